Background: an optimization exercise with open tools, aiming at small area, a short achievable clock period and few clock cycles per item. Do not read the settings as production practice.
At most, simulation tests tie the RTL to the original design; equivalence was not proved.
The runs stand in the order in which they began. Some may have run side by side, so a run need not build on the results above it, and the first need not be the original design.
Not every run is shown, and edits may drop behaviour that the tests do not exercise.
The RTL of runs 1 and 8 was laid out without a check of its function.

--- flow/run.sh ---
#!/bin/bash
# synth_recipe.tcl (not shown) runs the flow's synth.tcl, then flattens the netlist and writes it again
# the make line also repeats each setting of config.mk as NAME=value (left out here)
make -C /OpenROAD-flow-scripts/flow DESIGN_CONFIG=/design/flow/config.mk WORK_HOME=/design/flow/orfs CLKGATE_MAP_FILE= SYNTH_SCRIPT=/design/flow/synth_recipe.tcl finish
--- flow/config.mk ---
export PLATFORM = sky130hd
export DESIGN_NAME = mdu
export DESIGN_NICKNAME = mdu
export VERILOG_FILES = /design/flow/design.v
export SDC_FILE = /design/flow/constraint.sdc
export NUM_CORES = 4
export LEC_CHECK = 0
export CAP_MARGIN = 20
export CORE_MARGIN = 2
export CORE_UTILIZATION = 40
export SLEW_MARGIN = 20
--- flow/constraint.sdc ---
create_clock -name core_clock -period 18.0 [get_ports {clk}]
set_input_delay 3.6000 -clock core_clock [delete_from_list [all_inputs] [get_ports {clk}]]
set_output_delay 3.6000 -clock core_clock [all_outputs]
set_load 0.01 [all_outputs]
--- flow/design.v ---
module mdu (
    input  wire        clk,
    input  wire        rst,         
    input  wire        in_valid,
    output wire        in_ready,
    input  wire [3:0]  in_op,
    input  wire [31:0] in_a,
    input  wire [31:0] in_b,
    input  wire [63:0] in_acc,      
    output reg         out_valid,
    output reg         out_fault,   
    output reg  [31:0] out_lo,
    output reg  [31:0] out_hi,
    output reg         out_n,
    output reg         out_z,
    output reg         out_v
);
    reg        rdy;               
    reg        go;                
    reg [3:0]  i_op;
    reg [31:0] i_a, i_b;
    reg [63:0] i_acc;
    assign in_ready = rdy;
    wire accept = in_valid & rdy;
    always @(posedge clk)
        if (rdy) begin
            i_op  <= in_op;
            i_a   <= in_a;
            i_b   <= in_b;
            i_acc <= in_acc;
        end
    wire i_mul = ~i_op[3] | (i_op[3:1] == 3'b100);    
    wire m1 = go & i_mul;         
    reg  m2;                      
    reg  fm;                      
    reg  [3:0]  f_op;
    reg  [65:0] pq;
    wire        msg  = (i_op != 4'd2);
    wire [32:0] ma   = {msg & i_a[31], i_a};
    wire [32:0] mb   = {msg & i_b[31], i_b};
    wire        msub = (i_op == 4'd5) | (i_op == 4'd7) | (i_op == 4'd9);
    reg [65:0] init;
    always @(*) begin
        case (i_op)
            4'd4, 4'd5: init = {34'd0, i_acc[31:0]};
            4'd6, 4'd7: init = {{4{i_acc[31]}}, i_acc[31:0], {30{i_op[0]}}};   
            4'd8, 4'd9: init = {{2{i_acc[63]}}, i_acc};
            default:    init = 66'd0;
        endcase
    end
    wire [65:0] initx = init ^ {66{msub}};
    wire signed [16:0] chunk = m2 ? {1'b0, mb[15:0]} : mb[32:16];
    wire signed [49:0] prod  = $signed(ma) * chunk;
    wire [65:0] base = m2 ? {pq[49:0], initx[15:0]} : {{16{initx[65]}}, initx[65:16]};
    wire [65:0] mres = base + {{16{prod[49]}}, prod};
    always @(posedge clk)
        if (m1 | m2) pq <= mres;
    wire        f_sub  = (f_op == 4'd5) | (f_op == 4'd7) | (f_op == 4'd9);
    wire [65:0] fp     = pq ^ {66{f_sub}};
    wire        f_wide = (f_op == 4'd8) | (f_op == 4'd9);
    wire        f_q    = (f_op == 4'd3) | (f_op == 4'd6) | (f_op == 4'd7);
    wire        f_hi   = (f_op == 4'd1) | (f_op == 4'd2);
    wire        ovq    = ~(&fp[65:61] | ~|fp[65:61]);
    wire        ovl    = ~(&fp[65:63] | ~|fp[65:63]);
    reg  [31:0] f_lo, f_hw;
    reg         f_v, f_z;
    always @(*) begin
        f_hw = fp[63:32];
        if (f_wide) begin
            f_v  = ovl;
            f_z  = ~ovl & (fp[63:0] == 64'd0);
            f_lo = ovl ? {32{~fp[65]}} : fp[31:0];
            f_hw = ovl ? {fp[65], {31{~fp[65]}}} : fp[63:32];
        end else if (f_q) begin
            f_v  = ovq;
            f_z  = ~ovq & (fp[61:30] == 32'd0);
            f_lo = ovq ? {fp[65], {31{~fp[65]}}} : fp[61:30];
        end else if (f_hi) begin
            f_v  = 1'b0;
            f_z  = (fp[63:32] == 32'd0);
            f_lo = fp[63:32];
        end else begin
            f_v  = 1'b0;
            f_z  = (fp[31:0] == 32'd0);
            f_lo = fp[31:0];
        end
    end
    wire f_n = f_wide ? f_hw[31] : f_lo[31];
    function [5:0] clz32;
        input [31:0] v;
        integer i;
        begin
            clz32 = 6'd32;
            for (i = 0; i < 32; i = i + 1)
                if (v[i]) clz32 = 31 - i;
        end
    endfunction
    wire dp = go & ~i_mul;        
    reg  dbusy;                   
    reg  [4:0]  dcnt;             
    reg  fx;                      
    reg  d_sq;                    
    reg  d_rem;                   
    reg  d_neg;                   
    reg  d_dz;                    
    reg  [32:0] r;                
    reg  [31:0] q;                
    reg  [33:0] dx;               
    wire p_sq  = (i_op[3:1] == 3'b111);
    wire p_sgn = (i_op == 4'd10) | (i_op == 4'd12);
    wire p_rem = (i_op == 4'd12) | (i_op == 4'd13);
    wire a_neg = p_sgn & i_a[31];
    wire b_neg = p_sgn & i_b[31];
    wire [31:0] am = a_neg ? -i_a : i_a;
    wire [31:0] bm = b_neg ? -i_b : i_b;
    wire [5:0]  ca = clz32(am);
    wire [5:0]  cb = clz32(bm);
    wire        p_dz = ~p_sq & (i_b == 32'd0);
    wire [5:0]  dd   = cb - ca;
    wire        dgo  = (cb >= ca) & ~p_dz;
    wire [5:0]  dsh  = dd | 6'd1;
    wire [4:0]  pairs = 5'd16 - {1'b0, ca[5:1]};
    wire        sq_z  = (i_op[0] & i_a[31]) | (i_a == 32'd0);
    wire [4:0]  sq_st = i_op[0] ? pairs + 5'd15 : pairs;    
    wire [5:0]  ssh   = {ca[5:1], 1'b0} + (sq_st[0] ? 6'd0 : 6'd2);
    wire [4:0]  n_iter = p_sq ? (sq_z ? 5'd0 : ({1'b0, sq_st[4:1]} + {4'd0, sq_st[0]}))
                              : (dgo ? ({1'b0, dsh[5:1]} + 5'd1) : 5'd0);
    wire [31:0] sh_in  = p_sq ? i_a : bm;
    wire [5:0]  sh_amt = p_sq ? ssh : dsh;
    wire [33:0] sh_out = {2'b00, sh_in} << sh_amt;
    function [67:0] dstep;    
        input        sq;
        input [32:0] rr;
        input [31:0] qq;
        input [33:0] xx;
        reg   [34:0] xa, ya;
        reg   [35:0] t;
        reg          bit_;
        begin
            xa = sq ? {rr, xx[33:32]} : {3'b000, rr[31:0]};
            ya = sq ? {1'b0, qq, 2'b01} : {2'b00, xx[32:0]};
            t  = {1'b0, xa} - {1'b0, ya};
            bit_ = ~t[35];
            dstep[67:35] = bit_ ? t[32:0] : xa[32:0];
            dstep[34:3]  = {qq[30:0], bit_};
            dstep[2:0]   = 3'd0;
        end
    endfunction
    wire [67:0] s1 = dstep(d_sq, r, q, dx);
    wire [33:0] dx1 = d_sq ? {dx[31:0], 2'b00} : {1'b0, dx[33:1]};
    wire [67:0] s2 = dstep(d_sq, s1[67:35], s1[34:3], dx1);
    wire [33:0] dx2 = d_sq ? {dx1[31:0], 2'b00} : {1'b0, dx1[33:1]};
    always @(posedge clk) begin
        if (dp) begin
            d_sq  <= p_sq;
            d_rem <= p_rem;
            d_neg <= p_rem ? a_neg : (a_neg ^ b_neg);
            d_dz  <= p_dz;
            r     <= p_sq ? 33'd0 : {1'b0, am};
            q     <= 32'd0;
            dx    <= sh_out;
        end else if (dbusy) begin
            r     <= s2[67:35];
            q     <= s2[34:3];
            dx    <= dx2;
        end
    end
    wire [31:0] fix_v = d_rem ? r[31:0] : q;
    wire [31:0] fix_r = d_neg ? -fix_v : fix_v;
    always @(posedge clk) begin
        if (rst) begin
            rdy       <= 1'b1;
            go        <= 1'b0;
            m2        <= 1'b0;
            fm        <= 1'b0;
            dbusy     <= 1'b0;
            fx        <= 1'b0;
            out_valid <= 1'b0;
        end else begin
            go  <= accept;
            m2  <= m1;
            fm  <= m2;
            fx  <= (dp & (n_iter == 5'd0)) | (dbusy & (dcnt == 5'd1));
            if (dp) begin
                dbusy <= (n_iter != 5'd0);
                dcnt  <= n_iter;
            end else if (dbusy) begin
                dbusy <= (dcnt != 5'd1);
                dcnt  <= dcnt - 5'd1;
            end
            rdy <= ~accept & (m1 ? 1'b1 :
                              dp ? (n_iter <= 5'd1) :
                              dbusy ? (dcnt <= 5'd2) : 1'b1);
            out_valid <= fm | fx;
        end
    end
    always @(posedge clk) begin
        if (m2) f_op <= i_op;
        if (fm) begin
            out_fault <= 1'b0;
            out_lo    <= f_lo;
            out_hi    <= f_hw;
            out_n     <= f_n;
            out_z     <= f_z;
            out_v     <= f_v;
        end else if (fx) begin
            out_fault <= d_dz;
            out_lo    <= fix_r;
        end
    end
endmodule
==> results.py, run 1 <==
metrics = {
    "outcome": {
        "status": "no timing/DRC/antenna violations",
    },
    "drt": {
        "wl_um": 183800,
        "dr.pass1.iters": 6,
        "post_drt_wl_per_cell_um": 24.25,
        "drc": 0,
        "first_iter_violations": 4730,
        "vias_per_cell": 5.875,
        "ant_nets": 0,
        "vias": 44530,
    },
    "final_layout": {
        "area_growth_pct": 10.52,
        "mostFrequentLayoutCells": "inv_1 (574), nand2_1 (559), fa_1 (541), a21oi_1 (425), nor2_1 (358)",
        "drive_gt1_share_pct": 6.374,
        "final_util_pct": 44.40,
        "layout.cells.most_common": "inv_1",
        "n_fill_cell": 12560,
        "fin_nets": 6742,
    },
    "timing": {
        "fmax_mhz": 86.05,
        "setup_viol": 0,
        "clock-skew-final_ns": 0.02740,
        "rsz0062_at_grt": "false",
        "tightest_slew_ns": 1.126,
        "setup_tns_ns": 0,
        "maxSlewHeadroom_pct": 24.95,
        "min_period_over_period_pct": 64.56,
        "slew_viol_final": 0,
        "min_period_ns": 11.62,
        "hold_viol_final": 0,
    },
    "global_route": {
        "grt.total_usage_pct": 27.36,
        "grt_overflow_total": 0,
        "antenna_found_initial": 5,
        "grt_pass1_vias": 43640,
        "grt_pass1_wl_um": 276300,
        "grt_max_degree": 202,
    },
    "synthesis": {
        "synthArstFlopShare_pct": 0,
        "syn-instance-count": 5790,
        "synth_flop_cell": "edfxtp_1",
        "ys_warn_count": 1,
        "synth_area_um2": 51820,
        "ys_seq_elements": 385,
        "ys_seq_area_share_pct": 21.54,
        "synth_edf_count": 345,
        "avgSynthCellArea_um2": 8.950,
        "synth_cell_type_count": 103,
    },
    "worst_setup_path": {
        "reg2reg_to": "pq[63]",
        "crit_path_end_kind": "flip-flop",
        "reg2reg_depth": 39,
        "crit_path_start_kind": "flip-flop",
        "path_common_cell": "fa_1",
        "crit_arrival_ns": 12.01,
        "cp_max_fo": 38,
        "crit_slowest_cell": "dfxtp_4",
        "critPathKind": "flip-flop to flip-flop",
        "crit_required_ns": 18.39,
        "cpPeakStageDelay_ns": 0.85,
        "cp_num_buf_inv": 5,
        "crit-reg2reg-launch": "m2",
        "rrSetupSlack_ns": 6.38,
        "critPathTopFamily": "adder cells",
    },
    "worst_hold_path": {
        "min_to": "out_fault",
        "hold_path.class": "flip-flop to flip-flop",
        "hp-start": "d_dz",
        "min_path_cells": 2,
    },
    "cts": {
        "holdBufCountCts": 0,
        "cts_num_sinks": 385,
        "post_cts_buffers": 0,
        "clk_latency_ns": 0.65,
        "cts_buffers": 50,
        "ctsRootBufferMaster": "clkbuf_16",
        "cts_buffer_depth": 3,
        "h-tree-depth": 2,
        "postCtsResizedCells": 0,
        "path_clk_slew_ns": 0.07,
        "cts_tree": "built",
    },
    "floorplanning": {
        "die_y_um": 363.9,
        "core_area_um2": 129000,
        "die_w_um": 363.9,
        "die_area_um2": 132400,
        "rows": 132,
        "start_util_pct": 40.17,
        "ioPinCount": 205,
    },
    "placement": {
        "io_buffers": 204,
        "place.gp.congestion": 0.9668,
        "hpwl_um": 143200,
    },
    "run": {
        "drv_cap": 0,
    },
}
[worst reg2reg max path: cells and delay by family (launching register included)]
family                     cells  cell delay, ns
and+or+nand+nor                7            2.19
buffers and inverters          5            0.25
DFF                            1            0.85
adders and majority gates      8            3.65
AOI/OAI and AO/OA             16            3.28
xor gates and xnor gates       2            0.26
muxes                          1            0.88
[per-stage QoR]
| stage | hold slack [ns] | cell area (um^2) | cells | setup WS [ns] |
|---|---|---|---|---|
| 2_1_floorplan | 0.4206 | 51820 | 5790 | 7.674 |
| 3_3_place_gp | 0.4757 | 55600 | 7487 | 6.701 |
| 3_5_place_dp | 0.4786 | 55600 | 7487 | 6.522 |
| 4_1_cts | 0.4940 | 57260 | 7578 | 6.508 |
| 5_1_grt | 0.5172 | 57270 | 7578 | 5.808 |
| 6_report | 0.4949 | 57270 | 7580 | 6.379 |
[routing by layer]
metal	GRT usage, %	routed length [um]	vias up
met5	0	0	-
met3	3.878	15110	322
met2	42.70	81990	2011
met1	38.42	79200	22120
li1	-	-	20080
met4	10.37	7553	0
[cell families after synthesis]
kind of cell | synth area share (%)
buffers and inverters | 6.783
AND/OR/NAND/NOR | 15.85
multiplexers | 5.884
adder cells (fa/ha/maj) | 27.40
AO/OA/AOI/OAI | 16.47
XOR/XNOR | 6.085
flip-flops | 21.54
[worst max-delay path by stage]
stage | start | endpoint | slack, ns | cells past startpoint
3_3_place_gp | m2 | pq[63] | 6.70 | 39
5_1_grt | m2 | pq[63] | 5.81 | 38
2_1_floorplan | m2 | pq[63] | 7.67 | 42
6_report | m2 | pq[63] | 6.38 | 39
4_1_cts | m2 | pq[63] | 6.51 | 38
3_5_place_dp | m2 | pq[63] | 6.52 | 38
[flip-flops by register name, summed over array words and instances, names as in the netlist, 4 cells and up]
signal and flops:
r 33, out_hi 32, q 32, pq 66
i_acc 64, f_op 4, i_a 32, dcnt 5
dx 34, i_b 32, i_op 4, out_lo 32
[layout make-up]
cell class	count	area (um^2)	area share [%]
Inverter	580	2177	3.801
Clock buffer	56	1274	2.224
Multi-Input combinational cell	4475	37260	65.06
Tap cell	1742	2180	3.806
Sequential cell	385	11170	19.50
Antenna cell	2	5.005	0.008739
Timing Repair Buffer	305	2813	4.911
Clock inverter	35	389.1	0.6794
[Yosys cell counts, drive strengths merged, types with 70 or more instances]
library cell | instances | share of area [%]
a21oi | 429 | 4.2
xnor2 | 246 | 4.2
fa | 541 | 21
o22ai | 90 | 1.1
mux2i | 185 | 3.6
nor2b | 199 | 2.4
a21o | 93 | 1.3
mux2 | 94 | 2.0
nand3 | 84 | 0.85
nor3 | 74 | 0.73
o21ai | 279 | 2.7
and2 | 70 | 0.85
edfxtp | 345 | 20
nand2 | 560 | 4.1
nand2b | 72 | 0.87
ha | 269 | 6.5
clkbuf | 298 | 2.2
nor2 | 361 | 2.6
xor2 | 114 | 1.9
inv | 575 | 4.2
Power of run 1 is not shown: default switching activity piles up to over one toggle a cycle in this logic, so the estimate is an artifact.
==> inputs of run 2 (changes only) <==
--- a/flow/design.v
+++ b/flow/design.v
@@ -36,7 +36,7 @@
     reg  [3:0]  f_op;
     reg  [65:0] pq;
     wire        msg  = (i_op != 4'd2);
-    wire [32:0] ma   = {msg & i_a[31], i_a};
+    wire signed [32:0] ma = {msg & i_a[31], i_a};
     wire [32:0] mb   = {msg & i_b[31], i_b};
     wire        msub = (i_op == 4'd5) | (i_op == 4'd7) | (i_op == 4'd9);
     reg [65:0] init;
@@ -50,7 +50,7 @@
     end
     wire [65:0] initx = init ^ {66{msub}};
     wire signed [16:0] chunk = m2 ? {1'b0, mb[15:0]} : mb[32:16];
-    wire signed [49:0] prod  = $signed(ma) * chunk;
+    wire signed [49:0] prod  = ma * chunk;
     wire [65:0] base = m2 ? {pq[49:0], initx[15:0]} : {{16{initx[65]}}, initx[65:16]};
     wire [65:0] mres = base + {{16{prod[49]}}, prod};
     always @(posedge clk)
==> run 2 against run 1 <==
Effect of this change: sequential cell count unchanged; clock skew did not move; still clean; cell count unchanged; cell area is the same; global-route usage unchanged; setup slack stayed put; core utilization is the same; wire length unchanged; via count is the same; largest cell class unchanged.
==> results.py, run 2 <==
metrics = {
    "global_route": {
        "grt.total_usage_pct": 27.36,
        "grt_pass1_wl_um": 276300,
        "antenna_found_initial": 5,
        "grt_pass1_vias": 43640,
        "grt_overflow_total": 0,
        "grt_max_degree": 202,
    },
    "placement": {
        "place.gp.congestion": 0.9668,
        "hpwl_um": 143200,
        "dp.cells": 7487,
        "io_buffers": 204,
    },
    "outcome": {
        "status": "no timing/DRC/antenna violations",
    },
    "worst_setup_path": {
        "reg2reg_depth": 39,
        "crit_slowest_cell": "dfxtp_4",
        "cp_num_cells": 39,
        "cpPeakStageDelay_ns": 0.85,
        "rrSetupSlack_ns": 6.38,
        "crit_arrival_ns": 12.01,
        "worstSetupStartpoint": "m2",
        "crit_path_start_kind": "flip-flop",
        "path_common_cell": "fa_1",
        "crit_required_ns": 18.39,
        "critPathKind": "flip-flop to flip-flop",
        "critPathTopFamily": "adder cells",
        "crit-reg2reg-launch": "m2",
        "cp_num_buf_inv": 5,
        "crit_path_end_kind": "flip-flop",
        "endpoint": "pq[63]",
        "cp_max_fo": 38,
        "reg2reg_to": "pq[63]",
    },
    "synthesis": {
        "ys_seq_elements": 385,
        "avgSynthCellArea_um2": 8.950,
        "ys_seq_area_share_pct": 21.54,
        "syn-instance-count": 5790,
        "synth_flop_cell": "edfxtp_1",
        "synth_common_cells": "inv_1 (574), nand2_1 (560), fa_1 (541)",
        "synth_cell_type_count": 103,
        "yosysTopAreaCell": "fa_1",
        "ys_warn_count": 1,
        "yosysTopAreaCellShare_pct": 20.90,
        "synth_area_leaders": "fa_1 (21%), edfxtp_1 (20%), ha_1 (6.5%), inv_1 (4.2%), xnor2_1 (4.2%)",
        "synth_edf_count": 345,
        "synth_area_um2": 51820,
        "synth_most_common_cell": "inv_1",
        "synthArstFlopShare_pct": 0,
    },
    "floorplanning": {
        "start_util_pct": 40.17,
        "die_area_um2": 132400,
        "core_area_um2": 129000,
        "rows": 132,
        "die_w_um": 363.9,
        "die_y_um": 363.9,
        "ioPinCount": 205,
    },
    "final_layout": {
        "area_growth_pct": 10.52,
        "n_fill_cell": 12560,
        "fin_nets": 6742,
        "drive_gt1_share_pct": 6.374,
        "mostFrequentLayoutCells": "inv_1 (574), nand2_1 (559), fa_1 (541), a21oi_1 (425), nor2_1 (358)",
        "largest_reg_flops": 66,
        "top_regs": "pq x66, i_acc x64, dx x34",
        "finalNonFillerCells": 7580,
        "regMostFlops": "pq",
        "layout.cells.most_common": "inv_1",
    },
    "timing": {
        "fmax_mhz": 86.05,
        "maxSlewHeadroom_pct": 24.95,
        "rsz0062_at_grt": "false",
        "tightest_slew_ns": 1.126,
        "setup_tns_ns": 0,
        "min_period_over_period_pct": 64.56,
        "min_period_ns": 11.62,
        "slew_viol_final": 0,
        "hold_viol_final": 0,
        "setup_viol": 0,
        "clock-skew-final_ns": 0.02740,
    },
    "cts": {
        "h-tree-depth": 2,
        "cts_buffers": 50,
        "ctsRootBufferMaster": "clkbuf_16",
        "cts_num_sinks": 385,
        "postCtsResizedCells": 0,
        "holdBufCountCts": 0,
        "cts_tree": "built",
        "post_cts_buffers": 0,
        "cts_buffer_depth": 3,
        "path_clk_slew_ns": 0.07,
        "clk_latency_ns": 0.65,
    },
    "drt": {
        "drc": 0,
        "vias": 44530,
        "first_iter_violations": 4730,
        "post_drt_wl_per_cell_um": 24.25,
        "vias_per_cell": 5.875,
        "wl_um": 183800,
        "dr.pass1.iters": 6,
        "ant_nets": 0,
    },
    "run": {
        "drv_cap": 0,
    },
    "worst_hold_path": {
        "hold_path.class": "flip-flop to flip-flop",
        "min_path_cells": 2,
    },
}
## run 2: cell counts after synthesis
Identical to the previous run, type by type.
## run 2: metal layers
metal	track usage, %	vias up	part of all wire (%)	wire length, um
li1	-	20080	-	-
met1	38.42	22120	43	79200
met2	42.70	2011	45	81990
met3	3.878	322	8.2	15110
met4	10.37	0	4.1	7553
met5	0	-	0	0
## run 2: worst min-delay path, stage by stage (launching register included)
cell and delay [ns]:
edfxtp_1 0.32, mux2i_1 0.06, nor2_1 0.08
## run 2: logic make-up after synthesis
logic type | share of synthesized area, %
multiplexers | 5.884
adder cells (fa/ha/maj) | 27.40
AO/OA/AOI/OAI | 16.47
flip-flops | 21.54
buffers and inverters | 6.783
XOR/XNOR | 6.085
AND/OR/NAND/NOR | 15.85
## run 2: worst min-delay path by stage
stage | startpoint | to | slack [ns]
5_1_grt | d_dz | out_fault | 0.52
3_3_place_gp | d_dz | out_fault | 0.48
2_1_floorplan | i_op[1] | f_op[1] | 0.42
4_1_cts | d_dz | out_fault | 0.49
6_report | d_dz | out_fault | 0.49
3_5_place_dp | d_dz | out_fault | 0.48
## run 2: layout make-up
class | count | area (um^2) | area share [%]
Tap cell | 1742 | 2180 | 3.806
Clock buffer | 56 | 1274 | 2.224
Clock inverter | 35 | 389.1 | 0.6794
Multi-Input combinational cell | 4475 | 37260 | 65.06
Inverter | 580 | 2177 | 3.801
Sequential cell | 385 | 11170 | 19.50
Timing Repair Buffer | 305 | 2813 | 4.911
Antenna cell | 2 | 5.005 | 0.008739
## run 2: stage by stage
stage	hold slack, ns	instance area, um^2	utilization [%]	setup WS, ns
detailed placement	0.4786	55600	43.11	6.522
global route	0.5172	57270	44.40	5.808
floorplan	0.4206	51820	-	7.674
CTS	0.4940	57260	44.39	6.508
global placement	0.4757	55600	43.11	6.701
finish	0.4949	57270	44.40	6.379
Testbench counts for the RTL of run 2, summed over its fixed seeds: cycles 45,639, items 12,000.
Power of run 2 is left out for the same reason.
==> inputs of run 3 (changes only) <==
--- a/flow/design.v
+++ b/flow/design.v
@@ -34,10 +34,9 @@
     reg  m2;                      
     reg  fm;                      
     reg  [3:0]  f_op;
-    reg  [65:0] pq;
+    reg  [65:0] ps, pc;           
     wire        msg  = (i_op != 4'd2);
-    wire signed [32:0] ma = {msg & i_a[31], i_a};
-    wire [32:0] mb   = {msg & i_b[31], i_b};
+    wire [34:0] ax   = {{3{msg & i_a[31]}}, i_a};
     wire        msub = (i_op == 4'd5) | (i_op == 4'd7) | (i_op == 4'd9);
     reg [65:0] init;
     always @(*) begin
@@ -49,12 +48,64 @@
         endcase
     end
     wire [65:0] initx = init ^ {66{msub}};
-    wire signed [16:0] chunk = m2 ? {1'b0, mb[15:0]} : mb[32:16];
-    wire signed [49:0] prod  = ma * chunk;
-    wire [65:0] base = m2 ? {pq[49:0], initx[15:0]} : {{16{initx[65]}}, initx[65:16]};
-    wire [65:0] mres = base + {{16{prod[49]}}, prod};
+    function [26:0] benc;
+        input [18:0] w;
+        integer k;
+        begin
+            for (k = 0; k < 9; k = k + 1) begin
+                benc[3*k]   = w[2*k+1] ^ w[2*k];
+                benc[3*k+1] = (w[2*k+2] & ~w[2*k+1] & ~w[2*k]) | (~w[2*k+2] & w[2*k+1] & w[2*k]);
+                benc[3*k+2] = w[2*k+2] & ~(w[2*k+1] & w[2*k]);
+            end
+        end
+    endfunction
+    wire [35:0] in_bx = {{4{(in_op != 4'd2) & in_b[31]}}, in_b};
+    reg  [26:0] bdig;
     always @(posedge clk)
-        if (m1 | m2) pq <= mres;
+        bdig <= rdy ? benc(in_bx[35:17]) : benc({i_b[17:0], 1'b0});
+    reg  [65:0] row [0:8];
+    reg  [65:0] negs;
+    integer j, i;
+    always @(*) begin
+        negs = 66'd0;
+        for (j = 0; j < 9; j = j + 1) begin : rows
+            reg one, two, neg;
+            reg [34:0] v;
+            one = bdig[3*j];
+            two = bdig[3*j+1];
+            neg = bdig[3*j+2];
+            for (i = 0; i < 35; i = i + 1)
+                v[i] = ((one & ax[i]) | (two & (i > 0 ? ax[i-1] : 1'b0))) ^ neg;
+            v[34] = ~v[34];
+            row[j] = {31'd0, v} << (2*j);
+            negs[2*j] = neg;
+        end
+    end
+    wire [65:0] kn   = ((~(66'd87381 << 34)) + 66'd1) | negs;
+    wire [65:0] s_in = m2 ? {ps[47:0], 18'd0} : {{18{initx[65]}}, initx[65:18]};
+    wire [65:0] c_in = m2 ? {pc[47:0], initx[17:0]} : 66'd0;
+    function [131:0] csa;     
+        input [65:0] x, y, z;
+        begin
+            csa[131:66] = x ^ y ^ z;
+            csa[65:0]   = {((x & y) | (x & z) | (y & z)), 1'b0};
+        end
+    endfunction
+    wire [131:0] l1a = csa(row[0], row[1], row[2]);
+    wire [131:0] l1b = csa(row[3], row[4], row[5]);
+    wire [131:0] l1c = csa(row[6], row[7], row[8]);
+    wire [131:0] l1d = csa(s_in, c_in, kn);
+    wire [131:0] l2a = csa(l1a[131:66], l1a[65:0], l1b[131:66]);
+    wire [131:0] l2b = csa(l1b[65:0], l1c[131:66], l1c[65:0]);
+    wire [131:0] l3a = csa(l2a[131:66], l2a[65:0], l2b[131:66]);
+    wire [131:0] l3b = csa(l2b[65:0], l1d[131:66], l1d[65:0]);
+    wire [131:0] l4a = csa(l3a[131:66], l3a[65:0], l3b[131:66]);
+    wire [131:0] l5a = csa(l4a[131:66], l4a[65:0], l3b[65:0]);
+    always @(posedge clk) begin
+        ps <= l5a[131:66];
+        pc <= l5a[65:0];
+    end
+    wire [65:0] pq = ps + pc;
     wire        f_sub  = (f_op == 4'd5) | (f_op == 4'd7) | (f_op == 4'd9);
     wire [65:0] fp     = pq ^ {66{f_sub}};
     wire        f_wide = (f_op == 4'd8) | (f_op == 4'd9);
@@ -103,9 +154,9 @@
     reg  d_rem;                   
     reg  d_neg;                   
     reg  d_dz;                    
-    reg  [32:0] r;                
-    reg  [31:0] q;                
-    reg  [33:0] dx;               
+    reg  [36:0] m;
+    reg  [35:0] y;
+    reg  [31:0] q;
     wire p_sq  = (i_op[3:1] == 3'b111);
     wire p_sgn = (i_op == 4'd10) | (i_op == 4'd12);
     wire p_rem = (i_op == 4'd12) | (i_op == 4'd13);
@@ -113,59 +164,52 @@
     wire b_neg = p_sgn & i_b[31];
     wire [31:0] am = a_neg ? -i_a : i_a;
     wire [31:0] bm = b_neg ? -i_b : i_b;
-    wire [5:0]  ca = clz32(am);
-    wire [5:0]  cb = clz32(bm);
+    wire [5:0]  ca_r = clz32(a_neg ? ~i_a : i_a);
+    wire [5:0]  ca_e = ca_r - {5'd0, a_neg};
+    wire [5:0]  cb_e = clz32(b_neg ? ~i_b : i_b);
     wire        p_dz = ~p_sq & (i_b == 32'd0);
-    wire [5:0]  dd   = cb - ca;
-    wire        dgo  = (cb >= ca) & ~p_dz;
+    wire [5:0]  dd   = cb_e - ca_e;
+    wire        dgo  = (cb_e >= ca_e) & ~p_dz;
     wire [5:0]  dsh  = dd | 6'd1;
-    wire [4:0]  pairs = 5'd16 - {1'b0, ca[5:1]};
+    wire [4:0]  pairs = 5'd16 - {1'b0, ca_r[5:1]};
     wire        sq_z  = (i_op[0] & i_a[31]) | (i_a == 32'd0);
     wire [4:0]  sq_st = i_op[0] ? pairs + 5'd15 : pairs;    
-    wire [5:0]  ssh   = {ca[5:1], 1'b0} + (sq_st[0] ? 6'd0 : 6'd2);
+    wire [5:0]  ssh   = {ca_r[5:1], 1'b0} + (sq_st[0] ? 6'd0 : 6'd2);
     wire [4:0]  n_iter = p_sq ? (sq_z ? 5'd0 : ({1'b0, sq_st[4:1]} + {4'd0, sq_st[0]}))
                               : (dgo ? ({1'b0, dsh[5:1]} + 5'd1) : 5'd0);
     wire [31:0] sh_in  = p_sq ? i_a : bm;
     wire [5:0]  sh_amt = p_sq ? ssh : dsh;
-    wire [33:0] sh_out = {2'b00, sh_in} << sh_amt;
-    function [67:0] dstep;    
-        input        sq;
-        input [32:0] rr;
-        input [31:0] qq;
-        input [33:0] xx;
-        reg   [34:0] xa, ya;
-        reg   [35:0] t;
-        reg          bit_;
-        begin
-            xa = sq ? {rr, xx[33:32]} : {3'b000, rr[31:0]};
-            ya = sq ? {1'b0, qq, 2'b01} : {2'b00, xx[32:0]};
-            t  = {1'b0, xa} - {1'b0, ya};
-            bit_ = ~t[35];
-            dstep[67:35] = bit_ ? t[32:0] : xa[32:0];
-            dstep[34:3]  = {qq[30:0], bit_};
-            dstep[2:0]   = 3'd0;
-        end
-    endfunction
-    wire [67:0] s1 = dstep(d_sq, r, q, dx);
-    wire [33:0] dx1 = d_sq ? {dx[31:0], 2'b00} : {1'b0, dx[33:1]};
-    wire [67:0] s2 = dstep(d_sq, s1[67:35], s1[34:3], dx1);
-    wire [33:0] dx2 = d_sq ? {dx1[31:0], 2'b00} : {1'b0, dx1[33:1]};
+    wire [35:0] sh_out = {4'd0, sh_in} << sh_amt;
+    wire [35:0] yh  = {1'b0, y[35:4], d_sq ? 3'b001 : y[3:1]};
+    wire [35:0] yh5 = {1'b0, y[35:4], d_sq ? 3'b101 : y[3:1]};
+    wire [37:0] t1  = {1'b0, m} - {2'b00, y};
+    wire [37:0] t2b = {1'b0, m} - {2'b00, yh};
+    wire [37:0] t2a = {1'b0, m} - {2'b00, y} - {2'b00, yh5};
+    wire        b1  = ~t1[37];
+    wire        b2  = b1 ? ~t2a[37] : ~t2b[37];
+    wire [36:0] rn  = b1 ? (b2 ? t2a[36:0] : t1[36:0]) : (b2 ? t2b[36:0] : m);
     always @(posedge clk) begin
         if (dp) begin
             d_sq  <= p_sq;
             d_rem <= p_rem;
             d_neg <= p_rem ? a_neg : (a_neg ^ b_neg);
             d_dz  <= p_dz;
-            r     <= p_sq ? 33'd0 : {1'b0, am};
-            q     <= 32'd0;
-            dx    <= sh_out;
-        end else if (dbusy) begin
-            r     <= s2[67:35];
-            q     <= s2[34:3];
-            dx    <= dx2;
-        end
-    end
-    wire [31:0] fix_v = d_rem ? r[31:0] : q;
+        end
+        if (dp) begin
+            m <= p_sq ? {33'd0, sh_out[33:30]} : {5'd0, am};
+            y <= p_sq ? 36'd4 : sh_out;
+            q <= p_sq ? {sh_out[29:0], 2'b00} : 32'd0;
+        end else if (d_sq) begin
+            m <= {rn[32:0], q[31:28]};
+            y <= {y[33:4], b1, b2, 4'b0100};
+            q <= {q[27:0], 4'd0};
+        end else begin
+            m <= rn;
+            y <= {2'b00, y[35:2]};
+            q <= {q[29:0], b1, b2};
+        end
+    end
+    wire [31:0] fix_v = d_sq ? y[35:4] : d_rem ? m[31:0] : q;
     wire [31:0] fix_r = d_neg ? -fix_v : fix_v;
     always @(posedge clk) begin
         if (rst) begin
@@ -195,17 +239,12 @@
         end
     end
     always @(posedge clk) begin
-        if (m2) f_op <= i_op;
-        if (fm) begin
-            out_fault <= 1'b0;
-            out_lo    <= f_lo;
-            out_hi    <= f_hw;
-            out_n     <= f_n;
-            out_z     <= f_z;
-            out_v     <= f_v;
-        end else if (fx) begin
-            out_fault <= d_dz;
-            out_lo    <= fix_r;
-        end
+        f_op <= i_op;
+        out_fault <= ~fm & d_dz;
+        out_lo    <= fm ? f_lo : fix_r;
+        out_hi    <= f_hw;
+        out_n     <= f_n;
+        out_z     <= f_z;
+        out_v     <= f_v;
     end
 endmodule
==> run 3 against run 2 <==
Effect of this change: synthesized cell count up 0.95%; synthesized area decreased by 2.8%; via count grew 1.4%; clock skew up 0.036 ns; first-iteration DRC count rose by 4.7%; non-clock buffer count fell by 14; sequential share of layout area up 0.53 points; critical path type unchanged.
==> results.py, run 3 <==
metrics = {
    "global_route": {
        "grt_pass1_wl_um": 289400,
        "grt_pass1_vias": 44200,
        "antenna_found_initial": 8,
        "grt_max_degree": 160,
        "grt.total_usage_pct": 29.48,
        "grt_overflow_total": 0,
    },
    "synthesis": {
        "synth_edf_count": 145,
        "ys_seq_area_share_pct": 22.04,
        "synth_area_um2": 50360,
        "synth_most_common_cell": "inv_1",
        "synthArstFlopShare_pct": 0,
        "synth_flop_cell": "dfxtp_1",
        "avgSynthCellArea_um2": 8.616,
        "syn-instance-count": 5845,
        "synth_cell_type_count": 95,
        "ys_warn_count": 2,
        "yosysTopAreaCellShare_pct": 13.40,
        "synth_area_leaders": "dfxtp_1 (13%), fa_1 (13%), edfxtp_1 (8.6%), ha_1 (8.6%), xnor2_1 (8.5%)",
        "yosysTopAreaCell": "dfxtp_1",
        "synth_common_cells": "inv_1 (517), xnor2_1 (490), nand2_1 (389)",
        "ys_seq_elements": 482,
    },
    "floorplanning": {
        "start_util_pct": 40.21,
        "die_w_um": 358.8,
        "die_area_um2": 128800,
        "ioPinCount": 205,
        "core_area_um2": 125200,
        "die_y_um": 358.8,
        "rows": 130,
    },
    "worst_hold_path": {
        "hold_path.class": "flip-flop to flip-flop",
    },
    "timing": {
        "fmax_mhz": 129.2,
        "min_period_over_period_pct": 43.01,
        "setup_viol": 0,
        "setup_tns_ns": 0,
        "min_period_ns": 7.742,
        "tightest_slew_ns": 1.096,
        "maxSlewHeadroom_pct": 26.91,
        "rsz0062_at_grt": "false",
        "slew_viol_final": 0,
        "clock-skew-final_ns": 0.06320,
        "hold_viol_final": 0,
    },
    "final_layout": {
        "layout.cells.most_common": "inv_1",
        "drive_gt1_share_pct": 5.469,
        "largest_reg_flops": 66,
        "area_growth_pct": 10.41,
        "top_regs": "ps x66, i_acc x64, pc x64",
        "n_fill_cell": 12310,
        "fin_nets": 6566,
        "regMostFlops": "ps",
        "mostFrequentLayoutCells": "inv_1 (516), xnor2_1 (490), nand2_1 (389), ha_1 (348), a21oi_1 (344)",
    },
    "drt": {
        "vias": 45140,
        "wl_um": 196100,
        "ant_nets": 0,
        "dr.pass1.iters": 7,
        "post_drt_wl_per_cell_um": 26.27,
        "vias_per_cell": 6.046,
        "first_iter_violations": 4951,
        "drc": 0,
    },
    "worst_setup_path": {
        "cp_max_fo": 41,
        "critPathTopFamily": "compound AO/OA/AOI/OAI gates",
        "path_common_cell": "a21o_1",
        "crit_path_end_kind": "flip-flop",
        "cp_num_buf_inv": 3,
        "cpPeakStageDelay_ns": 0.77,
        "crit_path_start_kind": "flip-flop",
        "crit_arrival_ns": 8.29,
        "critPathKind": "flip-flop to flip-flop",
        "crit_slowest_cell": "a2111oi_0",
        "crit_required_ns": 18.55,
    },
    "cts": {
        "path_clk_slew_ns": 0.06,
        "cts_num_sinks": 482,
        "holdBufCountCts": 0,
        "post_cts_buffers": 0,
        "cts_buffer_depth": 3,
        "cts_buffers": 58,
        "cts_tree": "built",
        "clk_latency_ns": 0.72,
        "h-tree-depth": 2,
        "ctsRootBufferMaster": "clkbuf_16",
        "postCtsResizedCells": 0,
    },
    "placement": {
        "hpwl_um": 150000,
        "io_buffers": 204,
        "place.gp.congestion": 0.9844,
    },
    "outcome": {
        "status": "no timing/DRC/antenna violations",
    },
    "run": {
        "drv_cap": 0,
    },
}
run 3: worst min-delay path: cells and delay by family, from the launching register on:
family	cells	cell delay, ns
and+or+nand+nor	1	0.07
AOI/OAI and AO/OA	1	0.06
DFF	1	0.31
run 3: layout make-up:
| class | instances | area (um^2) | area share [%] |
|---|---|---|---|
| inverters | 529 | 1986 | 3.571 |
| diodes | 1 | 2.502 | 0.004500 |
| clock inverters | 40 | 422.9 | 0.7606 |
| repair buffers | 291 | 2708 | 4.869 |
| flip-flops and latches | 482 | 11140 | 20.03 |
| multi-input cells | 4404 | 35680 | 64.18 |
| well taps | 1650 | 2064 | 3.713 |
| clock buffers | 69 | 1598 | 2.874 |
run 3: worst paths after layout:
path | startpoint | endpoint | cells after the start | slack, ns
setup / recovery | m[0] | m[7] | 28 | 10.26
hold / removal | dbusy | fx | 2 | 0.49
setup reg to reg | m[0] | m[7] | 28 | 10.26
hold reg to reg | dbusy | fx | 2 | 0.49
run 3: through the flow:
stage          hold WS [ns]  worst slack, ns  instances  area [um^2]  utilization [%]
3_5_place_dp         0.4902            10.46       7356        53570            42.78
5_1_grt              0.5252            9.821       7465        55600            44.39
3_3_place_gp         0.4834            10.52       7356        53570            42.78
6_report             0.4947            10.26       7466        55600            44.40
4_1_cts              0.4991            10.45       7465        55590            44.39
2_1_floorplan        0.3427            11.16       5849        50370                -
run 3: routing by layer:
metal / track usage (%) / routed length [um] / up-vias / share of wire [%]
li1: - / - / 20320 / -
met1: 37.74 / 79950 / 22140 / 41
met2: 49.15 / 91620 / 2202 / 47
met3: 4.062 / 14280 / 467 / 7.3
met4: 13.73 / 10200 / 12 / 5.2
met5: 0 / 89 / - / 0.045
run 3: logic make-up after synthesis:
group                      share of synthesized area [%]
other                                            0.01491
buffers and inverters                              7.245
adders and majority gates                          21.25
and+or+nand+nor                                    10.97
xor gates and xnor gates                           12.24
AOI/OAI and AO/OA                                  21.76
muxes                                              4.477
DFF                                                22.04
Testbench counts for the RTL of run 3, summed over its fixed seeds: cycles 45,834, items 12,000.
Power of run 3 is left out for the same reason.
==> inputs of run 4 (changes only) <==
--- a/flow/design.v
+++ b/flow/design.v
@@ -16,27 +16,33 @@
     output reg         out_v
 );
     reg        rdy;               
+    reg        hold;              
     reg        go;                
     reg [3:0]  i_op;
     reg [31:0] i_a, i_b;
     reg [63:0] i_acc;
     assign in_ready = rdy;
     wire accept = in_valid & rdy;
+    reg        i_an, i_bn, i_as, i_ml;
+    wire       in_sdiv = (in_op == 4'd10) | (in_op == 4'd12);
     always @(posedge clk)
-        if (rdy) begin
+        if (~hold) begin
+            i_an  <= in_sdiv & in_a[31];
+            i_bn  <= in_sdiv & in_b[31];
+            i_as  <= (in_op != 4'd2) & in_a[31];
+            i_ml  <= ~in_op[3] | (in_op[3:1] == 3'b100);    
             i_op  <= in_op;
             i_a   <= in_a;
             i_b   <= in_b;
             i_acc <= in_acc;
         end
-    wire i_mul = ~i_op[3] | (i_op[3:1] == 3'b100);    
+    wire i_mul = i_ml;
     wire m1 = go & i_mul;         
     reg  m2;                      
     reg  fm;                      
     reg  [3:0]  f_op;
     reg  [65:0] ps, pc;           
-    wire        msg  = (i_op != 4'd2);
-    wire [34:0] ax   = {{3{msg & i_a[31]}}, i_a};
+    wire [34:0] ax   = {{3{i_as}}, i_a};
     wire        msub = (i_op == 4'd5) | (i_op == 4'd7) | (i_op == 4'd9);
     reg [65:0] init;
     always @(*) begin
@@ -137,13 +143,23 @@
         end
     end
     wire f_n = f_wide ? f_hw[31] : f_lo[31];
-    function [5:0] clz32;
+    function [5:0] clz32;        
         input [31:0] v;
-        integer i;
+        reg   [2:0] c [0:3];
+        reg   [3:0] z;
+        integer i, k;
         begin
-            clz32 = 6'd32;
-            for (i = 0; i < 32; i = i + 1)
-                if (v[i]) clz32 = 31 - i;
+            for (i = 0; i < 4; i = i + 1) begin
+                z[i] = (v[8*i +: 8] == 8'd0);
+                c[i] = 3'd7;
+                for (k = 0; k < 8; k = k + 1)
+                    if (v[8*i + k]) c[i] = 7 - k;
+            end
+            if (!z[3])      clz32 = {3'd0, c[3]};
+            else if (!z[2]) clz32 = {3'd1, c[2]};
+            else if (!z[1]) clz32 = {3'd2, c[1]};
+            else if (!z[0]) clz32 = {3'd3, c[0]};
+            else            clz32 = 6'd32;
         end
     endfunction
     wire dp = go & ~i_mul;        
@@ -151,6 +167,7 @@
     reg  [4:0]  dcnt;             
     reg  fx;                      
     reg  d_sq;                    
+    reg  sq_l;                    
     reg  d_rem;                   
     reg  d_neg;                   
     reg  d_dz;                    
@@ -160,8 +177,8 @@
     wire p_sq  = (i_op[3:1] == 3'b111);
     wire p_sgn = (i_op == 4'd10) | (i_op == 4'd12);
     wire p_rem = (i_op == 4'd12) | (i_op == 4'd13);
-    wire a_neg = p_sgn & i_a[31];
-    wire b_neg = p_sgn & i_b[31];
+    wire a_neg = i_an;
+    wire b_neg = i_bn;
     wire [31:0] am = a_neg ? -i_a : i_a;
     wire [31:0] bm = b_neg ? -i_b : i_b;
     wire [5:0]  ca_r = clz32(a_neg ? ~i_a : i_a);
@@ -180,8 +197,8 @@
     wire [31:0] sh_in  = p_sq ? i_a : bm;
     wire [5:0]  sh_amt = p_sq ? ssh : dsh;
     wire [35:0] sh_out = {4'd0, sh_in} << sh_amt;
-    wire [35:0] yh  = {1'b0, y[35:4], d_sq ? 3'b001 : y[3:1]};
-    wire [35:0] yh5 = {1'b0, y[35:4], d_sq ? 3'b101 : y[3:1]};
+    wire [35:0] yh  = {1'b0, y[35:4], sq_l ? 3'b001 : y[3:1]};
+    wire [35:0] yh5 = {1'b0, y[35:4], sq_l ? 3'b101 : y[3:1]};
     wire [37:0] t1  = {1'b0, m} - {2'b00, y};
     wire [37:0] t2b = {1'b0, m} - {2'b00, yh};
     wire [37:0] t2a = {1'b0, m} - {2'b00, y} - {2'b00, yh5};
@@ -211,9 +228,14 @@
     end
     wire [31:0] fix_v = d_sq ? y[35:4] : d_rem ? m[31:0] : q;
     wire [31:0] fix_r = d_neg ? -fix_v : fix_v;
+    wire rdy_n = ~accept & (m1 ? 1'b1 :
+                            dp ? (n_iter <= 5'd1) :
+                            dbusy ? (dcnt <= 5'd2) : 1'b1);
     always @(posedge clk) begin
         if (rst) begin
             rdy       <= 1'b1;
+            hold      <= 1'b0;
+            sq_l      <= 1'b0;
             go        <= 1'b0;
             m2        <= 1'b0;
             fm        <= 1'b0;
@@ -227,14 +249,15 @@
             fx  <= (dp & (n_iter == 5'd0)) | (dbusy & (dcnt == 5'd1));
             if (dp) begin
                 dbusy <= (n_iter != 5'd0);
+                sq_l  <= (n_iter != 5'd0) & p_sq;
                 dcnt  <= n_iter;
             end else if (dbusy) begin
                 dbusy <= (dcnt != 5'd1);
+                sq_l  <= (dcnt != 5'd1) & sq_l;
                 dcnt  <= dcnt - 5'd1;
             end
-            rdy <= ~accept & (m1 ? 1'b1 :
-                              dp ? (n_iter <= 5'd1) :
-                              dbusy ? (dcnt <= 5'd2) : 1'b1);
+            rdy  <= rdy_n;
+            hold <= ~rdy_n;
             out_valid <= fm | fx;
         end
     end
==> run 4 against run 3 <==
Effect of this change: clock skew shrank 0.0093 ns; wire length rose by 8.3%; sequential cell count increased by 6; die area grew 1.9%; sequential share of layout area fell by 0.083 points; critical endpoint is now m[33].
==> results.py, run 4 <==
metrics = {
    "drt": {
        "dr.pass1.iters": 6,
        "first_iter_violations": 5060,
        "met3_length_um": 14980,
        "wl_um": 212400,
        "post_drt_wl_per_cell_um": 27.86,
        "drc": 0,
        "vias_per_cell": 6.103,
        "vias": 46520,
        "wl_met2_um": 97550,
        "top_layer_used": "met5",
        "ant_nets": 0,
        "wl_met1_um": 89500,
    },
    "timing": {
        "hold_viol_final": 0,
        "slew_viol_final": 0,
        "clock-skew-final_ns": 0.05393,
        "worst_slack_ns": 10.95,
        "tightest_slew_ns": 1.145,
        "min_period_over_period_pct": 39.15,
        "fmax_mhz": 141.9,
        "min_period_ns": 7.047,
        "setup_viol": 0,
        "maxSlewHeadroom_pct": 23.11,
        "rsz0062_at_grt": "false",
        "setup_tns_ns": 0,
    },
    "cts": {
        "cts_buffer_depth": 3,
        "cts_buffers": 58,
        "postCtsResizedCells": 0,
        "cts_tree": "built",
        "clk_latency_ns": 0.71,
        "ctsRootBufferMaster": "clkbuf_16",
        "h-tree-depth": 2,
        "cts_num_sinks": 488,
        "path_clk_slew_ns": 0.07,
        "post_cts_buffers": 0,
        "holdBufCountCts": 0,
    },
    "floorplanning": {
        "die_y_um": 362.2,
        "start_util_pct": 40.29,
        "ioPinCount": 205,
        "core_area_um2": 127400,
        "rows": 131,
        "die_w_um": 362.2,
        "die_area_um2": 131200,
    },
    "global_route": {
        "grt_max_degree": 74,
        "grt.total_usage_pct": 31.69,
        "grt_pass1_wl_um": 311100,
        "grt_overflow_total": 0,
        "antenna_found_initial": 6,
        "grt_pass1_vias": 45470,
    },
    "synthesis": {
        "yosysTopAreaCellShare_pct": 13.23,
        "avgSynthCellArea_um2": 8.585,
        "ys_seq_area_share_pct": 21.95,
        "synth_area_um2": 51310,
        "synth_edf_count": 149,
        "synth_flop_cell": "dfxtp_1",
        "ys_warn_count": 4,
        "synth_most_common_cell": "inv_1",
        "yosysTopAreaCell": "dfxtp_1",
        "syn-instance-count": 5977,
        "synth_common_cells": "inv_1 (506), xnor2_1 (454), a21oi_1 (382)",
        "synth_cell_type_count": 119,
        "ys_seq_elements": 488,
        "synthArstFlopShare_pct": 0,
        "synth_area_leaders": "dfxtp_1 (13%), fa_1 (12%), edfxtp_1 (8.7%), ha_1 (8.5%), xnor2_1 (7.7%)",
    },
    "worst_setup_path": {
        "crit_required_ns": 18.43,
        "cp_max_fo": 24,
        "critPathKind": "flip-flop to flip-flop",
        "crit_slowest_cell": "nor2_2",
        "critPathTopFamily": "compound AO/OA/AOI/OAI gates",
        "crit_path_start_kind": "flip-flop",
        "cpPeakStageDelay_ns": 0.84,
        "cp_cell_sequence": "inv_1 -> ha_1 -> a2111oi_0 -> nand2_1 -> nand2_1 -> o21ai_0 -> a211oi_1 -> nor4_1 -> a211oi_1 -> xnor2_1 -> ha_1 -> a21oi_1 -> o211a_1 -> o21ai_0 -> o21ai_1 -> o21ai_1 -> a221oi_2 -> buf_4 -> nand2_2 -> nor2_2 -> nor3_1 -> a2111oi_0 -> a211oi_1",
        "cp_num_buf_inv": 2,
        "crit_arrival_ns": 7.48,
        "path_common_cell": "a211oi_1",
        "crit_path_end_kind": "flip-flop",
    },
    "final_layout": {
        "regMostFlops": "ps",
        "mostFrequentLayoutCells": "inv_1 (505), xnor2_1 (454), a21oi_1 (382), nand2_1 (354), ha_1 (349)",
        "multi_input_area_um2": 36430,
        "fin_nets": 6708,
        "drive_gt1_share_pct": 5.641,
        "regArea_um2": 11290,
        "top_regs": "ps x66, i_acc x64, pc x64",
        "layout.cells.most_common": "inv_1",
        "area_growth_pct": 10.27,
        "n_fill_cell": 12520,
        "largest_reg_flops": 66,
        "final_util_pct": 44.43,
    },
    "placement": {
        "place.gp.congestion": 1.022,
        "pre_cts_slack_ns": 11.01,
        "hpwl_um": 166800,
        "io_buffers": 204,
    },
    "run": {
        "drv_cap": 0,
    },
    "worst_hold_path": {
        "hold_path.class": "flip-flop to flip-flop",
    },
    "outcome": {
        "status": "no timing/DRC/antenna violations",
    },
}
-- run 4: changes by cell type after synthesis, moves of 34 or more --
cell      change
clkbuf_1     -38
nor2_1       +45
a21o_1       -69
nand2_1      -34
a21oi_1      +38
o21ai_0      +68
xnor2_1      -36
-- run 4: path summary, 6_finish.rpt --
kind / startpoint / end / slack, ns / depth (start not counted)
min: y[2] / y[0] / 0.47 / 2
max: y[6] / m[33] / 10.95 / 23
min reg2reg: y[2] / y[0] / 0.47 / 2
max reg2reg: y[6] / m[33] / 10.95 / 23
-- run 4: final cells by class --
cell class	count	share of cell area, %
Timing Repair Buffer	306	4.989
Clock inverter	32	0.6767
Antenna cell	5	0.02211
Clock buffer	77	2.895
Sequential cell	488	19.95
Tap cell	1662	3.675
Multi-Input combinational cell	4540	64.38
Inverter	513	3.412
-- run 4: worst reg2reg max path: stages (launching register included) --
cell and delay (ns):
dfxtp_1 0.40, inv_1 0.12, ha_1 0.38, a2111oi_0 0.79, nand2_1 0.12, nand2_1 0.13, o21ai_0 0.21, a211oi_1 0.30
nor4_1 0.12, a211oi_1 0.34, xnor2_1 0.20, ha_1 0.33, a21oi_1 0.23, o211a_1 0.19, o21ai_0 0.10, o21ai_1 0.31
o21ai_1 0.23, a221oi_2 0.25, buf_4 0.24, nand2_2 0.36, nor2_2 0.85, nor3_1 0.11, a2111oi_0 0.42, a211oi_1 0.09
-- run 4: cell families after synthesis --
family / after synthesis / share of synthesized area (%)
flops: 488 / 21.95
compound gates: 1723 / 22.26
xor+xnor: 684 / 11.78
fa+ha+maj: 666 / 20.88
mux: 211 / 4.236
other cells: 2 / 0.01464
buf+inv: 953 / 7.179
simple gates: 1250 / 11.70
-- run 4: per-stage QoR --
stage,hold slack (ns),cells,cell area (um^2)
floorplan,0.3462,5981,51330
global placement,0.4750,7507,54510
detailed placement,0.4654,7507,54510
CTS,0.4764,7616,56530
global route,0.5062,7618,56570
finish,0.4717,7623,56580
-- run 4: layer usage --
metal,vias up,GRT usage [%]
met4,6,13.63
met1,23150,42.22
met3,379,4.237
met2,2028,51.38
met5,-,0
li1,20960,-
Testbench counts for the RTL of run 4, summed over its fixed seeds: cycles 45,834, items 12,000.
Power of run 4 is left out for the same reason.
==> inputs of run 5 (changes only) <==
==> flow/flow/run.sh (new file) <==
#!/bin/bash
set -e
export SETUP_SLACK_MARGIN=12.5
bash standard.sh > standard.log 2>&1
==> flow/standard.sh (new file) <==
#!/bin/bash
# synth_recipe.tcl (not shown) runs the flow's synth.tcl, then flattens the netlist and writes it again
# the make line also repeats each setting of config.mk as NAME=value (left out here)
make -C /OpenROAD-flow-scripts/flow DESIGN_CONFIG=/design/flow/config.mk WORK_HOME=/design/flow/orfs CLKGATE_MAP_FILE= SYNTH_SCRIPT=/design/flow/synth_recipe.tcl "${@:-finish}"
removed: flow/run.sh
==> run 5 against run 4 <==
Effect of this change: clock-buffer cell count is the same; clock skew increased by 0.0043 ns; cell count up 1.5%; first-iteration DRC count increased by 1.9%; wire length is 2.8% higher; via count grew 2.0%; non-clock buffer count is 110 higher; sequential cell count did not move; hold slack better by 0.0017 ns.
==> results.py, run 5 <==
metrics = {
    "worst_setup_path": {
        "reg2reg_depth": 23,
        "cp_max_fo": 6,
        "critPathTopFamily": "compound AO/OA/AOI/OAI gates",
        "crit_required_ns": 18.62,
        "critPathKind": "flip-flop to flip-flop",
        "crit_path_start_kind": "flip-flop",
        "crit-reg2reg-launch": "y[17]",
        "reg2reg_to": "m[31]",
        "rrSetupSlack_ns": 12.54,
        "cp_cell_sequence": "inv_2 -> ha_4 -> and4_4 -> nor3b_4 -> or4b_4 -> a21oi_4 -> or2_4 -> a21oi_4 -> o21ai_2 -> xor2_2 -> ha_4 -> a21o_1 -> a21oi_1 -> o21bai_1 -> a21o_1 -> a221oi_4 -> buf_6 -> buf_12 -> nand3_4 -> buf_12 -> mux2i_4 -> mux4_2 -> o22ai_1",
        "crit_path_end_kind": "flip-flop",
        "cpPeakStageDelay_ns": 0.53,
        "crit_slowest_cell": "or4b_4",
        "crit_arrival_ns": 6.08,
        "cp_num_buf_inv": 4,
    },
    "final_layout": {
        "drive_gt1_share_pct": 10.54,
        "area_growth_pct": 14.86,
        "regArea_um2": 11300,
        "layout.cells.most_common": "inv_1",
        "n_fill_cell": 12330,
        "top_regs": "ps x66, i_acc x64, pc x64",
        "mostFrequentLayoutCells": "inv_1 (491), xnor2_1 (446), a21oi_1 (365), nand2_1 (347), nor2_1 (341)",
        "largest_reg_flops": 66,
        "multi_input_area_um2": 37690,
        "finalNonFillerCells": 7737,
        "fin_nets": 6824,
        "design_area_um2": 58940,
        "regMostFlops": "ps",
    },
    "drt": {
        "vias_per_cell": 6.133,
        "first_iter_violations": 5156,
        "drc": 0,
        "wl_um": 218300,
        "ant_nets": 0,
        "dr.pass1.iters": 6,
        "post_drt_wl_per_cell_um": 28.21,
        "vias": 47450,
    },
    "placement": {
        "dp.cells": 7507,
        "hpwl_um": 166800,
        "io_buffers": 204,
        "dpl-instance-area_um2": 54510,
        "place.gp.congestion": 1.022,
    },
    "timing": {
        "setup_viol": 0,
        "slew_viol_final": 0,
        "min_period_over_period_pct": 30.34,
        "tightest_slew_ns": 1.153,
        "rsz0062_at_grt": "true",
        "maxSlewHeadroom_pct": 22.57,
        "min_period_ns": 5.462,
        "clock-skew-final_ns": 0.05821,
        "hold_viol_final": 0,
        "setup_tns_ns": 0,
        "fmax_mhz": 183.1,
    },
    "global_route": {
        "grt_pass1_vias": 46100,
        "grt_pass1_wl_um": 316000,
        "grt_max_degree": 74,
        "grt.total_usage_pct": 32.24,
        "grt_overflow_total": 0,
        "antenna_found_initial": 5,
    },
    "floorplanning": {
        "die_w_um": 362.2,
        "rows": 131,
        "die_y_um": 362.2,
        "core_area_um2": 127400,
        "die_area_um2": 131200,
        "start_util_pct": 40.29,
        "ioPinCount": 205,
    },
    "cts": {
        "path_clk_slew_ns": 0.07,
        "cts_tree": "built",
        "cts_num_sinks": 488,
        "cts_buffer_depth": 3,
        "clk_latency_ns": 0.71,
        "cts_buffers": 58,
        "ctsRootBufferMaster": "clkbuf_16",
        "h-tree-depth": 2,
    },
    "run": {
        "drv_cap": 0,
    },
    "synthesis": {
        "synthArstFlopShare_pct": 0,
        "synth_cell_type_count": 119,
        "synth_area_um2": 51310,
        "ys_seq_elements": 488,
        "synth_edf_count": 149,
        "syn-instance-count": 5977,
        "yosysTopAreaCell": "dfxtp_1",
        "synth_most_common_cell": "inv_1",
        "ys_seq_area_share_pct": 21.95,
        "synth_area_leaders": "dfxtp_1 (13%), fa_1 (12%), edfxtp_1 (8.7%), ha_1 (8.5%), xnor2_1 (7.7%)",
        "yosysTopAreaCellShare_pct": 13.23,
        "avgSynthCellArea_um2": 8.585,
        "ys_warn_count": 4,
        "synth_flop_cell": "dfxtp_1",
        "synth_common_cells": "inv_1 (506), xnor2_1 (454), a21oi_1 (382)",
    },
    "worst_hold_path": {
        "min_to": "y[0]",
        "hold_path.class": "flip-flop to flip-flop",
        "hp-start": "y[2]",
        "min_path_cells": 2,
    },
    "outcome": {
        "status": "no timing/DRC/antenna violations",
    },
}
## run 5: changes by cell type in the layout (fill, tap and decap cells not counted), moves of 14 or more
cell / previous run / this run
ha_1: 349 / 323
inv_1: 505 / 491
ha_4: 0 / 18
buf_4: 100 / 177
a21oi_1: 382 / 365
a21oi_2: 3 / 17
o21ai_0: 342 / 323
buf_6: 0 / 16
## run 5: repair_timing
item,4_1_cts,5_1_grt
setup buffers,48,59
pin swaps,18,73
hold buffers,0,0
gates resized for setup,118,187
setup endpoints to repair,112,121
gates cloned,5,6
## run 5: worst max path at each step
| stage | start | endpoint | slack, ns | cells after the start |
|---|---|---|---|---|
| after global routing | m[13] | m[31] | 12.36 | 22 |
| after floorplan | y[9] | m[15] | 12.65 | 21 |
| after global placement | y[11] | m[33] | 11.03 | 21 |
| after CTS | i_a[29] | m[0] | 12.48 | 19 |
| final | y[17] | m[31] | 12.54 | 23 |
| after detailed placement | y[11] | m[33] | 11.01 | 21 |
## run 5: cell families (layout without fill, tap and decap cells)
| kind of cell | after synthesis | after routing | synth area share, % |
|---|---|---|---|
| AO/OA/AOI/OAI | 1723 | 1723 | 22.26 |
| multiplexers | 211 | 211 | 4.236 |
| flip-flops | 488 | 488 | 21.95 |
| adder cells (fa/ha/maj) | 666 | 666 | 20.88 |
| buffers and inverters | 953 | 1038 | 7.179 |
| other | 2 | 9 | 0.01464 |
| AND/OR/NAND/NOR | 1250 | 1256 | 11.70 |
| XOR/XNOR | 684 | 684 | 11.78 |
## run 5: routing by layer
metal | GRT usage, % | wire (um)
met1 | 42.41 | 90160
met2 | 52.19 | 99850
met3 | 4.996 | 16640
met4 | 14.36 | 11610
met5 | 0 | 27
## run 5: stage by stage
| stage | util (%) | setup WS [ns] | hold WS [ns] |
|---|---|---|---|
| finish | 46.28 | 12.54 | 0.4734 |
| global route | 46.27 | 12.36 | 0.5062 |
| CTS | 45.18 | 12.48 | 0.4764 |
| detailed placement | 42.80 | 11.01 | 0.4654 |
| global placement | 42.80 | 11.03 | 0.4750 |
| floorplan | - | 12.65 | 0.3462 |
## run 5: tightest hold or removal path: cells and delay by family (launching register included)
kind,cells,cell delay (ns)
buffers and inverters,1,0.07
DFF,1,0.31
and+or+nand+nor,1,0.05
## run 5: cell type report
class | instances | share of cell area (%)
tap | 1662 | 3.528
inverter | 513 | 3.286
timing repair buffer | 416 | 6.607
multi-input combinational | 4546 | 63.96
sequential | 488 | 19.18
clock inverter | 32 | 0.6496
clock buffer | 77 | 2.779
antenna | 3 | 0.01274
Power of run 5 is left out for the same reason.
==> inputs of run 6 (changes only) <==
==> flow/run.sh (new file) <==
#!/bin/bash
# synth_recipe.tcl (not shown) runs the flow's synth.tcl, then flattens the netlist and writes it again
# the make line also repeats each setting of config.mk as NAME=value (left out here)
make -C /OpenROAD-flow-scripts/flow DESIGN_CONFIG=/design/flow/config.mk WORK_HOME=/design/flow/orfs CLKGATE_MAP_FILE= SYNTH_SCRIPT=/design/flow/synth_recipe.tcl finish
--- a/flow/config.mk
+++ b/flow/config.mk
@@ -7,5 +7,6 @@
 export LEC_CHECK = 0
 export CAP_MARGIN = 20
 export CORE_MARGIN = 2
-export CORE_UTILIZATION = 40
+export CORE_UTILIZATION = 65
+export PLACE_DENSITY = 0.75
 export SLEW_MARGIN = 20
removed: flow/flow/run.sh
removed: flow/standard.sh
==> run 6 against run 5 <==
Effect of this change: via count increased by 0.77%; register-to-register slack got worse by 1.4 ns; die area decreased by 38%; largest cell class unchanged; critical path depth increased by 2; hold slack improved by 0.018 ns; cell area decreased by 5.5%; still clean on timing, DRC and antenna.
==> results.py, run 6 <==
metrics = {
    "synthesis": {
        "synth_most_common_cell": "inv_1",
        "synth_area_leaders": "dfxtp_1 (13%), fa_1 (12%), edfxtp_1 (8.7%), ha_1 (8.5%), xnor2_1 (7.7%)",
        "ys_seq_area_share_pct": 21.95,
        "synth_flop_cell": "dfxtp_1",
        "synth_edf_count": 149,
        "ys_warn_count": 4,
        "synth_cell_type_count": 119,
        "syn-instance-count": 5977,
        "yosysTopAreaCellShare_pct": 13.23,
        "synth_area_um2": 51310,
        "synthArstFlopShare_pct": 0,
        "avgSynthCellArea_um2": 8.585,
        "yosysTopAreaCell": "dfxtp_1",
        "ys_seq_elements": 488,
        "synth_common_cells": "inv_1 (506), xnor2_1 (454), a21oi_1 (382)",
    },
    "final_layout": {
        "top_regs": "ps x66, i_acc x64, pc x64",
        "largest_reg_flops": 66,
        "mostFrequentLayoutCells": "inv_1 (505), xnor2_1 (454), a21oi_1 (382), nand2_1 (355), ha_1 (349)",
        "fin_nets": 6700,
        "regMostFlops": "ps",
        "area_growth_pct": 8.527,
        "layout.cells.most_common": "inv_1",
        "design_area_um2": 55690,
        "drive_gt1_share_pct": 5.500,
    },
    "placement": {
        "place.gp.congestion": 1.085,
        "io_buffers": 204,
        "hpwl_um": 141300,
        "dpl-instance-area_um2": 53710,
    },
    "floorplanning": {
        "die_y_um": 285.0,
        "start_util_pct": 65.27,
        "die_area_um2": 81210,
        "core_area_um2": 78610,
        "rows": 103,
        "ioPinCount": 205,
        "die_w_um": 285.0,
    },
    "global_route": {
        "use_met2_pct": 67.00,
        "grt_pass1_wl_um": 277000,
        "met3_usage_pct": 11.53,
        "busiest_layer": "met2",
        "grt_pass1_vias": 45070,
        "grt.total_usage_pct": 44.39,
        "grt_max_degree": 122,
        "grt_overflow_total": 0,
        "met1_usage_pct": 58.85,
        "antenna_found_initial": 7,
    },
    "drt": {
        "first_iter_violations": 7271,
        "vias": 47810,
        "vias_per_cell": 6.831,
        "drc": 0,
        "dr.pass1.iters": 9,
        "wl_um": 185600,
        "post_drt_wl_per_cell_um": 26.51,
        "ant_nets": 0,
    },
    "cts": {
        "post_cts_buffers": 0,
        "holdBufCountCts": 0,
        "ctsRootBufferMaster": "clkbuf_16",
        "clk_latency_ns": 0.66,
        "cts_buffer_depth": 3,
        "path_clk_slew_ns": 0.07,
        "postCtsResizedCells": 0,
        "cts_num_sinks": 488,
        "h-tree-depth": 2,
        "cts_tree": "built",
        "cts_buffers": 54,
    },
    "worst_setup_path": {
        "crit_path_end_kind": "flip-flop",
        "crit_required_ns": 18.38,
        "cp_max_fo": 24,
        "crit_arrival_ns": 7.25,
        "path_common_cell": "o21ai_0",
        "cpPeakStageDelay_ns": 0.80,
        "critPathKind": "flip-flop to flip-flop",
        "crit_slowest_cell": "nor2_2",
        "crit_path_start_kind": "flip-flop",
    },
    "worst_hold_path": {
        "hold_path.class": "flip-flop to flip-flop",
    },
    "run": {
        "drv_cap": 0,
    },
    "timing": {
        "setup_tns_ns": 0,
        "min_period_over_period_pct": 38.19,
        "slew_viol_final": 0,
        "tightest_slew_ns": 1.097,
        "clock-skew-final_ns": 0.02926,
        "min_period_ns": 6.874,
        "rsz0062_at_grt": "false",
        "setup_viol": 0,
        "hold_viol_final": 0,
        "maxSlewHeadroom_pct": 26.89,
        "fmax_mhz": 145.5,
    },
    "outcome": {
        "status": "no timing/DRC/antenna violations",
    },
}
[run 6: cell counts after synthesis]
Identical to the previous run, type by type.
[run 6: through the flow]
stage | hold WS (ns) | util, % | setup WS [ns] | cells
after global placement | 0.4672 | 68.32 | 11.54 | 6892
after detailed placement | 0.4767 | 68.32 | 11.35 | 6892
after global routing | 0.5198 | 70.83 | 10.85 | 6997
after floorplan | 0.3462 | - | 12.65 | 5981
after CTS | 0.4900 | 70.80 | 11.34 | 6994
final | 0.4915 | 70.84 | 11.13 | 7000
[run 6: layout make-up]
type                       instances  area [um^2]
clock buffer                      69         1588
sequential                       488        11280
tap                             1050         1314
timing repair buffer             302         2798
antenna                            5        12.51
clock inverter                    33        366.6
multi-input combinational       4540        36400
inverter                         513         1931
fill                            6241        22930
[run 6: metal layers]
layer	routed length, um	vias up	part of all wire [%]
met2	79240	3504	43
met4	12140	2	6.5
met5	13	-	0.0070
li1	-	20950	-
met3	23770	740	13
met1	70420	22620	38
[run 6: final timing paths]
kind	from	to	slack, ns	cells past startpoint
setup / recovery	m[0]	m[33]	11.13	25
setup reg to reg	m[0]	m[33]	11.13	25
hold reg to reg	q[1]	q[3]	0.49	2
hold / removal	q[1]	q[3]	0.49	2
[run 6: kinds of logic (layout without fill, tap and decap cells)]
logic type	Yosys count	after routing	share of synthesized area [%]
AOI/OAI and AO/OA	1723	1723	22.26
and+or+nand+nor	1250	1250	11.70
buffers and inverters	953	917	7.179
xor gates and xnor gates	684	684	11.78
adders and majority gates	666	666	20.88
DFF	488	488	21.95
muxes	211	211	4.236
other	2	11	0.01464
[run 6: worst max-delay path, delay by kind of cell (launching register included)]
kind            cells  cell delay [ns]
buf+inv             3             0.38
compound gates     14             3.27
simple gates        4             1.49
fa+ha+maj           3             0.93
flops               1             0.31
xor+xnor            1             0.21
Power of run 6 is left out for the same reason.
==> inputs of run 7 (changes only) <==
--- a/flow/design.v
+++ b/flow/design.v
@@ -192,8 +192,9 @@
     wire        sq_z  = (i_op[0] & i_a[31]) | (i_a == 32'd0);
     wire [4:0]  sq_st = i_op[0] ? pairs + 5'd15 : pairs;    
     wire [5:0]  ssh   = {ca_r[5:1], 1'b0} + (sq_st[0] ? 6'd0 : 6'd2);
-    wire [4:0]  n_iter = p_sq ? (sq_z ? 5'd0 : ({1'b0, sq_st[4:1]} + {4'd0, sq_st[0]}))
-                              : (dgo ? ({1'b0, dsh[5:1]} + 5'd1) : 5'd0);
+    wire [4:0]  n_iter = p_sq ? (sq_z ? 5'd1 : ({1'b0, sq_st[4:1]} + {4'd0, sq_st[0]}))
+                              : (dgo ? ({1'b0, dsh[5:1]} + 5'd1) : 5'd1);
+    wire        sq_n  = i_op[0] & i_a[31];
     wire [31:0] sh_in  = p_sq ? i_a : bm;
     wire [5:0]  sh_amt = p_sq ? ssh : dsh;
     wire [35:0] sh_out = {4'd0, sh_in} << sh_amt;
@@ -213,9 +214,9 @@
             d_dz  <= p_dz;
         end
         if (dp) begin
-            m <= p_sq ? {33'd0, sh_out[33:30]} : {5'd0, am};
-            y <= p_sq ? 36'd4 : sh_out;
-            q <= p_sq ? {sh_out[29:0], 2'b00} : 32'd0;
+            m <= p_sq ? {33'd0, sh_out[33:30] & {4{~sq_n}}} : {5'd0, am};
+            y <= p_sq ? 36'd4 : dgo ? sh_out : 36'h8_0000_0000;
+            q <= p_sq ? {sh_out[29:0] & {30{~sq_n}}, 2'b00} : 32'd0;
         end else if (d_sq) begin
             m <= {rn[32:0], q[31:28]};
             y <= {y[33:4], b1, b2, 4'b0100};
@@ -226,11 +227,17 @@
             q <= {q[29:0], b1, b2};
         end
     end
-    wire [31:0] fix_v = d_sq ? y[35:4] : d_rem ? m[31:0] : q;
-    wire [31:0] fix_r = d_neg ? -fix_v : fix_v;
+    reg  [31:0] res;
+    reg         r_neg, r_dz;
+    always @(posedge clk) begin
+        res   <= d_sq ? {y[33:4], b1, b2} : d_rem ? rn[31:0] : {q[29:0], b1, b2};
+        r_neg <= d_neg;
+        r_dz  <= d_dz;
+    end
+    wire [31:0] fix_r = r_neg ? -res : res;
     wire rdy_n = ~accept & (m1 ? 1'b1 :
-                            dp ? (n_iter <= 5'd1) :
-                            dbusy ? (dcnt <= 5'd2) : 1'b1);
+                            dp ? (n_iter <= 5'd2) :
+                            dbusy ? (dcnt <= 5'd3) : 1'b1);
     always @(posedge clk) begin
         if (rst) begin
             rdy       <= 1'b1;
@@ -246,10 +253,10 @@
             go  <= accept;
             m2  <= m1;
             fm  <= m2;
-            fx  <= (dp & (n_iter == 5'd0)) | (dbusy & (dcnt == 5'd1));
+            fx  <= dbusy & (dcnt == 5'd1);
             if (dp) begin
-                dbusy <= (n_iter != 5'd0);
-                sq_l  <= (n_iter != 5'd0) & p_sq;
+                dbusy <= 1'b1;
+                sq_l  <= p_sq;
                 dcnt  <= n_iter;
             end else if (dbusy) begin
                 dbusy <= (dcnt != 5'd1);
@@ -263,7 +270,7 @@
     end
     always @(posedge clk) begin
         f_op <= i_op;
-        out_fault <= ~fm & d_dz;
+        out_fault <= ~fm & r_dz;
         out_lo    <= fm ? f_lo : fix_r;
         out_hi    <= f_hw;
         out_n     <= f_n;
==> flow/flow/run.sh (new file) <==
#!/bin/bash
set -e
export SETUP_SLACK_MARGIN=12.5
bash standard.sh > standard.log 2>&1
==> flow/standard.sh (new file) <==
#!/bin/bash
# synth_recipe.tcl (not shown) runs the flow's synth.tcl, then flattens the netlist and writes it again
# the make line also repeats each setting of config.mk as NAME=value (left out here)
make -C /OpenROAD-flow-scripts/flow DESIGN_CONFIG=/design/flow/config.mk WORK_HOME=/design/flow/orfs CLKGATE_MAP_FILE= SYNTH_SCRIPT=/design/flow/synth_recipe.tcl "${@:-finish}"
--- a/flow/config.mk
+++ b/flow/config.mk
@@ -7,6 +7,5 @@
 export LEC_CHECK = 0
 export CAP_MARGIN = 20
 export CORE_MARGIN = 2
-export CORE_UTILIZATION = 65
-export PLACE_DENSITY = 0.75
+export CORE_UTILIZATION = 40
 export SLEW_MARGIN = 20
removed: flow/run.sh
==> run 7 against run 6 <==
Effect of this change: still clean; maximum frequency increased by 23%; die area is 63% higher; register-to-register slack improved by 1.3 ns; sequential share of layout area down 0.13 points; via count up 0.21%; synthesized area is 0.66% higher; cell count increased by 11%.
==> results.py, run 7 <==
metrics = {
    "outcome": {
        "status": "no timing/DRC/antenna violations",
    },
    "cts": {
        "cts_buffer_depth": 3,
        "clk_latency_ns": 0.69,
        "h-tree-depth": 3,
        "cts_tree": "built",
        "holdBufCountCts": 0,
        "path_clk_slew_ns": 0.06,
        "cts_num_sinks": 522,
        "ctsRootBufferMaster": "clkbuf_16",
        "cts_buffers": 66,
    },
    "synthesis": {
        "avgSynthCellArea_um2": 8.574,
        "syn-instance-count": 6024,
        "synth_cell_type_count": 106,
        "synth_common_cells": "inv_1 (510), xnor2_1 (469), a21oi_1 (377)",
        "synth_flop_cell": "dfxtp_1",
        "synth_edf_count": 149,
        "synthArstFlopShare_pct": 0,
        "ys_seq_elements": 522,
        "synth_area_leaders": "dfxtp_1 (14%), fa_1 (12%), edfxtp_1 (8.7%), ha_1 (8.5%), xnor2_1 (8.0%)",
        "yosysTopAreaCellShare_pct": 14.46,
        "yosysTopAreaCell": "dfxtp_1",
        "synth_most_common_cell": "inv_1",
        "ys_seq_area_share_pct": 23.12,
        "ys_warn_count": 4,
        "synth_area_um2": 51650,
    },
    "timing": {
        "tightest_slew_ns": 1.141,
        "rsz0062_at_grt": "true",
        "clock-skew-final_ns": 0.03794,
        "slew_viol_final": 0,
        "maxSlewHeadroom_pct": 23.37,
        "fmax_mhz": 178.3,
        "min_period_ns": 5.608,
        "hold_viol_final": 0,
        "hold_ws_ns": 0.3817,
        "min_period_over_period_pct": 31.16,
        "setup_viol": 0,
        "setup_tns_ns": 0,
    },
    "floorplanning": {
        "die_y_um": 363.3,
        "core_area_um2": 127800,
        "start_util_pct": 40.40,
        "die_w_um": 363.3,
        "ioPinCount": 205,
        "rows": 131,
        "die_area_um2": 132000,
    },
    "global_route": {
        "grt_pass1_vias": 45700,
        "grt_pass1_wl_um": 309800,
        "antenna_found_initial": 9,
        "grt.total_usage_pct": 31.32,
        "grt_overflow_total": 0,
        "grt_max_degree": 84,
    },
    "run": {
        "drv_cap": 0,
    },
    "drt": {
        "dr.pass1.iters": 6,
        "first_iter_violations": 5513,
        "ant_nets": 0,
        "post_drt_wl_per_cell_um": 27.31,
        "wl_um": 212800,
        "drc": 0,
        "vias_per_cell": 6.151,
        "vias": 47910,
    },
    "final_layout": {
        "fin_nets": 6874,
        "n_fill_cell": 12480,
        "top_regs": "ps x66, i_acc x64, pc x64",
        "finalNonFillerCells": 7790,
        "largest_reg_flops": 66,
        "layout.cells.most_common": "inv_1",
        "final_util_pct": 46.48,
        "area_growth_pct": 15.06,
        "drive_gt1_share_pct": 9.812,
        "regMostFlops": "ps",
        "mostFrequentLayoutCells": "inv_1 (501), xnor2_1 (463), nand2_1 (365), dfxtp_1 (360)",
    },
    "worst_setup_path": {
        "reg2reg_depth": 21,
        "critPathTopFamily": "compound AO/OA/AOI/OAI gates",
        "crit_required_ns": 18.61,
        "worstSetupStartpoint": "y[13]",
        "crit_path_end_kind": "flip-flop",
        "cp_cell_sequence": "inv_1 -> ha_1 -> nand3_1 -> nor2_2 -> nand4_1 -> o31a_1 -> a21oi_1 -> nor2_1 -> xnor2_1 -> ha_1 -> a21oi_2 -> o21ai_0 -> a21oi_2 -> o31ai_4 -> a21oi_2 -> buf_4 -> nand3_4 -> buf_12 -> a311o_1 -> a211o_1 -> o21ai_1",
        "cp_num_buf_inv": 3,
        "rrSetupSlack_ns": 12.39,
        "crit_path_start_kind": "flip-flop",
        "crit_slowest_cell": "xnor2_1",
        "critPathKind": "flip-flop to flip-flop",
        "cp_num_cells": 21,
        "reg2reg_to": "res[26]",
        "cpPeakStageDelay_ns": 0.45,
        "crit_arrival_ns": 6.22,
        "path_common_cell": "a21oi_2",
        "cp_max_fo": 7,
        "crit-reg2reg-launch": "y[13]",
    },
    "placement": {
        "place.gp.congestion": 1.012,
        "dp.cells": 7562,
        "io_buffers": 204,
        "hpwl_um": 161300,
    },
    "worst_hold_path": {
        "min_to": "r_neg",
        "hp-start": "d_neg",
        "hold_path.class": "flip-flop to flip-flop",
        "min_path_cells": 0,
    },
}
[run 7: cell count changes in the layout (fill, tap and decap cells not counted), moves of 21 or more]
| cell | delta |
|---|---|
| a21oi_1 | -30 |
| o211ai_1 | +29 |
| buf_6 | +26 |
| xor2_1 | -24 |
| buf_4 | +70 |
| o21ai_0 | -66 |
| nor3_1 | -21 |
| dfxtp_1 | +33 |
| mux2i_1 | -49 |
| o21ai_1 | +38 |
[run 7: worst max-delay path by stage]
stage / to / slack (ns)
after floorplan: m[0] / 12.51
after detailed placement: m[10] / 10.94
after global routing: res[26] / 12.19
after global placement: m[10] / 11.07
final: res[26] / 12.39
after CTS: res[28] / 12.48
[run 7: metal layers]
layer | share of wire, % | track usage [%]
met5 | 0.051 | 0
met3 | 9.2 | 6.965
met4 | 4.7 | 12.12
met1 | 42 | 41.82
met2 | 44 | 49.18
[run 7: logic make-up after synthesis]
group                      synth area share [%]
AOI/OAI and AO/OA                         22.43
xor gates and xnor gates                  11.48
other                                   0.01454
buffers and inverters                     7.059
adders and majority gates                 20.74
DFF                                       23.12
muxes                                     3.239
and+or+nand+nor                           11.92
[run 7: through the flow]
step / instance area [um^2] / setup WS (ns)
2_1_floorplan: 51660 / 12.51
3_3_place_gp: 54950 / 11.07
3_5_place_dp: 54950 / 10.94
4_1_cts: 57870 / 12.48
5_1_grt: 59420 / 12.19
6_report: 59430 / 12.39
[run 7: cell type report]
class                   count  area, um^2  share of cell area, %
repair buffers            412        3875                  6.521
diodes                      3       7.507                0.01263
flip-flops and latches    522       11960                  20.12
inverters                 518        1954                  3.289
clock inverters            29       272.8                 0.4590
repair inverters            1       5.005               0.008422
well taps                1662        2079                  3.499
clock buffers              91        1889                  3.179
multi-input cells        4552       37380                  62.91
[run 7: worst register-to-register path, stage by stage, from the launching register on]
cell	delay, ns
dfxtp_1	0.39
inv_1	0.12
ha_1	0.42
nand3_1	0.19
nor2_2	0.30
nand4_1	0.13
o31a_1	0.34
a21oi_1	0.39
nor2_1	0.10
xnor2_1	0.45
ha_1	0.42
a21oi_2	0.24
o21ai_0	0.16
a21oi_2	0.20
o31ai_4	0.11
a21oi_2	0.16
buf_4	0.15
nand3_4	0.19
buf_12	0.27
a311o_1	0.44
a211o_1	0.29
o21ai_1	0.07
[run 7: timing repair]
item | in CTS | in global routing
cloned | 3 | 7
pin swaps | 11 | 88
setup buffers | 40 | 55
gates resized for setup | 89 | 224
endpoints found under the setup margin | 142 | 141
Testbench counts for the RTL of run 7, summed over its fixed seeds: cycles 42,985, items 12,000.
Power of run 7 is left out for the same reason.
==> inputs of run 8 (changes only) <==
--- a/flow/design.v
+++ b/flow/design.v
@@ -23,26 +23,34 @@
     reg [63:0] i_acc;
     assign in_ready = rdy;
     wire accept = in_valid & rdy;
-    reg        i_an, i_bn, i_as, i_ml;
+    reg        i_an, i_bn, i_as, i_bs, i_ml;
     wire       in_sdiv = (in_op == 4'd10) | (in_op == 4'd12);
     always @(posedge clk)
         if (~hold) begin
             i_an  <= in_sdiv & in_a[31];
             i_bn  <= in_sdiv & in_b[31];
             i_as  <= (in_op != 4'd2) & in_a[31];
-            i_ml  <= ~in_op[3] | (in_op[3:1] == 3'b100);    
+            i_bs  <= (in_op != 4'd2) & in_b[31];
+            i_ml  <= in_mul;    
             i_op  <= in_op;
             i_a   <= in_a;
             i_b   <= in_b;
             i_acc <= in_acc;
         end
     wire i_mul = i_ml;
-    wire m1 = go & i_mul;         
+    reg  pend;
+    wire m1 = i_mul & (go | pend) & ~m2;    
+    wire mwait = i_mul & go & m2;           
     reg  m2;                      
     reg  fm;                      
     reg  [3:0]  f_op;
     reg  [65:0] ps, pc;           
-    wire [34:0] ax   = {{3{i_as}}, i_a};
+    reg  [32:0] ma_r;
+    reg  [17:0] mlo;
+    wire [34:0] ax   = {{2{ma_r[32]}}, ma_r};
+    always @(posedge clk)
+        if (mwait | (rdy & ~m1))
+            ma_r <= mwait ? {i_as, i_a} : {(in_op != 4'd2) & in_a[31], in_a};
     wire        msub = (i_op == 4'd5) | (i_op == 4'd7) | (i_op == 4'd9);
     reg [65:0] init;
     always @(*) begin
@@ -68,7 +76,8 @@
     wire [35:0] in_bx = {{4{(in_op != 4'd2) & in_b[31]}}, in_b};
     reg  [26:0] bdig;
     always @(posedge clk)
-        bdig <= rdy ? benc(in_bx[35:17]) : benc({i_b[17:0], 1'b0});
+        bdig <= m1 ? benc({i_b[17:0], 1'b0}) :
+                mwait ? benc({{4{i_bs}}, i_b[31:17]}) : benc(in_bx[35:17]);
     reg  [65:0] row [0:8];
     reg  [65:0] negs;
     integer j, i;
@@ -89,7 +98,9 @@
     end
     wire [65:0] kn   = ((~(66'd87381 << 34)) + 66'd1) | negs;
     wire [65:0] s_in = m2 ? {ps[47:0], 18'd0} : {{18{initx[65]}}, initx[65:18]};
-    wire [65:0] c_in = m2 ? {pc[47:0], initx[17:0]} : 66'd0;
+    wire [65:0] c_in = m2 ? {pc[47:0], mlo} : 66'd0;
+    always @(posedge clk)
+        mlo <= initx[17:0];
     function [131:0] csa;     
         input [65:0] x, y, z;
         begin
@@ -235,13 +246,15 @@
         r_dz  <= d_dz;
     end
     wire [31:0] fix_r = r_neg ? -res : res;
-    wire rdy_n = ~accept & (m1 ? 1'b1 :
-                            dp ? (n_iter <= 5'd2) :
-                            dbusy ? (dcnt <= 5'd3) : 1'b1);
+    wire in_mul = ~in_op[3] | (in_op[3:1] == 3'b100);
+    wire rdy_n = accept ? (in_mul & ~m1) :
+                 dp ? (n_iter <= 5'd2) :
+                 dbusy ? (dcnt <= 5'd3) : 1'b1;
     always @(posedge clk) begin
         if (rst) begin
             rdy       <= 1'b1;
             hold      <= 1'b0;
+            pend      <= 1'b0;
             sq_l      <= 1'b0;
             go        <= 1'b0;
             m2        <= 1'b0;
@@ -251,6 +264,7 @@
             out_valid <= 1'b0;
         end else begin
             go  <= accept;
+            pend <= mwait;
             m2  <= m1;
             fm  <= m2;
             fx  <= dbusy & (dcnt == 5'd1);
@@ -269,7 +283,7 @@
         end
     end
     always @(posedge clk) begin
-        f_op <= i_op;
+        if (m1) f_op <= i_op;
         out_fault <= ~fm & r_dz;
         out_lo    <= fm ? f_lo : fix_r;
         out_hi    <= f_hw;
==> flow/flow/run.sh (replaced) <==
#!/bin/bash
set -e
export SETUP_SLACK_MARGIN=13.5
bash standard.sh > standard.log 2>&1
--- a/flow/config.mk
+++ b/flow/config.mk
@@ -7,5 +7,5 @@
 export LEC_CHECK = 0
 export CAP_MARGIN = 20
 export CORE_MARGIN = 2
-export CORE_UTILIZATION = 40
+export CORE_UTILIZATION = 55
 export SLEW_MARGIN = 20
==> run 8 against run 7 <==
Effect of this change: still clean on timing, DRC and antenna; maximum frequency is 0.19% lower; clock skew shrank 0.0077 ns; die area down 23%; synthesized cell count up 4.5%; critical path depth is 5 higher; non-clock buffer count up 176; critical endpoint is now m[26].
==> results.py, run 8 <==
metrics = {
    "drt": {
        "post_drt_wl_per_cell_um": 27.52,
        "first_iter_violations": 6908,
        "ant_nets": 0,
        "wl_um": 216100,
        "dr.pass1.iters": 9,
        "vias": 52020,
        "drc": 0,
        "vias_per_cell": 6.623,
    },
    "synthesis": {
        "ys_seq_area_share_pct": 24.60,
        "synth_most_common_cell": "inv_1",
        "yosysTopAreaCellShare_pct": 14.28,
        "yosys.area_share.simple_pct": 12.72,
        "yosysTopAreaCell": "dfxtp_1",
        "synth_area_um2": 54390,
        "syn-instance-count": 6294,
        "ys_warn_count": 4,
        "synth_area_leaders": "dfxtp_1 (14%), fa_1 (12%), edfxtp_1 (10%), ha_1 (8.5%), xnor2_1 (7.7%)",
        "synth_edf_count": 187,
        "synthArstFlopShare_pct": 0,
        "synth_cell_type_count": 94,
        "synthMuxAreaShare_pct": 2.940,
        "synth_flop_cell": "dfxtp_1",
        "synth-adder-area-share_pct": 20.51,
        "synth_common_cells": "inv_1 (547), nand2_1 (494), xnor2_1 (478)",
        "synth_compound_area_share_pct": 21.32,
        "yosys.area_share.xor_xnor_pct": 11.01,
        "ys_seq_elements": 575,
        "avgSynthCellArea_um2": 8.642,
        "synth_comb_area_leader": "compound AO/OA/AOI/OAI gates",
    },
    "final_layout": {
        "top_regs": "ps x66, i_acc x64, pc x64",
        "largest_reg_flops": 66,
        "regMostFlops": "ps",
        "layout.cells.most_common": "inv_1",
        "fin_nets": 7344,
        "drive_gt1_share_pct": 17.09,
        "mostFrequentLayoutCells": "inv_1 (528), nand2_1 (478), xnor2_1 (465), a22oi_1 (347), ha_1 (346)",
        "area_growth_pct": 20.64,
    },
    "global_route": {
        "grt_pass1_wl_um": 317900,
        "busiest_layer": "met2",
        "antenna_found_initial": 11,
        "grt_pass1_vias": 49550,
        "grt.total_usage_pct": 41.01,
        "grt_max_degree": 109,
        "met1_usage_pct": 54.17,
        "use_met2_pct": 64.10,
        "met3_usage_pct": 7.282,
        "grt_overflow_total": 0,
    },
    "floorplanning": {
        "start_util_pct": 55.35,
        "core_area_um2": 98280,
        "die_y_um": 318.5,
        "die_w_um": 318.5,
        "die_area_um2": 101400,
        "rows": 115,
        "ioPinCount": 205,
    },
    "timing": {
        "rsz0062_at_grt": "true",
        "clock-skew-final_ns": 0.03023,
        "min_period_ns": 5.619,
        "maxSlewHeadroom_pct": 18.24,
        "setup_viol": 0,
        "min_period_over_period_pct": 31.22,
        "tightest_slew_ns": 1.226,
        "setup_tns_ns": 0,
        "fmax_mhz": 178.0,
        "slew_viol_final": 0,
        "worst_slack_ns": 12.38,
        "hold_viol_final": 0,
    },
    "run": {
        "drv_cap": 0,
    },
    "cts": {
        "clk_latency_ns": 0.65,
        "cts_buffers": 69,
        "ctsRootBufferMaster": "clkbuf_16",
        "cts_buffer_depth": 3,
        "holdBufCountCts": 0,
        "cts_tree": "built",
        "h-tree-depth": 3,
        "path_clk_slew_ns": 0.06,
        "cts_num_sinks": 575,
    },
    "worst_setup_path": {
        "crit_required_ns": 18.49,
        "crit_path_end_kind": "flip-flop",
        "cp_max_fo": 5,
        "crit-reg2reg-launch": "y[6]",
        "crit_arrival_ns": 6.11,
        "critPathKind": "flip-flop to flip-flop",
        "crit_path_start_kind": "flip-flop",
        "crit_slowest_cell": "or4_4",
        "path_common_cell": "a21oi_2",
        "worstSetupStartpoint": "y[6]",
        "cpPeakStageDelay_ns": 0.57,
    },
    "worst_hold_path": {
        "hold_path.class": "flip-flop to flip-flop",
        "hp-start": "d_dz",
    },
    "placement": {
        "hpwl_um": 155700,
        "pre_cts_slack_ns": 11.36,
        "place.gp.congestion": 1.001,
        "io_buffers": 204,
    },
    "outcome": {
        "status": "no timing/DRC/antenna violations",
    },
}
[run 8: cell count changes in the layout (fill, tap and decap cells not counted), sizes merged, moves of 27 or more]
cell	delta
inv	+37
edfxtp	+38
o221ai	-27
buf	+242
a22oi	+42
a21oi	-31
clkdlybuf4s50	-73
nand2	+123
a21o	+40
[run 8: final timing paths]
kind                            slack (ns)  endpoint  cells past startpoint
worst max register to register       12.38     m[26]                     26
worst max-delay path                 12.38     m[26]                     26
worst min register to register        0.35      r_dz                      0
worst min-delay path                  0.35      r_dz                      0
[run 8: worst max-delay path, delay by kind of cell, from the launching register on]
family                   cells  cell delay [ns]
AND/OR/NAND/NOR              3             0.81
flip-flops                   1             0.35
multiplexers                 1             0.31
XOR/XNOR                     1             0.15
adder cells (fa/ha/maj)      2             0.49
buffers and inverters        5             0.80
AO/OA/AOI/OAI               14             2.54
[run 8: logic make-up (layout without fill, tap and decap cells)]
group	Yosys count	in the layout
multiplexers	155	155
buffers and inverters	995	1264
XOR/XNOR	682	682
flip-flops	575	575
AND/OR/NAND/NOR	1456	1458
adder cells (fa/ha/maj)	696	696
other	0	1
AO/OA/AOI/OAI	1735	1736
[run 8: stage by stage]
stage | utilization, % | area, um^2 | cells | hold slack, ns
after floorplan | - | 54780 | 6294 | 0.3233
after global placement | 58.37 | 57360 | 7419 | 0.3310
after detailed placement | 58.38 | 57370 | 7420 | 0.3337
after CTS | 64.49 | 63380 | 7746 | 0.3543
after global routing | 66.77 | 65620 | 7853 | 0.3700
final | 66.77 | 65620 | 7854 | 0.3511
[run 8: layer usage]
layer / part of all wire (%) / wire length (um) / up-vias
met5: 0.037 / 81 / -
met4: 7.0 / 15030 / 12
met3: 9.6 / 20660 / 763
met2: 44 / 95930 / 3322
met1: 39 / 84440 / 25240
li1: - / - / 22680
[run 8: final cells by class]
class / instances / area, um^2
Sequential cell: 575 / 13490
Timing Repair Buffer: 588 / 5710
Inverter: 551 / 2087
Antenna cell: 1 / 2.502
Clock inverter: 30 / 329.1
Clock buffer: 94 / 1932
Multi-Input combinational cell: 4727 / 40460
Tap cell: 1287 / 1610
Timing Repair inverter: 1 / 5.005
Fill cell: 8145 / 32650
[run 8: what timing repair did]
item	in CTS	in global routing
gates cloned	16	4
resized for setup	796	280
setup buffers	186	103
pin swaps	135	144
endpoints found under the setup margin	336	276
Power of run 8 is left out for the same reason.
==> inputs of run 9 (changes only) <==
--- a/flow/design.v
+++ b/flow/design.v
@@ -17,7 +17,9 @@
 );
     reg        rdy;               
     reg        hold;              
-    reg        go;                
+    reg        iv;                
+    reg        dbusy;             
+    reg  [4:0] dcnt;              
     reg [3:0]  i_op;
     reg [31:0] i_a, i_b;
     reg [63:0] i_acc;
@@ -38,9 +40,10 @@
             i_acc <= in_acc;
         end
     wire i_mul = i_ml;
-    reg  pend;
-    wire m1 = i_mul & (go | pend) & ~m2;    
-    wire mwait = i_mul & go & m2;           
+    wire ok    = ~dbusy | (dcnt == 5'd1);
+    wire m1    = iv & i_mul & ~m2 & ok;     
+    wire dp    = iv & ~i_mul & ok;          
+    wire ivw   = iv & ~(m1 | dp);           
     reg  m2;                      
     reg  fm;                      
     reg  [3:0]  f_op;
@@ -49,8 +52,8 @@
     reg  [17:0] mlo;
     wire [34:0] ax   = {{2{ma_r[32]}}, ma_r};
     always @(posedge clk)
-        if (mwait | (rdy & ~m1))
-            ma_r <= mwait ? {i_as, i_a} : {(in_op != 4'd2) & in_a[31], in_a};
+        if (~m1)
+            ma_r <= ivw ? {i_as, i_a} : {(in_op != 4'd2) & in_a[31], in_a};
     wire        msub = (i_op == 4'd5) | (i_op == 4'd7) | (i_op == 4'd9);
     reg [65:0] init;
     always @(*) begin
@@ -77,7 +80,7 @@
     reg  [26:0] bdig;
     always @(posedge clk)
         bdig <= m1 ? benc({i_b[17:0], 1'b0}) :
-                mwait ? benc({{4{i_bs}}, i_b[31:17]}) : benc(in_bx[35:17]);
+                ivw ? benc({{4{i_bs}}, i_b[31:17]}) : benc(in_bx[35:17]);
     reg  [65:0] row [0:8];
     reg  [65:0] negs;
     integer j, i;
@@ -173,9 +176,6 @@
             else            clz32 = 6'd32;
         end
     endfunction
-    wire dp = go & ~i_mul;        
-    reg  dbusy;                   
-    reg  [4:0]  dcnt;             
     reg  fx;                      
     reg  d_sq;                    
     reg  sq_l;                    
@@ -247,24 +247,23 @@
     end
     wire [31:0] fix_r = r_neg ? -res : res;
     wire in_mul = ~in_op[3] | (in_op[3:1] == 3'b100);
-    wire rdy_n = accept ? (in_mul & ~m1) :
-                 dp ? (n_iter <= 5'd2) :
-                 dbusy ? (dcnt <= 5'd3) : 1'b1;
+    wire iv_n  = accept | ivw;
+    wire mul_n = accept ? in_mul : i_mul;
+    wire ok_n  = dp ? (n_iter == 5'd1) : dbusy ? (dcnt <= 5'd2) : 1'b1;
+    wire rdy_n = ~iv_n | (ok_n & ~(mul_n & m1));
     always @(posedge clk) begin
         if (rst) begin
             rdy       <= 1'b1;
             hold      <= 1'b0;
-            pend      <= 1'b0;
             sq_l      <= 1'b0;
-            go        <= 1'b0;
+            iv        <= 1'b0;
             m2        <= 1'b0;
             fm        <= 1'b0;
             dbusy     <= 1'b0;
             fx        <= 1'b0;
             out_valid <= 1'b0;
         end else begin
-            go  <= accept;
-            pend <= mwait;
+            iv  <= iv_n;
             m2  <= m1;
             fm  <= m2;
             fx  <= dbusy & (dcnt == 5'd1);
==> flow/flow/run.sh (replaced) <==
#!/bin/bash
set -e
export SETUP_SLACK_MARGIN=12.5
bash standard.sh > standard.log 2>&1
--- a/flow/config.mk
+++ b/flow/config.mk
@@ -7,5 +7,5 @@
 export LEC_CHECK = 0
 export CAP_MARGIN = 20
 export CORE_MARGIN = 2
-export CORE_UTILIZATION = 55
+export CORE_UTILIZATION = 40
 export SLEW_MARGIN = 20
==> run 9 against run 8 <==
Effect of this change: still clean on timing, DRC and antenna; clock skew fell by 0.0027 ns; synthesized cell count fell by 2.0%; sequential share of layout area rose by 1.3 points; critical path depth fell by 4.
==> results.py, run 9 <==
metrics = {
    "worst_setup_path": {
        "rrSetupSlack_ns": 12.54,
        "reg2reg_depth": 22,
        "cp_max_fo": 5,
        "crit-reg2reg-launch": "i_a[13]",
        "cpPeakStageDelay_ns": 0.68,
        "crit_path_start_kind": "flip-flop",
        "cp_cell_sequence": "or2_2 -> o32ai_4 -> o211ai_2 -> o311a_2 -> o21ai_4 -> inv_2 -> ha_1 -> inv_1 -> o21ai_1 -> xnor2_1 -> ha_1 -> o21ai_0 -> nand2b_1 -> buf_4 -> xor2_4 -> nand2_2 -> o21ai_4 -> nor2_1 -> nand2_1 -> o21ai_0 -> a222oi_1 -> o211ai_1",
        "critPathKind": "flip-flop to flip-flop",
        "crit_slowest_cell": "a222oi_1",
        "crit_required_ns": 18.54,
        "crit_path_end_kind": "flip-flop",
        "cp_num_buf_inv": 3,
        "critPathTopFamily": "compound AO/OA/AOI/OAI gates",
        "reg2reg_to": "m[3]",
        "worstSetupStartpoint": "i_a[13]",
        "crit_arrival_ns": 6.00,
    },
    "cts": {
        "ctsRootBufferMaster": "clkbuf_16",
        "cts_buffers": 71,
        "path_clk_slew_ns": 0.06,
        "cts_num_sinks": 574,
        "clk_latency_ns": 0.70,
        "holdBufCountCts": 0,
        "cts_buffer_depth": 3,
        "cts_tree": "built",
        "h-tree-depth": 3,
    },
    "final_layout": {
        "multi_input_area_um2": 37920,
        "regArea_um2": 13400,
        "n_antenna_cell": 0,
        "largest_reg_flops": 66,
        "layout.cells.most_common": "inv_1",
        "area_growth_pct": 14.34,
        "finalNonFillerCells": 7995,
        "mostFrequentLayoutCells": "inv_1 (532), nand2_1 (497), xnor2_1 (453), a22oi_1 (359), dfxtp_1 (358)",
        "drive_gt1_share_pct": 9.427,
        "top_regs": "ps x66, i_acc x64, pc x64",
        "n_fill_cell": 13030,
        "fin_nets": 7000,
        "regMostFlops": "ps",
    },
    "synthesis": {
        "synth_area_um2": 53720,
        "synth_most_common_cell": "inv_1",
        "yosys.area_share.simple_pct": 11.43,
        "yosys.area_share.xor_xnor_pct": 11.28,
        "synth_common_cells": "inv_1 (542), nand2_1 (507), xnor2_1 (458)",
        "ys_seq_elements": 574,
        "synth_flop_cell": "dfxtp_1",
        "synth_compound_area_share_pct": 21.83,
        "synth_cell_type_count": 106,
        "avgSynthCellArea_um2": 8.706,
        "synth-adder-area-share_pct": 20.76,
        "yosysTopAreaCell": "dfxtp_1",
        "yosysTopAreaCellShare_pct": 14.42,
        "syn-instance-count": 6171,
        "synthArstFlopShare_pct": 0,
        "synthMuxAreaShare_pct": 2.755,
        "synth_edf_count": 187,
        "synth_area_leaders": "dfxtp_1 (14%), fa_1 (12%), edfxtp_1 (10%), ha_1 (8.6%), xnor2_1 (7.5%)",
        "ys_seq_area_share_pct": 24.87,
        "ys_warn_count": 4,
        "synth_comb_area_leader": "compound AO/OA/AOI/OAI gates",
    },
    "timing": {
        "fmax_mhz": 183.2,
        "min_period_over_period_pct": 30.33,
        "setup_tns_ns": 0,
        "clock-skew-final_ns": 0.02751,
        "hold_viol_final": 0,
        "rsz0062_at_grt": "true",
        "tightest_slew_ns": 1.211,
        "slew_viol_final": 0,
        "setup_viol": 0,
        "maxSlewHeadroom_pct": 19.05,
        "min_period_ns": 5.459,
    },
    "floorplanning": {
        "start_util_pct": 40.26,
        "ioPinCount": 205,
        "die_w_um": 370.5,
        "die_y_um": 370.5,
        "rows": 134,
        "die_area_um2": 137300,
        "core_area_um2": 133500,
    },
    "placement": {
        "io_buffers": 204,
        "place.gp.congestion": 0.9947,
        "dp.cells": 7772,
        "hpwl_um": 158800,
    },
    "drt": {
        "post_drt_wl_per_cell_um": 26.23,
        "dr.pass1.iters": 6,
        "vias": 47920,
        "vias_per_cell": 5.994,
        "first_iter_violations": 5834,
        "drc": 0,
        "ant_nets": 0,
        "wl_um": 209700,
    },
    "global_route": {
        "grt_pass1_wl_um": 307200,
        "grt_max_degree": 78,
        "grt.total_usage_pct": 29.69,
        "antenna_found_initial": 7,
        "grt_pass1_vias": 46020,
        "grt_overflow_total": 0,
    },
    "run": {
        "drv_cap": 0,
    },
    "worst_hold_path": {
        "hp-start": "d_dz",
        "min_path_cells": 0,
        "hold_path.class": "flip-flop to flip-flop",
        "min_to": "r_dz",
    },
    "outcome": {
        "status": "no timing/DRC/antenna violations",
    },
}
[run 9: cell count changes after synthesis, moves of 19 or more]
| cell | change |
|---|---|
| a21oi_1 | +19 |
| buf_2 | +25 |
| nand3_1 | -33 |
| and2_1 | -21 |
| nor3_1 | -24 |
| clkbuf_1 | -32 |
| nor2_1 | -33 |
| xor2_1 | +22 |
| a221oi_1 | +23 |
| o21ai_0 | +57 |
| xnor2_1 | -20 |
[run 9: metrics by stage]
| stage | setup WS [ns] | hold WS [ns] | area (um^2) | utilization, % |
|---|---|---|---|---|
| floorplan | 12.79 | 0.3233 | 53720 | - |
| global placement | 10.56 | 0.3294 | 56840 | 42.59 |
| detailed placement | 10.39 | 0.3509 | 56850 | 42.60 |
| CTS | 12.50 | 0.3415 | 60100 | 45.03 |
| global route | 12.42 | 0.3569 | 61430 | 46.03 |
| finish | 12.54 | 0.3488 | 61430 | 46.03 |
[run 9: cell type report]
class                           instances  share of cell area, %
Tap cell                             1768                  3.601
Clock buffer                          101                  3.495
Sequential cell                       574                  21.82
Clock inverter                         30                 0.4583
Timing Repair Buffer                  358                  5.514
Inverter                              551                  3.375
Multi-Input combinational cell       4613                  61.74
[run 9: timing repair]
action | 4_1_cts | 5_1_grt
setup buffers | 33 | 55
resized for setup | 117 | 181
gates cloned | 1 | 3
endpoints found under the setup margin | 128 | 168
pin swaps | 16 | 73
[run 9: how the worst max path moves through the flow]
stage | cells past startpoint | endpoint | slack, ns
6_report | 22 | m[3] | 12.54
5_1_grt | 22 | m[3] | 12.42
4_1_cts | 25 | m[34] | 12.50
3_5_place_dp | 21 | m[5] | 10.39
3_3_place_gp | 21 | m[5] | 10.56
2_1_floorplan | 22 | m[33] | 12.79
[run 9: cells by family (layout without fill, tap and decap cells)]
| kind of cell | Yosys count | after routing |
|---|---|---|
| AO/OA/AOI/OAI | 1763 | 1764 |
| XOR/XNOR | 687 | 687 |
| adder cells (fa/ha/maj) | 696 | 696 |
| buffers and inverters | 985 | 1040 |
| flip-flops | 574 | 574 |
| multiplexers | 145 | 145 |
| AND/OR/NAND/NOR | 1321 | 1321 |
[run 9: metal layers]
| layer | track usage (%) | up-vias | wire length, um |
|---|---|---|---|
| met5 | 0 | - | 0 |
| met3 | 3.941 | 346 | 15570 |
| met1 | 41.14 | 23590 | 91270 |
| met4 | 9.958 | 0 | 8358 |
| met2 | 47.53 | 2301 | 94470 |
| li1 | - | 21680 | - |
[run 9: worst register-to-register path: cells and delay by family (launching register included)]
kind,cells,cell delay (ns)
AO/OA/AOI/OAI,10,2.54
AND/OR/NAND/NOR,5,0.87
adder cells (fa/ha/maj),2,0.62
flip-flops,1,0.52
XOR/XNOR,2,0.41
buffers and inverters,3,0.37
Testbench counts for the RTL of run 9, summed over its fixed seeds: cycles 36,833, items 12,000.
Power of run 9 is left out for the same reason.
==> inputs of run 10 (changes only) <==
==> flow/flow/run.sh (replaced) <==
#!/bin/bash
set -e
export SETUP_SLACK_MARGIN=12.5
export BUFFER_PORTS_ARGS="-buffer_cell sky130_fd_sc_hd__buf_2"
bash standard.sh > standard.log 2>&1
--- a/flow/config.mk
+++ b/flow/config.mk
@@ -8,4 +8,5 @@
 export CAP_MARGIN = 20
 export CORE_MARGIN = 2
 export CORE_UTILIZATION = 40
+export CTS_BUF_LIST = sky130_fd_sc_hd__clkbuf_8
 export SLEW_MARGIN = 20
==> run 10 against run 9 <==
Effect of this change: wire length decreased by 0.84%; clock skew is 0.013 ns higher; global-route usage is 0.22 points lower; cell count is 0.80% higher; synthesized cell count unchanged; register-to-register slack better by 0.02 ns; core utilization is 0.97 points lower; non-clock buffer count is 3 lower; setup slack better by 0.020 ns; hold slack improved by 0.074 ns; critical path depth down 5; critical path type unchanged; largest cell class unchanged.
==> results.py, run 10 <==
metrics = {
    "worst_hold_path": {
        "hp-start": "d_dz",
        "hold_path.class": "flip-flop to flip-flop",
        "min_to": "r_dz",
        "min_path_cells": 0,
    },
    "final_layout": {
        "mostFrequentLayoutCells": "inv_1 (563), nand2_1 (499), xnor2_1 (450), a22oi_1 (361), dfxtp_1 (359)",
        "multi_input_area_um2": 37770,
        "top_regs": "ps x66, i_acc x64, pc x64",
        "largest_reg_flops": 66,
        "design_area_um2": 60140,
        "layout.cells.most_common": "inv_1",
        "regArea_um2": 13400,
        "n_fill_cell": 13240,
        "regMostFlops": "ps",
        "final_util_pct": 45.06,
        "area_growth_pct": 11.94,
        "fin_nets": 7029,
        "drive_gt1_share_pct": 12.82,
    },
    "synthesis": {
        "yosysTopAreaCell": "dfxtp_1",
        "synth_compound_area_share_pct": 21.83,
        "synth_most_common_cell": "inv_1",
        "yosysTopAreaCellShare_pct": 14.42,
        "syn-instance-count": 6171,
        "yosys.area_share.xor_xnor_pct": 11.28,
        "synth-adder-area-share_pct": 20.76,
        "yosys.area_share.simple_pct": 11.43,
        "synth_cell_type_count": 106,
        "ys_seq_elements": 574,
        "ys_warn_count": 4,
        "synth_edf_count": 187,
        "avgSynthCellArea_um2": 8.706,
        "synth_common_cells": "inv_1 (542), nand2_1 (507), xnor2_1 (458)",
        "synth_flop_cell": "dfxtp_1",
        "synthArstFlopShare_pct": 0,
        "ys_seq_area_share_pct": 24.87,
        "synth_area_leaders": "dfxtp_1 (14%), fa_1 (12%), edfxtp_1 (10%), ha_1 (8.6%), xnor2_1 (7.5%)",
        "synth_comb_area_leader": "compound AO/OA/AOI/OAI gates",
        "synth_area_um2": 53720,
        "synthMuxAreaShare_pct": 2.755,
    },
    "drt": {
        "post_drt_wl_per_cell_um": 25.80,
        "first_iter_violations": 5537,
        "drc": 0,
        "vias": 47640,
        "vias_per_cell": 5.912,
        "wl_um": 207900,
        "ant_nets": 0,
        "dr.pass1.iters": 9,
    },
    "floorplanning": {
        "die_y_um": 370.5,
        "ioPinCount": 205,
        "die_area_um2": 137300,
        "rows": 134,
        "die_w_um": 370.5,
        "start_util_pct": 40.26,
        "core_area_um2": 133500,
    },
    "cts": {
        "cts_buffers": 103,
        "ctsRootBufferMaster": "clkbuf_8",
        "cts_buffer_depth": 3,
        "clk_latency_ns": 0.84,
        "h-tree-depth": 3,
        "cts_num_sinks": 574,
        "path_clk_slew_ns": 0.06,
        "holdBufCountCts": 0,
        "cts_tree": "built",
    },
    "timing": {
        "setup_tns_ns": 0,
        "min_period_ns": 5.439,
        "fmax_mhz": 183.9,
        "maxSlewHeadroom_pct": 22.31,
        "clock-skew-final_ns": 0.04029,
        "min_period_over_period_pct": 30.22,
        "hold_viol_final": 0,
        "tightest_slew_ns": 1.162,
        "hold_ws_ns": 0.4231,
        "setup_viol": 0,
        "rsz0062_at_grt": "true",
        "slew_viol_final": 0,
    },
    "global_route": {
        "grt_max_degree": 83,
        "grt_pass1_wl_um": 305500,
        "antenna_found_initial": 7,
        "grt_overflow_total": 0,
        "grt_pass1_vias": 46250,
        "grt.total_usage_pct": 29.47,
    },
    "worst_setup_path": {
        "crit_required_ns": 18.61,
        "reg2reg_to": "m[6]",
        "reg2reg_depth": 17,
        "cp_cell_sequence": "nand2b_1 -> ha_1 -> nor2b_1 -> o211ai_1 -> a32oi_1 -> a221oi_2 -> o31ai_2 -> a221oi_2 -> o41ai_4 -> buf_4 -> nor2_1 -> a21oi_4 -> buf_12 -> buf_12 -> mux2i_4 -> a22oi_1 -> o21ai_0",
        "crit_path_end_kind": "flip-flop",
        "crit_arrival_ns": 6.05,
        "cp_max_fo": 28,
        "crit_path_start_kind": "flip-flop",
        "crit_slowest_cell": "a221oi_2",
        "critPathKind": "flip-flop to flip-flop",
        "rrSetupSlack_ns": 12.56,
        "crit-reg2reg-launch": "sq_l",
        "cpPeakStageDelay_ns": 0.72,
    },
    "placement": {
        "place.gp.congestion": 0.9950,
        "io_buffers": 204,
        "hpwl_um": 158500,
        "dpl-instance-area_um2": 55860,
    },
    "outcome": {
        "status": "no timing/DRC/antenna violations",
    },
    "run": {
        "drv_cap": 0,
    },
}
==> run 10: cell counts after synthesis <==
No cell type changed its count.
==> run 10: layer usage <==
metal	global-route usage [%]	share of wire [%]
met1	40.37	43
met2	46.62	45
met3	5.346	8.1
met4	9.981	3.9
met5	0	0
==> run 10: worst max path at each step <==
stage / start / endpoint / cells past startpoint / slack [ns]
after floorplan: y[6] / m[33] / 22 / 12.79
after global placement: y[6] / m[5] / 21 / 10.58
after detailed placement: y[6] / m[5] / 21 / 10.45
after CTS: m[0] / m[10] / 25 / 12.50
after global routing: y[4] / m[10] / 22 / 12.37
final: sq_l / m[6] / 17 / 12.56
==> run 10: repair_timing <==
action,in CTS,in global routing
setup endpoints to repair,126,159
setup buffers,25,54
gates cloned,0,5
pin swaps,18,67
hold endpoints to repair,0,0
resized for setup,110,147
==> run 10: cell type report <==
| class | instances | area share (%) |
|---|---|---|
| multi-input cells | 4613 | 62.80 |
| flip-flops and latches | 574 | 22.28 |
| repair buffers | 355 | 3.882 |
| well taps | 1768 | 3.678 |
| inverters | 551 | 3.454 |
| clock buffers | 115 | 2.632 |
| clock inverters | 78 | 1.248 |
| diodes | 5 | 0.02081 |
==> run 10: cell families (layout without fill, tap and decap cells) <==
| family | Yosys count | count (layout) |
|---|---|---|
| adder cells (fa/ha/maj) | 696 | 696 |
| multiplexers | 145 | 145 |
| AO/OA/AOI/OAI | 1763 | 1764 |
| XOR/XNOR | 687 | 687 |
| flip-flops | 574 | 574 |
| buffers and inverters | 985 | 1099 |
| AND/OR/NAND/NOR | 1321 | 1321 |
| other | 0 | 5 |
==> run 10: metrics by stage <==
stage / cells / setup WS, ns
3_5_place_dp: 7777 / 10.45
6_report: 8059 / 12.56
4_1_cts: 7995 / 12.50
5_1_grt: 8057 / 12.37
3_3_place_gp: 7777 / 10.58
2_1_floorplan: 6171 / 12.79
==> run 10: critical path: cells and delay by family, from the launching register on <==
kind,cells,cell delay [ns]
AO/OA/AOI/OAI,9,2.75
buffers and inverters,3,0.60
flip-flops,1,0.60
adder cells (fa/ha/maj),1,0.26
AND/OR/NAND/NOR,3,0.83
multiplexers,1,0.19
Power of run 10 is left out for the same reason.
==> inputs of run 11 (changes only) <==
--- a/flow/config.mk
+++ b/flow/config.mk
@@ -8,5 +8,5 @@
 export CAP_MARGIN = 20
 export CORE_MARGIN = 2
 export CORE_UTILIZATION = 40
-export CTS_BUF_LIST = sky130_fd_sc_hd__clkbuf_8
+export CTS_BUF_LIST = sky130_fd_sc_hd__clkbuf_4
 export SLEW_MARGIN = 20
==> run 11 against run 10 <==
Effect of this change: register-to-register slack about the same; cell count increased by 1.3%; global-route usage increased by 0.21 points; sequential share of layout area increased by 0.084 points; synthesized cell count unchanged; maximum frequency decreased by 0.21%; setup slack got worse by 0.011 ns; highest routed layer unchanged.
==> results.py, run 11 <==
metrics = {
    "timing": {
        "slew_viol_final": 0,
        "min_period_over_period_pct": 30.28,
        "tightest_slew_ns": 1.147,
        "maxSlewHeadroom_pct": 23.33,
        "min_period_ns": 5.450,
        "clock-skew-final_ns": 0.06207,
        "setup_tns_ns": 0,
        "rsz0062_at_grt": "true",
        "hold_viol_final": 0,
        "fmax_mhz": 183.5,
        "setup_viol": 0,
    },
    "drt": {
        "drc": 0,
        "post_drt_wl_per_cell_um": 25.58,
        "wl_um": 208900,
        "vias_per_cell": 5.928,
        "ant_nets": 0,
        "first_iter_violations": 5277,
        "dr.pass1.iters": 6,
        "vias": 48400,
    },
    "cts": {
        "cts_buffer_depth": 3,
        "cts_num_sinks": 574,
        "holdBufCountCts": 0,
        "h-tree-depth": 4,
        "cts_tree": "built",
        "ctsRootBufferMaster": "clkbuf_4",
        "path_clk_slew_ns": 0.07,
        "cts_buffers": 164,
        "clk_latency_ns": 1.19,
    },
    "worst_hold_path": {
        "hold_path.class": "flip-flop to flip-flop",
        "hp-start": "d_dz",
    },
    "run": {
        "drv_cap": 0,
    },
    "worst_setup_path": {
        "crit_path_start_kind": "flip-flop",
        "critPathKind": "flip-flop to flip-flop",
        "cp_max_fo": 31,
        "worstSetupStartpoint": "i_a[12]",
        "crit_arrival_ns": 6.47,
        "crit-reg2reg-launch": "i_a[12]",
        "crit_path_end_kind": "flip-flop",
        "crit_required_ns": 19.02,
    },
    "final_layout": {
        "largest_reg_flops": 66,
        "area_growth_pct": 11.52,
        "top_regs": "ps x66, i_acc x64, pc x64",
        "mostFrequentLayoutCells": "inv_1 (532), nand2_1 (499), xnor2_1 (449), a22oi_1 (361), dfxtp_1 (359)",
        "layout.cells.most_common": "inv_1",
        "regMostFlops": "ps",
        "fin_nets": 7082,
        "final_util_pct": 44.89,
        "drive_gt1_share_pct": 14.09,
        "n_fill_cell": 13290,
    },
    "synthesis": {
        "synth_compound_area_share_pct": 21.83,
        "ys_seq_elements": 574,
        "synth_cell_type_count": 106,
        "syn-instance-count": 6171,
        "synth_common_cells": "inv_1 (542), nand2_1 (507), xnor2_1 (458)",
        "synthMuxAreaShare_pct": 2.755,
        "synthArstFlopShare_pct": 0,
        "yosys.area_share.simple_pct": 11.43,
        "synth_most_common_cell": "inv_1",
        "synth_comb_area_leader": "compound AO/OA/AOI/OAI gates",
        "ys_warn_count": 4,
        "synth_area_um2": 53720,
        "synth_edf_count": 187,
        "yosysTopAreaCell": "dfxtp_1",
        "yosys.area_share.xor_xnor_pct": 11.28,
        "synth-adder-area-share_pct": 20.76,
        "yosysTopAreaCellShare_pct": 14.42,
        "avgSynthCellArea_um2": 8.706,
        "ys_seq_area_share_pct": 24.87,
        "synth_area_leaders": "dfxtp_1 (14%), fa_1 (12%), edfxtp_1 (10%), ha_1 (8.6%), xnor2_1 (7.5%)",
        "synth_flop_cell": "dfxtp_1",
    },
    "global_route": {
        "grt_overflow_total": 0,
        "antenna_found_initial": 11,
        "met3_usage_pct": 5.464,
        "grt_max_degree": 83,
        "use_met2_pct": 46.88,
        "busiest_layer": "met2",
        "grt_pass1_vias": 46780,
        "met1_usage_pct": 40.43,
        "grt.total_usage_pct": 29.67,
        "grt_pass1_wl_um": 307300,
    },
    "outcome": {
        "status": "no timing/DRC/antenna violations",
    },
    "floorplanning": {
        "ioPinCount": 205,
        "die_y_um": 370.5,
        "die_w_um": 370.5,
        "rows": 134,
        "die_area_um2": 137300,
        "core_area_um2": 133500,
        "start_util_pct": 40.26,
    },
    "placement": {
        "hpwl_um": 158500,
        "io_buffers": 204,
        "place.gp.congestion": 0.9950,
    },
}
==> run 11: worst paths after layout <==
path / to / slack [ns] / cells past startpoint
max: m[3] / 12.55 / 19
min: r_dz / 0.43 / 0
max reg2reg: m[3] / 12.55 / 19
min reg2reg: r_dz / 0.43 / 0
==> run 11: kinds of logic (layout without fill, tap and decap cells) <==
logic type	after synthesis	count (layout)
mux	145	145
buf+inv	985	1200
other cells	0	11
simple gates	1321	1321
flops	574	574
fa+ha+maj	696	696
compound gates	1763	1764
xor+xnor	687	687
==> run 11: critical path, cell delays in order (launching register included) <==
cell	delay (ns)
edfxtp_1	0.53
or2_2	0.38
o32ai_4	0.37
o211ai_2	0.17
o311a_4	0.45
o21ai_4	0.22
inv_2	0.10
ha_1	0.33
inv_1	0.07
fa_2	0.37
xor2_2	0.21
o21ai_2	0.16
buf_8	0.26
o21ai_1	0.22
o21ai_0	0.24
a21oi_1	0.13
a21oi_1	0.19
o21ai_0	0.18
a222oi_1	0.54
o211ai_1	0.15
==> run 11: final cells by class <==
class / count / area [um^2] / area share (%)
sequential: 574 / 13400 / 22.37
antenna: 11 / 27.53 / 0.04594
clock inverter: 70 / 447.9 / 0.7476
inverter: 551 / 2077 / 3.467
multi-input combinational: 4613 / 37750 / 63.00
tap: 1768 / 2212 / 3.692
clock buffer: 232 / 1742 / 2.907
timing repair buffer: 347 / 2260 / 3.772
==> run 11: what timing repair did <==
item / 4_1_cts / 5_1_grt
resized for setup: 120 / 133
setup endpoints to repair: 126 / 159
cloned: 0 / 4
pin swaps: 20 / 61
setup buffers: 30 / 42
==> run 11: metrics by stage <==
stage	area, um^2	worst slack [ns]	hold slack [ns]	std cells
after floorplan	53720	12.79	0.3233	6171
after CTS	58850	12.49	0.4154	8109
final	59910	12.55	0.4275	8166
after global placement	55860	10.58	0.3984	7777
after global routing	59910	12.41	0.4345	8163
after detailed placement	55860	10.45	0.4017	7777
==> run 11: metal layers <==
metal  up-vias  share of wire [%]
li1      21930                  -
met1     23760                 43
met2      2361                 45
met3       352                8.4
met4         0                3.8
met5         -                  0
Power of run 11 is left out for the same reason.
==> inputs of run 12 (changes only) <==
--- a/flow/config.mk
+++ b/flow/config.mk
@@ -5,6 +5,7 @@
 export SDC_FILE = /design/flow/constraint.sdc
 export NUM_CORES = 4
 export LEC_CHECK = 0
+export ABC_AREA = 1
 export CAP_MARGIN = 20
 export CORE_MARGIN = 2
 export CORE_UTILIZATION = 40
==> run 12 against run 11 <==
Effect of this change: global-route usage up 2.6 points; clock skew grew 0.060 ns; via count up 13%; maximum frequency up 2.5%; critical path depth down 8; synthesized cell count up 23%; register-to-register slack improved by 0.13 ns; synthesized area grew 3.9%; first-iteration DRC count is 14% higher.
==> results.py, run 12 <==
metrics = {
    "final_layout": {
        "top_regs": "ps x66, i_acc x64, pc x64",
        "design_area_um2": 61070,
        "drive_gt1_share_pct": 8.804,
        "regMostFlops": "ps",
        "mostFrequentLayoutCells": "nand2_1 (1509), inv_1 (1014), xor2_1 (534), nor2_1 (533), a21oi_1 (457)",
        "n_fill_cell": 14480,
        "largest_reg_flops": 66,
        "layout.cells.most_common": "nand2_1",
        "fin_nets": 8545,
        "area_growth_pct": 9.407,
    },
    "global_route": {
        "grt.total_usage_pct": 32.24,
        "grt_pass1_wl_um": 343000,
        "grt_overflow_total": 0,
        "antenna_found_initial": 5,
        "grt_pass1_vias": 52500,
        "grt_max_degree": 74,
    },
    "synthesis": {
        "yosysTopAreaCell": "dfxtp_1",
        "syn-instance-count": 7591,
        "avgSynthCellArea_um2": 7.354,
        "synth_common_cells": "nand2_1 (1514), inv_1 (1023), nor2_1 (543)",
        "synth_flop_cell": "dfxtp_1",
        "synth_edf_count": 187,
        "yosysTopAreaCellShare_pct": 13.88,
        "synth_cell_type_count": 71,
        "synthArstFlopShare_pct": 0,
        "synth_most_common_cell": "nand2_1",
        "ys_warn_count": 4,
        "synth_area_um2": 55820,
        "ys_seq_elements": 574,
        "ys_seq_area_share_pct": 23.94,
        "synth_area_leaders": "dfxtp_1 (14%), fa_1 (12%), nand2_1 (10%), edfxtp_1 (10%), xor2_1 (8.4%)",
    },
    "drt": {
        "ant_nets": 0,
        "top_layer_used": "met4",
        "drc": 0,
        "vias_per_cell": 5.610,
        "dr.pass1.iters": 6,
        "wl_met2_um": 104500,
        "met3_length_um": 20550,
        "post_drt_wl_per_cell_um": 24.03,
        "vias": 54620,
        "wl_met1_um": 99030,
        "wl_um": 233900,
        "first_iter_violations": 6021,
    },
    "worst_setup_path": {
        "cp_max_fo": 19,
        "critPathKind": "flip-flop to flip-flop",
        "cp_cell_sequence": "clkinv_1 -> buf_4 -> xor2_1 -> fa_1 -> inv_1 -> fa_1 -> inv_1 -> fa_1 -> fa_1 -> inv_1 -> fa_1",
        "cp_num_buf_inv": 5,
        "path_common_cell": "fa_1",
        "crit_path_end_kind": "flip-flop",
        "crit_arrival_ns": 6.28,
        "critPathTopFamily": "adder cells",
        "cpPeakStageDelay_ns": 0.87,
        "crit_slowest_cell": "dfxtp_1",
        "crit_path_start_kind": "flip-flop",
        "crit_required_ns": 18.96,
    },
    "floorplanning": {
        "die_area_um2": 142600,
        "die_y_um": 377.6,
        "ioPinCount": 205,
        "die_w_um": 377.6,
        "rows": 137,
        "core_area_um2": 139000,
        "start_util_pct": 40.15,
    },
    "timing": {
        "fmax_mhz": 188.1,
        "tightest_slew_ns": 1.153,
        "hold_ws_ns": 0.3493,
        "clock-skew-final_ns": 0.1225,
        "maxSlewHeadroom_pct": 23.12,
        "worst_slack_ns": 12.68,
        "min_period_ns": 5.316,
        "setup_viol": 0,
        "min_period_over_period_pct": 29.54,
        "slew_viol_final": 0,
        "rsz0062_at_grt": "true",
        "hold_viol_final": 0,
        "setup_tns_ns": 0,
    },
    "outcome": {
        "status": "no timing/DRC/antenna violations",
    },
    "placement": {
        "hpwl_um": 184500,
        "place.gp.congestion": 1.059,
        "pre_cts_slack_ns": 11.82,
        "dpl-instance-area_um2": 58390,
        "io_buffers": 204,
    },
    "worst_hold_path": {
        "hold_path.class": "flip-flop to flip-flop",
    },
    "run": {
        "drv_cap": 0,
    },
    "cts": {
        "cts_tree": "built",
        "cts_buffers": 166,
        "clk_latency_ns": 1.18,
        "path_clk_slew_ns": 0.07,
        "cts_num_sinks": 574,
        "holdBufCountCts": 0,
        "h-tree-depth": 4,
        "cts_buffer_depth": 3,
        "ctsRootBufferMaster": "clkbuf_4",
    },
}
run 12: path summary, 6_finish.rpt:
path                  from  endpoint  slack [ns]  cells past startpoint
setup / recovery  bdig[26]    ps[26]       12.68                     11
hold / removal        d_dz      r_dz        0.35                      0
setup reg to reg  bdig[26]    ps[26]       12.68                     11
hold reg to reg       d_dz      r_dz        0.35                      0
run 12: through the flow:
| step | utilization, % | instances |
|---|---|---|
| finish | 43.93 | 9736 |
| global route | 43.92 | 9732 |
| CTS | 43.67 | 9709 |
| detailed placement | 42.00 | 9397 |
| global placement | 41.96 | 9395 |
| floorplan | - | 7591 |
run 12: what timing repair did:
action | 4_1_cts | 5_1_grt
resized for setup | 25 | 44
pin swaps | 2 | 4
hold endpoints to repair | 0 | 0
endpoints found under the setup margin | 136 | 138
gates cloned | 3 | 3
setup buffers | 6 | 12
run 12: cell families (layout without fill, tap and decap cells):
logic type,count (synthesis),after routing,share of synthesized area (%)
fa+ha+maj,696,696,19.98
flops,574,574,23.94
xor+xnor,634,634,9.974
compound gates,1569,1569,16.15
other cells,0,11,0
mux,1,1,0.02017
buf+inv,1418,1674,9.777
simple gates,2699,2701,20.16
run 12: area by class of cell:
type / count / area [um^2] / area share, %
repair inverters: 1 / 5.005 / 0.008195
multi-input cells: 5601 / 37250 / 61.00
inverters: 1081 / 4105 / 6.722
flip-flops and latches: 574 / 13370 / 21.90
well taps: 1876 / 2347 / 3.843
clock buffers: 229 / 1719 / 2.815
diodes: 11 / 27.53 / 0.04507
clock inverters: 74 / 424.2 / 0.6945
repair buffers: 289 / 1815 / 2.973
run 12: routing by layer:
layer	global-route usage, %	up-vias
li1	-	25320
met1	43.56	26090
met2	51.07	2812
met3	5.395	393
met4	12.87	0
met5	0	-
Power of run 12 is left out for the same reason.
==> inputs of run 13 (changes only) <==
==> flow/flow/run.sh (replaced) <==
#!/bin/bash
set -e
export SETUP_SLACK_MARGIN=13.5
export BUFFER_PORTS_ARGS="-buffer_cell sky130_fd_sc_hd__buf_2"
bash standard.sh > standard.log 2>&1
==> run 13 against run 12 <==
Effect of this change: still clean on timing, DRC and antenna; sequential share of layout area shrank 1.8 points; synthesized cell count is the same; wire length grew 3.7%; hold slack gained 0.0018 ns; maximum frequency grew 2.8%; non-clock buffer count grew 178; cell area grew 9.8%; via count grew 2.7%; clock skew shrank 0.025 ns; setup slack gained 0.14 ns; core utilization grew 4.3 points; critical endpoint is now out_lo[22].
==> results.py, run 13 <==
metrics = {
    "final_layout": {
        "area_growth_pct": 20.17,
        "mostFrequentLayoutCells": "nand2_1 (1403), inv_1 (964), xor2_1 (525), nor2_1 (500), a21oi_1 (394)",
        "largest_reg_flops": 66,
        "final_util_pct": 48.25,
        "drive_gt1_share_pct": 18.28,
        "top_regs": "ps x66, i_acc x64, pc x64",
        "design_area_um2": 67080,
        "regMostFlops": "ps",
        "fin_nets": 8731,
        "layout.cells.most_common": "nand2_1",
    },
    "timing": {
        "maxSlewHeadroom_pct": 19.57,
        "tightest_slew_ns": 1.196,
        "setup_viol": 0,
        "hold_viol_final": 0,
        "min_period_ns": 5.172,
        "setup_tns_ns": 0,
        "hold_ws_ns": 0.3511,
        "slew_viol_final": 0,
        "clock-skew-final_ns": 0.09726,
        "min_period_over_period_pct": 28.74,
        "rsz0062_at_grt": "true",
        "fmax_mhz": 193.3,
    },
    "synthesis": {
        "ys_seq_elements": 574,
        "synth_most_common_cell": "nand2_1",
        "synthArstFlopShare_pct": 0,
        "synth_area_um2": 55820,
        "synth_cell_type_count": 71,
        "synth_common_cells": "nand2_1 (1514), inv_1 (1023), nor2_1 (543)",
        "syn-instance-count": 7591,
        "ys_warn_count": 4,
        "ys_seq_area_share_pct": 23.94,
        "synth_area_leaders": "dfxtp_1 (14%), fa_1 (12%), nand2_1 (10%), edfxtp_1 (10%), xor2_1 (8.4%)",
        "synth_flop_cell": "dfxtp_1",
        "yosysTopAreaCellShare_pct": 13.88,
        "synth_edf_count": 187,
        "yosysTopAreaCell": "dfxtp_1",
        "avgSynthCellArea_um2": 7.354,
    },
    "global_route": {
        "grt_pass1_wl_um": 354000,
        "grt.total_usage_pct": 33.29,
        "grt_max_degree": 81,
        "grt_pass1_vias": 54530,
        "antenna_found_initial": 8,
        "grt_overflow_total": 0,
    },
    "worst_setup_path": {
        "crit-reg2reg-launch": "i_an",
        "worstSetupStartpoint": "out_lo[22]",
        "critPathKind": "flip-flop to primary output",
        "cp_max_fo": 1,
        "cp_cell_sequence": "buf_6",
        "crit_arrival_ns": 1.57,
        "critPathTopFamily": "flip-flops",
        "cpPeakStageDelay_ns": 0.35,
        "cp_num_buf_inv": 1,
        "crit_required_ns": 14.40,
        "crit_slowest_cell": "dfxtp_2",
        "crit_path_start_kind": "flip-flop",
        "crit_path_end_kind": "primary output",
    },
    "drt": {
        "vias": 56070,
        "wl_um": 242700,
        "dr.pass1.iters": 6,
        "first_iter_violations": 5727,
        "drc": 0,
        "ant_nets": 0,
        "vias_per_cell": 5.650,
        "post_drt_wl_per_cell_um": 24.45,
    },
    "placement": {
        "place.gp.congestion": 1.032,
        "io_buffers": 204,
        "dpl-instance-area_um2": 58390,
        "hpwl_um": 184000,
    },
    "cts": {
        "cts_buffers": 166,
        "ctsRootBufferMaster": "clkbuf_4",
        "clk_latency_ns": 1.17,
        "holdBufCountCts": 0,
        "path_clk_slew_ns": 0.07,
        "h-tree-depth": 4,
        "cts_tree": "built",
        "cts_buffer_depth": 3,
        "cts_num_sinks": 574,
    },
    "floorplanning": {
        "die_w_um": 377.6,
        "die_y_um": 377.6,
        "start_util_pct": 40.15,
        "die_area_um2": 142600,
        "core_area_um2": 139000,
        "rows": 137,
        "ioPinCount": 205,
    },
    "worst_hold_path": {
        "hp-start": "d_dz",
        "hold_path.class": "flip-flop to flip-flop",
    },
    "outcome": {
        "status": "no timing/DRC/antenna violations",
    },
    "run": {
        "drv_cap": 0,
    },
}
run 13: cell counts after synthesis:
No cell type changed its count.
run 13: final timing paths:
| kind | cells after the start | end | slack, ns |
|---|---|---|---|
| worst min-delay path | 0 | r_dz | 0.35 |
| worst max register to register | 32 | m[1] | 13.21 |
| worst min register to register | 0 | r_dz | 0.35 |
| worst max-delay path | 1 | out_lo[22] | 12.83 |
run 13: repair_timing:
action | 4_1_cts | 5_1_grt
gates resized for setup | 672 | 412
pin swaps | 186 | 182
cloned | 26 | 6
setup buffers | 122 | 54
endpoints found under the setup margin | 336 | 302
run 13: area by class of cell:
cell class	instances	area [um^2]
multi-input cells	5603	40400
clock buffers	235	1764
inverters	1081	4247
flip-flops and latches	574	13470
repair inverters	7	56.30
diodes	11	27.53
repair buffers	467	4309
fillers	13960	71940
clock inverters	71	456.7
well taps	1876	2347
run 13: worst register-to-register path, delay by kind of cell (launching register included):
family / cells / cell delay (ns)
simple gates: 14 / 1.51
buf+inv: 9 / 1.19
compound gates: 5 / 0.82
fa+ha+maj: 3 / 0.68
flops: 1 / 0.44
xor+xnor: 1 / 0.12
run 13: kinds of logic after synthesis:
group,share of synthesized area (%)
xor gates and xnor gates,9.974
buffers and inverters,9.777
and+or+nand+nor,20.16
AOI/OAI and AO/OA,16.15
muxes,0.02017
DFF,23.94
adders and majority gates,19.98
run 13: routing by layer:
| layer | share of wire (%) | track usage [%] | vias up |
|---|---|---|---|
| li1 | - | - | 25720 |
| met1 | 42 | 44.19 | 27020 |
| met2 | 44 | 52.26 | 2824 |
| met3 | 8.8 | 6.246 | 508 |
| met4 | 5.2 | 15.40 | 4 |
| met5 | 0.011 | 0 | - |
run 13: through the flow:
stage               worst slack, ns  cells
finish                        12.83   9925
global route                  12.71   9921
CTS                           12.68   9854
detailed placement            11.98   9400
global placement              11.91   9399
floorplan                     13.51   7591
Power of run 13 is left out for the same reason.
==> inputs of run 14 (changes only) <==
==> flow/flow/run.sh (replaced) <==
#!/bin/bash
set -e
export SETUP_SLACK_MARGIN=13.0
export BUFFER_PORTS_ARGS="-buffer_cell sky130_fd_sc_hd__buf_2"
bash standard.sh > standard.log 2>&1
==> run 14 against run 13 <==
Effect of this change: die area stayed put; wire length is 1.8% lower; sequential share of layout area is 1.2 points higher; clock-buffer cell count is 6 lower; sequential cell count stayed put; synthesized area stayed put; cell count is 1.2% lower; register-to-register slack worse by 0.16 ns.
==> results.py, run 14 <==
metrics = {
    "synthesis": {
        "synth_flop_cell": "dfxtp_1",
        "syn-instance-count": 7591,
        "synth_common_cells": "nand2_1 (1514), inv_1 (1023), nor2_1 (543)",
        "synth_edf_count": 187,
        "synthArstFlopShare_pct": 0,
        "ys_seq_elements": 574,
        "synth_area_um2": 55820,
        "yosysTopAreaCellShare_pct": 13.88,
        "ys_warn_count": 4,
        "synth_area_leaders": "dfxtp_1 (14%), fa_1 (12%), nand2_1 (10%), edfxtp_1 (10%), xor2_1 (8.4%)",
        "synth_most_common_cell": "nand2_1",
        "ys_seq_area_share_pct": 23.94,
        "yosysTopAreaCell": "dfxtp_1",
        "synth_cell_type_count": 71,
        "avgSynthCellArea_um2": 7.354,
    },
    "outcome": {
        "status": "no timing/DRC/antenna violations",
    },
    "final_layout": {
        "area_growth_pct": 13.31,
        "top_regs": "ps x66, i_acc x64, pc x64",
        "final_util_pct": 45.50,
        "drive_gt1_share_pct": 12.14,
        "fin_nets": 8609,
        "regMostFlops": "ps",
        "mostFrequentLayoutCells": "nand2_1 (1473), inv_1 (1007), xor2_1 (532), nor2_1 (515), a21oi_1 (432)",
        "largest_reg_flops": 66,
        "n_fill_cell": 14300,
        "layout.cells.most_common": "nand2_1",
    },
    "floorplanning": {
        "die_w_um": 377.6,
        "ioPinCount": 205,
        "die_area_um2": 142600,
        "start_util_pct": 40.15,
        "core_area_um2": 139000,
        "die_y_um": 377.6,
        "rows": 137,
    },
    "run": {
        "drv_cap": 0,
    },
    "timing": {
        "setup_viol": 0,
        "min_period_ns": 5.190,
        "slew_viol_final": 0,
        "hold_ws_ns": 0.3512,
        "tightest_slew_ns": 1.167,
        "clock-skew-final_ns": 0.1454,
        "fmax_mhz": 192.7,
        "setup_tns_ns": 0,
        "rsz0062_at_grt": "true",
        "min_period_over_period_pct": 28.83,
        "hold_viol_final": 0,
        "maxSlewHeadroom_pct": 22.19,
    },
    "worst_setup_path": {
        "crit_arrival_ns": 1.59,
        "critPathKind": "flip-flop to primary output",
        "crit_path_end_kind": "primary output",
        "cp_num_buf_inv": 1,
        "crit_required_ns": 14.40,
        "crit_slowest_cell": "dfxtp_2",
        "critPathTopFamily": "flip-flops",
        "crit_path_start_kind": "flip-flop",
        "cp_cell_sequence": "buf_6",
        "cpPeakStageDelay_ns": 0.35,
        "cp_max_fo": 1,
    },
    "global_route": {
        "met3_usage_pct": 5.705,
        "grt_max_degree": 74,
        "met1_usage_pct": 43.55,
        "grt_pass1_wl_um": 344600,
        "grt_pass1_vias": 52750,
        "use_met2_pct": 51.25,
        "grt_overflow_total": 0,
        "antenna_found_initial": 6,
        "busiest_layer": "met2",
        "grt.total_usage_pct": 32.39,
    },
    "drt": {
        "post_drt_wl_per_cell_um": 24.32,
        "wl_um": 238400,
        "drc": 0,
        "ant_nets": 0,
        "vias_per_cell": 5.627,
        "dr.pass1.iters": 8,
        "first_iter_violations": 6284,
        "vias": 55150,
    },
    "placement": {
        "place.gp.congestion": 1.059,
        "io_buffers": 204,
        "hpwl_um": 184500,
    },
    "cts": {
        "holdBufCountCts": 0,
        "clk_latency_ns": 1.21,
        "cts_buffer_depth": 3,
        "cts_tree": "built",
        "ctsRootBufferMaster": "clkbuf_4",
        "cts_num_sinks": 574,
        "cts_buffers": 166,
        "h-tree-depth": 4,
        "path_clk_slew_ns": 0.07,
    },
    "worst_hold_path": {
        "hold_path.class": "flip-flop to flip-flop",
    },
}
run 14: area by class of cell:
class / instances / area, um^2 / share of cell area [%]
Clock buffer: 229 / 1719 / 2.718
Inverter: 1081 / 4158 / 6.573
Clock inverter: 74 / 424.2 / 0.6706
Antenna cell: 12 / 30.03 / 0.04748
Timing Repair inverter: 5 / 57.56 / 0.09100
Timing Repair Buffer: 347 / 2843 / 4.494
Tap cell: 1876 / 2347 / 3.711
Multi-Input combinational cell: 5603 / 38240 / 60.45
Sequential cell: 574 / 13440 / 21.24
run 14: stage by stage:
stage | std cells | cell area [um^2] | setup slack [ns]
2_1_floorplan | 7591 | 55820 | 13.41
3_3_place_gp | 9395 | 58340 | 11.86
3_5_place_dp | 9397 | 58390 | 11.82
4_1_cts | 9723 | 61420 | 12.67
5_1_grt | 9797 | 63240 | 12.68
6_report | 9801 | 63250 | 12.81
run 14: metal layers:
layer  vias to the layer above  share of wire, %
li1                      25440                 -
met5                         -                 0
met4                         0               4.8
met1                     26290                42
met2                      2926                44
met3                       491               9.1
run 14: worst paths after layout:
path                    from         end  slack (ns)  cells after the start
setup reg to reg        i_an        y[6]       13.05                     30
setup / recovery  out_lo[24]  out_lo[24]       12.81                      1
hold reg to reg         d_dz        r_dz        0.35                      0
hold / removal          d_dz        r_dz        0.35                      0
run 14: cells by family (layout without fill, tap and decap cells):
logic type / after synthesis / count (layout) / share of synthesized area [%]
other: 0 / 12 / 0
muxes: 1 / 1 / 0.02017
DFF: 574 / 574 / 23.94
adders and majority gates: 696 / 696 / 19.98
xor gates and xnor gates: 634 / 634 / 9.974
AOI/OAI and AO/OA: 1569 / 1569 / 16.15
buffers and inverters: 1418 / 1736 / 9.777
and+or+nand+nor: 2699 / 2703 / 20.16
run 14: timing repair:
item / 4_1_cts / 5_1_grt
setup endpoints to repair: 232 / 262
pin swaps: 8 / 54
resized for setup: 169 / 266
gates cloned: 6 / 17
setup buffers: 17 / 48
Power of run 14 is left out for the same reason.

[re-timing with driven ports]
Ports are ideal in the flow. The routed layouts listed here were re-timed in OpenROAD. Step 1 (the two cells are an assumption about what drives the block):
set clk [get_ports {clk}]
set_driving_cell -lib_cell sky130_fd_sc_hd__clkbuf_16 $clk
set_driving_cell -lib_cell sky130_fd_sc_hd__buf_2 [delete_from_list [all_inputs] $clk]
Step 2 also shifts input and output timing later by t, the mid clock arrival at the registers, as if the neighbouring blocks saw the same clock. Slacks: ideal ports / drivers / drivers and shift; pairs: ideal ports / drivers.
run | t, ns | setup WS [ns] | hold slack, ns | worst data-port slew with drivers (ns) | cell pins on the clock port's net
run 1 | 0.715 | 6.379 / 6.379 / 6.379 | 0.495 / 0.495 / 0.495 | 0.07 | 1
run 2 | 0.715 | 6.379 / 6.379 / 6.379 | 0.495 / 0.495 / 0.495 | 0.07 | 1
run 3 | 0.762 | 10.259 / 10.259 / 10.259 | 0.495 / 0.495 / 0.495 | 0.07 | 1
run 4 | 0.752 | 10.953 / 10.953 / 10.953 | 0.472 / 0.472 / 0.472 | 0.05 | 1
run 5 | 0.750 | 12.538 / 12.538 / 12.314 | 0.473 / 0.473 / 0.473 | 0.05 | 1
run 6 | 0.720 | 11.126 / 11.126 / 11.126 | 0.491 / 0.491 / 0.491 | 0.08 | 1
run 7 | 0.753 | 12.392 / 12.392 / 12.392 | 0.382 / 0.382 / 0.382 | 0.11 | 1
run 8 | 0.716 | 12.381 / 12.381 / 12.381 | 0.351 / 0.351 / 0.351 | 0.06 | 1
run 9 | 0.768 | 12.541 / 12.541 / 12.541 | 0.349 / 0.349 / 0.349 | 0.06 | 1
run 10 | 0.905 | 12.561 / 12.561 / 12.559 | 0.423 / 0.423 / 0.423 | 0.08 | 1
run 11 | 1.234 | 12.550 / 12.550 / 12.550 | 0.428 / 0.428 / 0.428 | 0.08 | 1
run 12 | 1.192 | 12.684 / 12.684 / 12.487 | 0.349 / 0.349 / 0.349 | 0.04 | 1
run 13 | 1.202 | 12.828 / 12.750 / 12.326 | 0.351 / 0.351 / 0.351 | 0.06 | 1
run 14 | 1.217 | 12.810 / 12.733 / 12.429 | 0.351 / 0.351 / 0.351 | 0.04 | 1
After both steps every run listed still meets setup and hold. For run 13, which loses most, drivers alone change the setup slack by -0.078 ns; drivers and shift together by -0.502 ns.
